What follows belongs to an exercise in optimizing a design on an open flow for small area and a short achievable clock period; a production flow would make more cautious choices.
Where RTL was checked, it was by simulation tests only, not by an equivalence proof against the original.
Order is by start time. A run may have started before the one above it ended, and the first run may already hold edits.
Not every run is shown, and edits may drop behaviour that the tests do not exercise.
The RTL of runs 2 to 5 was laid out without a check of its function.
No activity file was given, so power comes from the tool's default toggle rates.

==> flow/design.v <==
module ss8pack (
    input  wire         clk,
    input  wire         rst,             
    input  wire         in_valid,
    input  wire [1:0]   in_mode,         
    input  wire         in_ftz,          
    input  wire [255:0] in_x,            
    input  wire [127:0] in_draw,         
    output reg          out_valid,
    output reg  [135:0] out_block,       
    output reg  [4:0]   out_flags
);
    reg         r_valid;
    reg [1:0]   r_mode;
    reg         r_ftz;
    reg [255:0] r_x;
    reg [127:0] r_draw;
    always @(posedge clk) begin
        if (rst) r_valid <= 1'b0;
        else     r_valid <= in_valid;
        r_mode <= in_mode;
        r_ftz  <= in_ftz;
        r_x    <= in_x;
        r_draw <= in_draw;
    end
    wire [15:0] sgn, is_zero, is_inf, is_nan, is_snan, nz_fin, flushed;
    wire [7:0]  ex   [0:15];
    wire [7:0]  mant [0:15];      
    wire [7:0]  effx [0:15];      
    wire [7:0]  mexp [0:15];      
    genvar i;
    generate
        for (i = 0; i < 16; i = i + 1) begin : dec
            wire [15:0] b  = r_x[16*i +: 16];
            wire        sub = (b[14:7] == 8'd0) && (b[6:0] != 7'd0);
            assign sgn[i]     = b[15];
            assign ex[i]      = b[14:7];
            assign flushed[i] = r_ftz && sub;
            assign is_zero[i] = ((b[14:7] == 8'd0) && (b[6:0] == 7'd0)) || flushed[i];
            assign is_inf[i]  = (b[14:7] == 8'hFF) && (b[6:0] == 7'd0);
            assign is_nan[i]  = (b[14:7] == 8'hFF) && (b[6:0] != 7'd0);
            assign is_snan[i] = is_nan[i] && !b[6];
            assign nz_fin[i]  = !is_zero[i] && (b[14:7] != 8'hFF);
            assign mant[i]    = {b[14:7] != 8'd0, b[6:0]};
            assign effx[i]    = (b[14:7] == 8'd0) ? 8'd1 : b[14:7];
            assign mexp[i]    = nz_fin[i] ? b[14:7] : 8'd0;
        end
    endgenerate
    reg [7:0] e0;
    integer k;
    always @(*) begin
        e0 = 8'd0;
        for (k = 0; k < 16; k = k + 1)
            if (mexp[k] > e0) e0 = mexp[k];
    end
    function [9:0] round_elem(input [7:0] m, input [8:0] sh,
                              input [1:0] mode, input [7:0] r);
        reg [31:0] w;
        reg [7:0]  ip, d;
        reg [15:0] rest;
        reg        far, up, inexact;
        reg [8:0]  sum;
        begin
            far = (sh > 9'd24);
            w = {m, 24'd0} >> (far ? 5'd24 : sh[4:0]);
            ip   = far ? 8'd0  : w[31:24];
            d    = far ? 8'd0  : w[23:16];
            rest = far ? {8'd0, m} : w[15:0];
            inexact = (d != 8'd0) || (rest != 16'd0);
            sum = {1'b0, d} + {1'b0, r};
            case (mode)
                2'd0:    up = d[7] && ((d[6:0] != 7'd0) || (rest != 16'd0) || ip[0]);
                2'd2:    up = sum[8];
                default: up = 1'b0;
            endcase
            round_elem = {inexact, {1'b0, ip} + {8'd0, up}};
        end
    endfunction
    wire [8:0] sh1 [0:15];
    wire [9:0] rnd1 [0:15];       
    wire [9:0] rnd2 [0:15];       
    wire [15:0] big1;
    generate
        for (i = 0; i < 16; i = i + 1) begin : rnd
            assign sh1[i]  = {1'b0, e0} + 9'd1 - {1'b0, effx[i]};
            assign rnd1[i] = nz_fin[i] ? round_elem(mant[i], sh1[i], r_mode, r_draw[8*i +: 8]) : 10'd0;
            assign rnd2[i] = nz_fin[i] ? round_elem(mant[i], sh1[i] + 9'd1, r_mode, r_draw[8*i +: 8]) : 10'd0;
            assign big1[i] = (rnd1[i][8:0] == 9'd128);
        end
    endgenerate
    wire any_big  = |big1;
    wire raise    = any_big && (e0 < 8'd254);
    wire clamp    = any_big && !raise;
    wire nonfinite = |(is_inf | is_nan);
    reg [135:0] blk;
    reg [4:0]   flg;
    reg [9:0]   rr;
    reg [7:0]   mag;
    integer j;
    always @(*) begin
        blk = 136'd0;
        flg = 5'd0;
        if (|flushed) flg[4] = 1'b1;
        if (nonfinite) begin
            blk[7:0] = 8'hFF;
            for (j = 0; j < 16; j = j + 1) begin
                if (is_inf[j])       blk[8*(j+1) +: 8] = sgn[j] ? 8'h81 : 8'h7F;
                else if (is_zero[j]) blk[8*(j+1) +: 8] = 8'h00;
                else                 blk[8*(j+1) +: 8] = 8'h80;
                if (is_snan[j] || nz_fin[j]) flg[0] = 1'b1;
            end
        end else begin
            blk[7:0] = raise ? e0 + 8'd1 : e0;
            for (j = 0; j < 16; j = j + 1) begin
                rr  = raise ? rnd2[j] : rnd1[j];
                mag = rr[7:0];
                if (clamp && big1[j]) begin
                    mag = 8'd127;
                    flg[1] = 1'b1;
                    flg[3] = 1'b1;
                end
                if (rr[9]) flg[3] = 1'b1;
                if (nz_fin[j] && mag == 8'd0) flg[2] = 1'b1;
                blk[8*(j+1) +: 8] = sgn[j] ? (8'd0 - mag) : mag;
            end
        end
    end
    always @(posedge clk) begin
        if (rst) out_valid <= 1'b0;
        else     out_valid <= r_valid;
        out_block <= blk;
        out_flags <= flg;
    end
endmodule
==> flow/run.sh <==
#!/bin/bash
# synth_recipe.tcl (not shown) runs the flow's synth.tcl, then flattens the netlist and writes it again
# the make line also repeats each setting of config.mk as NAME=value (left out here)
make -C /OpenROAD-flow-scripts/flow DESIGN_CONFIG=/design/flow/config.mk WORK_HOME=/design/flow/orfs CLKGATE_MAP_FILE= SYNTH_SCRIPT=/design/flow/synth_recipe.tcl finish
==> flow/config.mk <==
export PLATFORM = sky130hd
export DESIGN_NAME = ss8pack
export DESIGN_NICKNAME = ss8pack
export VERILOG_FILES = /design/flow/design.v
export SDC_FILE = /design/flow/constraint.sdc
export NUM_CORES = 4
export LEC_CHECK = 0
export CAP_MARGIN = 20
export CORE_MARGIN = 2
export CORE_UTILIZATION = 40
export SLEW_MARGIN = 20
==> flow/constraint.sdc <==
create_clock -name core_clock -period 40.0 [get_ports {clk}]
set_input_delay 8.0000 -clock core_clock [delete_from_list [all_inputs] [get_ports {clk}]]
set_output_delay 8.0000 -clock core_clock [all_outputs]
set_load 0.01 [all_outputs]
==> results by group, run 1 <==
Run status
  – Status: timing/DRC/antenna clean

STA
  – Final Hold Fails: 0
  – Max frequency: 26.1 MHz
  – Tcrit/Tclk final: 0.956
  – Endpoints failing setup: 0
  – Final min period: 38.24 ns
  – Max-slew violation count: 0
  – Tightest Pin Transition: 1.26 ns
  – Slew margin rel.: 0.150
  – Worst Skew: 0.0527 ns
  – Hold_ws: 0.440 ns

Finish
  – Final nets: 12,000
  – Number of fill cells in the layout: 18,200
  – Layout area overhead: 20.8%
  – Share of layout cells above drive strength 1: 0.126

CTS
  – CTS tree: done
  – Root buffer cell: clkbuf_16
  – CTS max path bufs: 3
  – Clk sinks: 530
  – Clock-pin slew on the worst setup and hold paths: 0.06 ns
  – Clock Latency Late Sink: 0.74 ns
  – TritonCTS buffer count: 67
  – H-tree lvl count: 3
  – Hold-fix buffers, CTS: 0

Worst setup path
  – CP endpoint kind: register
  – Crit-path max cell delay: 0.53 ns
  – WP data arrival: 38.83 ns
  – Critical-path top delay cell: or4_1
  – Critical path type: reg2reg
  – Critical Path RT: 40.59 ns
  – Most used cell, CP: ha_1
  – Max FO, Critical Path: 16
  – Startpoint types: register
  – Top Family by Delay on Critical Path: compound AO/OA/AOI/OAI gates
  – CP bufs+invs: 22

Detailed routing
  – Vias: 88,400
  – Post-route ant nets: 0
  – Initial DRC Count: 10,200
  – WL final: 377,000 µm
  – Avg Vias per Cell: 6.58
  – Iteration count of the initial detailed-routing pass: 9
  – DRC: 0
  – Wire per inst: 28.1 µm

Die
  – Core ar.: 181,000 µm²
  – Die W: 431 µm
  – Initial core utilization: 0.403
  – Std-Cell Rows: 156
  – Io pins: 532
  – Die area: 186,000 µm²
  – DIE HEIGHT: 431 µm

Flow run
  – Max-cap viol count: 0

Synth
  – Sequential share of the synthesized area: 0.145
  – Async S/R FF share, synth: 0
  – Ys Warns: 1
  – Number of synthesized flops with an enable pin: 0
  – Most frequent cell after synthesis: nor2_1
  – Netlist Area Pre-Place: 72,900 µm²
  – Area leader, netlist: dfxtp_1
  – Most frequent cells after synthesis: 1,182 x nor2_1, 1,051 x nand2_1, 808 x a21oi_1
  – Synth top area cells: dfxtp_1 15%, ha_1 9.6%, nor2_1 6.1%
  – Count of different cell masters after synthesis: 138
  – Flops & latches, synth: 530
  – Avg Cell Area, Syn: 7.02 µm²
  – Top FF cell, synth: dfxtp_1
  – Syn_nets: 11,400
  – Synth top area share: 0.145
  – Cells after Synth: 10,400

Worst hold path
  – Hold Path Class: reg2reg

Placement
  – Port bufs: 531
  – Placer Congestion: 1.05
  – Detail Placement HPWL: 293,000 µm

Global routing
  – Largest net degree at the start of global routing: 58
  – Number of global-route vias before repair: 81,800
  – Global-route wire length before repair: 536,000 µm
  – Tot GR Track Use: 0.377
  – Initial antenna violation count: 34
  – GR Overflow Total: 0
## worst reg2reg max path: cells and delay by family (launching register included)
kind	cells	cell delay, ns
simple gates	67	10.17
mux	8	2.30
fa+ha+maj	20	5.99
buf+inv	22	3.56
compound gates	85	15.78
flops	1	0.31
## per-stage QoR
stage / util / instance area (µm²) / cells / setup slack (ns) / TNS, ns
final: 0.487 / 88100 / 13400 / 1.76 / 0
after global routing: 0.487 / 88100 / 13400 / -0.172 / -1.40
after detailed placement: 0.454 / 82200 / 13100 / -1.86 / -103.56
after global placement: 0.454 / 82200 / 13100 / -1.30 / -39.03
after CTS: 0.469 / 84900 / 13300 / 0.00450 / 0
after floorplan: - / 72900 / 10400 / 0.0491 / 0
## final timing paths
path / cells past startpoint / startpoint / slack, ns / end
setup / recovery: 202 / r_x[19]$_DFF_P_ / 1.76 / out_flags[2]$_SDFF_PP0_
hold / removal: 1 / r_valid$_SDFF_PP0_ / 0.44 / out_valid$_SDFF_PP0_
setup reg to reg: 202 / r_x[19]$_DFF_P_ / 1.76 / out_flags[2]$_SDFF_PP0_
hold reg to reg: 1 / r_valid$_SDFF_PP0_ / 0.44 / out_valid$_SDFF_PP0_
## layer usage
layer	wire (µm)	vias up	GRT usage
met3	32600	1061	0.0631
met2	166000	4885	0.600
met1	149000	42300	0.467
li1	-	40100	-
met5	108	-	0
met4	29800	14	0.250
## sequential cells by signal, indices dropped and copies added (netlist names)
signal and cells:
out_flags 5, out_valid 1, r_valid 1, r_x 256
out_block 136, r_draw 128, r_ftz 1, r_mode 2
## layout by cell type (no fill, tap or decap), types with 85 or more instances in the layout
| master | count |
|---|---|
| nand2_1 | 1046 |
| inv_1 | 361 |
| clkdlybuf4s50_1 | 531 |
| a211oi_1 | 99 |
| and2_1 | 139 |
| nor2b_1 | 114 |
| o31ai_1 | 85 |
| nand2b_1 | 134 |
| and3_1 | 108 |
| a31oi_1 | 180 |
| nand3_1 | 399 |
| xor2_1 | 133 |
| nor2_1 | 1143 |
| buf_4 | 509 |
| o211ai_1 | 107 |
| nor3_1 | 343 |
| xnor2_1 | 248 |
| o21ai_0 | 538 |
| mux2_2 | 131 |
| mux2i_1 | 274 |
| ha_1 | 541 |
| nor4_1 | 122 |
| o21a_1 | 103 |
| a21o_1 | 175 |
| nand4_1 | 192 |
| a21oi_1 | 748 |
| or3_1 | 103 |
| dfxtp_1 | 527 |
| o21ai_1 | 86 |
| o22ai_1 | 118 |
## kinds of logic after synthesis
family,share of synthesized area
muxes,0.0680
DFF,0.145
AOI/OAI and AO/OA,0.293
buffers and inverters,0.0516
xor gates and xnor gates,0.0535
adders and majority gates,0.101
and+or+nand+nor,0.287
## layout make-up
class / instances / area, µm² / area share
multi-input combinational: 8918 / 60800 / 0.691
sequential: 530 / 10600 / 0.120
timing repair buffer: 1084 / 9920 / 0.113
tap: 2370 / 2970 / 0.0337
clock buffer: 81 / 1830 / 0.0208
inverter: 383 / 1440 / 0.0163
clock inverter: 39 / 404 / 0.00459
antenna: 35 / 87.6 / 0.000994
## timing repair
action	CTS	global route
pin swaps	13	112
cloned	1	11
gates resized for setup	61	430
setup buffers	23	124
endpoints found under the setup margin	138	139
Power of run 1 is not shown: default switching activity piles up to over one toggle a cycle in this logic, so the estimate is an artifact.
==> run 2, diff against run 1 <==
==> flow/design.v (replaced) <==
module ss8pack (
    input  wire         clk,
    input  wire         rst,             
    input  wire         in_valid,
    input  wire [1:0]   in_mode,         
    input  wire         in_ftz,          
    input  wire [255:0] in_x,            
    input  wire [127:0] in_draw,         
    output reg          out_valid,
    output reg  [135:0] out_block,       
    output reg  [4:0]   out_flags
);
    reg         r_valid;
    reg [1:0]   r_mode;
    reg         r_ftz;
    reg [255:0] r_x;
    reg [127:0] r_draw;
    always @(posedge clk) begin
        if (rst) r_valid <= 1'b0;
        else     r_valid <= in_valid;
        r_mode <= in_mode;
        r_ftz  <= in_ftz;
        r_x    <= in_x;
        r_draw <= in_draw;
    end
    genvar i;
    wire [15:0] sgn, is_inf, is_nan, is_snan, is_zero, nz_fin, flushed, cand;
    wire [8:0]  key [0:15];
    wire        md0 = !r_mode[0] && !r_mode[1];
    generate
        for (i = 0; i < 16; i = i + 1) begin : dec
            wire [15:0] b   = r_x[16*i +: 16];
            wire [7:0]  ex  = b[14:7];
            wire        exz = (ex == 8'd0);
            wire        exf = (ex == 8'hFF);
            wire        fnz = (b[6:0] != 7'd0);
            assign sgn[i]     = b[15];
            assign flushed[i] = r_ftz && exz && fnz;
            assign is_zero[i] = exz && (!fnz || r_ftz);
            assign is_inf[i]  = exf && !fnz;
            assign is_nan[i]  = exf && fnz;
            assign is_snan[i] = exf && fnz && !b[6];
            assign nz_fin[i]  = !is_zero[i] && !exf;
            assign cand[i]    = !exz && (b[6:0] == 7'h7F) &&
                                (md0 || (r_mode[1] && r_draw[8*i+7]));
            assign key[i]     = {ex, cand[i]};
        end
    endgenerate
    wire [8:0] k1 [0:7];
    wire [8:0] k2 [0:3];
    wire [8:0] k3 [0:1];
    generate
        for (i = 0; i < 8; i = i + 1) begin : m1
            assign k1[i] = (key[2*i] > key[2*i+1]) ? key[2*i] : key[2*i+1];
        end
        for (i = 0; i < 4; i = i + 1) begin : m2
            assign k2[i] = (k1[2*i] > k1[2*i+1]) ? k1[2*i] : k1[2*i+1];
        end
        for (i = 0; i < 2; i = i + 1) begin : m3
            assign k3[i] = (k2[2*i] > k2[2*i+1]) ? k2[2*i] : k2[2*i+1];
        end
    endgenerate
    wire [8:0] kmax = (k3[0] > k3[1]) ? k3[0] : k3[1];
    wire [7:0] e0   = kmax[8:1];
    wire any_big    = kmax[0];
    wire e254      = (e0 == 8'd254);
    wire raise     = any_big && !e254;
    wire clamp     = any_big && e254;
    wire nonfinite = |(is_inf | is_nan);
    wire [7:0] eo  = e0 + {7'd0, raise};           
    wire [7:0] e1  = e0 + {6'd0, raise, !raise};   
    wire [7:0]  sig  [0:15];
    wire [15:0] inx, unf;
    generate
        for (i = 0; i < 16; i = i + 1) begin : rnd
            wire [15:0] b    = r_x[16*i +: 16];
            wire [7:0]  ex   = b[14:7];
            wire        hid  = (ex != 8'd0);
            wire [7:0]  m    = {hid, flushed[i] ? 7'd0 : b[6:0]};
            wire [7:0]  effx = {ex[7:1], ex[0] | !hid};
            wire [7:0]  t    = e1 - effx;
            wire        far  = (t[7:4] != 4'd0);
            wire [23:0] w    = {m, 16'd0} >> t[3:0];
            wire [7:0]  ip   = far ? 8'd0 : w[23:16];
            wire [7:0]  d    = far ? 8'd0 : w[15:8];
            wire        rest = far ? (m != 8'd0) : (w[7:0] != 8'd0);
            wire [7:0]  r    = r_draw[8*i +: 8];
            wire [8:0]  dr   = {1'b0, d} + {1'b0, r};
            wire        up2  = dr[8];
            wire        up0  = d[7] && ((d[6:0] != 7'd0) || rest || ip[0]);
            wire        upf  = (r_mode[1] ? up2 : (!r_mode[0] && up0)) &&
                               !(clamp && cand[i] && ex == 8'd254);
            wire        spec = !is_inf[i] && !is_zero[i];
            wire [7:0]  ipn  = nonfinite ? {1'b0, {7{!is_zero[i]}}} : ip;
            wire        upn  = nonfinite ? spec : upf;
            wire        sgnn = nonfinite ? (spec || sgn[i]) : sgn[i];
            wire [7:0]  x    = ipn ^ {8{sgnn}};
            wire [7:0]  p;
            assign p[0] = upn ^ sgnn;
            genvar k;
            for (k = 1; k < 8; k = k + 1) begin : inc
                assign p[k] = p[k-1] && x[k-1];
            end
            assign sig[i] = x ^ p;
            assign inx[i] = (d != 8'd0) || rest;
            assign unf[i] = nz_fin[i] && (ip == 8'd0) && !upf;
        end
    endgenerate
    wire [135:0] blk;
    wire [4:0]   flg;
    assign blk[7:0] = nonfinite ? 8'hFF : eo;
    generate
        for (i = 0; i < 16; i = i + 1) begin : asm
            assign blk[8*(i+1) +: 8] = sig[i];
        end
    endgenerate
    assign flg[0] = nonfinite && |(is_snan | nz_fin);
    assign flg[1] = !nonfinite && clamp;
    assign flg[2] = !nonfinite && |unf;
    assign flg[3] = !nonfinite && |inx;
    assign flg[4] = |flushed;
    always @(posedge clk) begin
        if (rst) out_valid <= 1'b0;
        else     out_valid <= r_valid;
        out_block <= blk;
        out_flags <= flg;
    end
endmodule
==> flow/flow/run.sh (new file) <==
#!/bin/bash
# Layout flow: the standard flow (standard.sh), with the synthesis step
# run by flow/my_synth.tcl instead of synth_recipe.tcl. Each ORFS step keeps
# its own log under orfs/logs/; make's output goes to flow_make.log.
set -euo pipefail
W=$(pwd)
sed "s#SYNTH_SCRIPT=[^ ]*#SYNTH_SCRIPT=$W/flow/my_synth.tcl#" standard.sh > my_standard.sh
grep -q "SYNTH_SCRIPT=$W/flow/my_synth.tcl" my_standard.sh
bash my_standard.sh > flow_make.log 2>&1
==> flow/flow/my_synth.tcl (new file) <==
# The standard synthesis script (synth_recipe.tcl) with two changes to the
# technology mapping of the combinational logic only:
#  - ABC runs Yosys's default liberty script instead of ORFS's abc_*.script;
#  - no full/half adder extraction (ADDER_MAP_FILE unset), so ABC sees all
#    of the logic.
# Registers, flattening and renaming are exactly as in synth_recipe.tcl.
proc synth {args} { yosys synth -nofsm -noshare {*}$args }
proc abc {args} {
  set out {}
  set skip 0
  foreach a $args {
    if {$skip} { set skip 0; continue }
    if {$a eq "-script"} { set skip 1; continue }
    lappend out $a
  }
  puts "abc (default script): $out"
  yosys abc {*}$out
}
if {[info exists ::env(ADDER_MAP_FILE)]} { unset ::env(ADDER_MAP_FILE) }
source $::env(SCRIPTS_DIR)/synth.tcl
# left out here: clear keep_hierarchy, flatten, clean up, hide names made inside functions, write 1_2_yosys.v
==> flow/standard.sh (new file) <==
#!/bin/bash
# synth_recipe.tcl (not shown) runs the flow's synth.tcl, then flattens the netlist and writes it again
# the make line also repeats each setting of config.mk as NAME=value (left out here)
make -C /OpenROAD-flow-scripts/flow DESIGN_CONFIG=/design/flow/config.mk WORK_HOME=/design/flow/orfs CLKGATE_MAP_FILE= SYNTH_SCRIPT=/design/flow/synth_recipe.tcl "${@:-finish}"
--- a/flow/config.mk
+++ b/flow/config.mk
@@ -7,5 +7,5 @@
 export LEC_CHECK = 0
 export CAP_MARGIN = 20
 export CORE_MARGIN = 2
-export CORE_UTILIZATION = 40
+export CORE_UTILIZATION = 55
 export SLEW_MARGIN = 20
removed: flow/run.sh
==> run 2 against run 1 <==
Effect of this change: sequential share of layout area is 12 points higher; via count fell by 60%; first-iteration DRC count fell by 64%; clock skew is 0.019 ns lower; register-to-register slack better by 22 ns; largest cell class unchanged; critical endpoint is now out_flags[2]$_DFF_P_; critical path type unchanged; critical path depth down 157; sequential cell count is the same; core utilization up 20 points; die area fell by 64%.
==> results by group, run 2 <==
Synth
  – Netlist Area Pre-Place: 35,900 µm² (-51%)
  – Top FF cell, synth: dfxtp_1
  – Flops & latches, synth: 530 (unchanged)
  – Async S/R FF share, synth: 0 (unchanged)
  – Sequential share of the synthesized area: 0.296 (+0.150)
  – Syn_nets: 4,671 (-59%)
  – Synth top area share: 0.296 (+0.150)
  – Most frequent cell after synthesis: dfxtp_1
  – Synth top area cells: dfxtp_1 30%, mux2i_1 11%, xnor2_1 6.9%
  – Ys Warns: 1 (unchanged)
  – Area leader, netlist: dfxtp_1
  – Cells after Synth: 4,281 (-59%)
  – Count of different cell masters after synthesis: 112 (-19%)
  – Most frequent cells after synthesis: 530 x dfxtp_1, 417 x nand2_1, 398 x mux2i_1
  – Avg Cell Area, Syn: 8.38 µm² (+20%)
  – Number of synthesized flops with an enable pin: 0 (unchanged)

Worst setup path
  – Crit-path max cell delay: 0.90 ns (+0.37 ns)
  – Critical-path top delay cell: a2111oi_0
  – CP bufs+invs: 2 (-91%)
  – Startpoint types: register
  – Critical path type: reg2reg
  – Critical Path RT: 40.48 ns (-0.11 ns)
  – CP endpoint kind: register
  – Top Family by Delay on Critical Path: compound AO/OA/AOI/OAI gates
  – WP data arrival: 16.67 ns (-22.16 ns)
  – Max FO, Critical Path: 35 (+19)
  – Most used cell, CP: a21oi_1

CTS
  – CTS resizes: 0 (-100%)
  – H-tree lvl count: 2 (-1)
  – Setup Buffers After CTS: 0 (-100%)
  – Clock Latency Late Sink: 0.65 ns (-0.09 ns)
  – CTS tree: done
  – CTS max path bufs: 3 (unchanged)
  – Hold-fix buffers, CTS: 0 (unchanged)
  – TritonCTS buffer count: 56 (-16%)
  – Root buffer cell: clkbuf_16
  – Clock-pin slew on the worst setup and hold paths: 0.07 ns (about the same)
  – Clk sinks: 530 (unchanged)

Finish
  – Layout area overhead: 22.7%
  – Largest registers: r_x x256, out_block x136, r_draw x128
  – Share of layout cells above drive strength 1: 0.0816 (-0.0444)
  – Number of fill cells in the layout: 5,349 (-71%)
  – Final nets: 5,146 (-57%)
  – Commonest cells after routing, fill and taps aside: 531 x clkdlybuf4s50_1, 528 x dfxtp_1, 416 x nand2_1
  – Reg with most FFs: r_x
  – Max reg flops: 256 (unchanged)
  – Commonest non-fill, non-tap cell in the layout: clkdlybuf4s50_1

Die
  – Initial core utilization: 0.557 (+0.154)
  – Die W: 259 µm (-40%)
  – Io pins: 532 (unchanged)
  – DIE HEIGHT: 259 µm (-40%)
  – Core ar.: 64,500 µm² (-64%)
  – Std-Cell Rows: 93 (-40%)
  – Die area: 67,300 µm² (-64%)

Detailed routing
  – WL final: 131,000 µm (-65%)
  – Vias: 35,000 (-60%)
  – Avg Vias per Cell: 6.19 (-5.9%)
  – Post-route ant nets: 0 (unchanged)
  – DRC: 0 (unchanged)
  – Wire per inst: 23.1 µm (-18%)
  – Initial DRC Count: 3,641 (-64%)
  – Iteration count of the initial detailed-routing pass: 6 (-3)

STA
  – TNS Setup: 0 ns (unchanged)
  – Worst Skew: 0.0335 ns (-0.0192 ns)
  – Unrepaired setup endpoints after global routing: false
  – Final Hold Fails: 0 (unchanged)
  – Hold_ws: 0.445 ns (+0.00453 ns)
  – Slew margin rel.: 0.211 (+0.0613)
  – Max frequency: 61.8 MHz (+140%)
  – Endpoints failing setup: 0 (unchanged)
  – Final min period: 16.19 ns (-22.05 ns)
  – Tcrit/Tclk final: 0.405 (-0.551)
  – Max-slew violation count: 0 (unchanged)
  – Tightest Pin Transition: 1.15 ns (-0.106 ns)

Placement
  – Port bufs: 531 (unchanged)
  – Placer Congestion: 1.06 (+1.5%)
  – Detail Placement HPWL: 102,000 µm (-65%)

Flow run
  – Max-cap viol count: 0 (unchanged)

Global routing
  – Largest net degree at the start of global routing: 49 (-16%)
  – Tot GR Track Use: 0.371 (-0.00574)
  – Initial antenna violation count: 12 (-65%)
  – Global-route wire length before repair: 193,000 µm (-64%)
  – Number of global-route vias before repair: 32,700 (-60%)
  – GR Overflow Total: 0 (unchanged)

Worst hold path
  – Hold Path Class: reg2reg

Run status
  – Status: timing/DRC/antenna clean
run 2: changes by cell type in the layout (fill, tap and decap cells not counted), sizes merged, moves of 258 or more:
cell   before  now
a21oi     813  213
buf       545   54
ha        562    0
inv       387  129
nand2    1054  418
nand3     411  118
nor2     1189  335
nor3      370   79
o21ai     636  148
run 2: layout make-up:
type | count | area (µm²) | share of cell area
repair buffers | 585 | 5720 | 0.130
flip-flops and latches | 530 | 10600 | 0.241
clock buffers | 75 | 1580 | 0.0359
diodes | 3 | 7.51 | 0.000170
well taps | 855 | 1070 | 0.0243
multi-input cells | 3459 | 24300 | 0.552
inverters | 124 | 465 | 0.0106
clock inverters | 28 | 263 | 0.00597
run 2: cells by family (layout without fill, tap and decap cells):
| family | count (synthesis) | in the layout | share of synthesized area |
|---|---|---|---|
| other cells | 0 | 3 | 0 |
| mux | 470 | 470 | 0.134 |
| flops | 530 | 530 | 0.296 |
| buf+inv | 292 | 812 | 0.0326 |
| xor+xnor | 474 | 474 | 0.125 |
| compound gates | 778 | 778 | 0.149 |
| fa+ha+maj | 85 | 85 | 0.0251 |
| simple gates | 1652 | 1652 | 0.239 |
run 2: worst reg2reg max path: cells and delay by family, from the launching register on:
family	cells	cell delay [ns]
AOI/OAI and AO/OA	20	6.11
xor gates and xnor gates	2	0.28
buffers and inverters	2	0.72
muxes	4	2.15
DFF	1	0.67
adders and majority gates	5	1.87
and+or+nand+nor	12	4.28
run 2: worst paths after layout:
| path | start | end | slack [ns] | cells after the start |
|---|---|---|---|---|
| worst max-delay path | r_mode[1]$_DFF_P_ | out_flags[2]$_DFF_P_ | 23.81 | 45 |
| worst min-delay path | r_valid$_SDFF_PP0_ | out_valid$_SDFF_PP0_ | 0.44 | 1 |
| worst max register to register | r_mode[1]$_DFF_P_ | out_flags[2]$_DFF_P_ | 23.81 | 45 |
| worst min register to register | r_valid$_SDFF_PP0_ | out_valid$_SDFF_PP0_ | 0.44 | 1 |
run 2: through the flow:
stage / utilization / std cells / area [µm²] / setup WS (ns)
CTS: 0.682 / 5656 / 43900 / 24.24
floorplan: - / 4281 / 35900 / 28.14
global route: 0.683 / 5657 / 44000 / 23.06
finish: 0.683 / 5659 / 44000 / 23.81
global placement: 0.653 / 5553 / 42100 / 24.55
detailed placement: 0.653 / 5553 / 42100 / 24.31
run 2: metal layers:
layer | vias up | GRT usage | part of all wire
met5 | - | 0 | 0.00038
met4 | 8 | 0.174 | 0.052
met3 | 371 | 0.0881 | 0.10
met2 | 1763 | 0.583 | 0.44
met1 | 16500 | 0.480 | 0.41
li1 | 16400 | - | -
Power of run 2 is left out for the same reason.
==> run 3, diff against run 2 <==
--- a/flow/design.v
+++ b/flow/design.v
@@ -23,9 +23,35 @@
         r_x    <= in_x;
         r_draw <= in_draw;
     end
+    function gt9(input [8:0] a, input [8:0] b);
+        reg [8:0] g, e;
+        reg g2, e2, g1, e1, g0;
+        begin
+            g  = a & ~b;
+            e  = ~(a ^ b);
+            g2 = g[8] | (e[8] & g[7]) | (e[8] & e[7] & g[6]);
+            e2 = e[8] & e[7] & e[6];
+            g1 = g[5] | (e[5] & g[4]) | (e[5] & e[4] & g[3]);
+            e1 = e[5] & e[4] & e[3];
+            g0 = g[2] | (e[2] & g[1]) | (e[2] & e[1] & g[0]);
+            gt9 = g2 | (e2 & g1) | (e2 & e1 & g0);
+        end
+    endfunction
+    function [8:0] max4(input [8:0] a, input [8:0] b, input [8:0] c, input [8:0] d);
+        reg ab, ac, ad, bc, bd, cd, sa, sb, sc, sd;
+        begin
+            ab = gt9(a, b); ac = gt9(a, c); ad = gt9(a, d);
+            bc = gt9(b, c); bd = gt9(b, d); cd = gt9(c, d);
+            sa = ab & ac & ad;
+            sb = !ab & bc & bd;
+            sc = !ac & !bc & cd;
+            sd = !sa & !sb & !sc;
+            max4 = ({9{sa}} & a) | ({9{sb}} & b) | ({9{sc}} & c) | ({9{sd}} & d);
+        end
+    endfunction
     genvar i;
     wire [15:0] sgn, is_inf, is_nan, is_snan, is_zero, nz_fin, flushed, cand;
-    wire [8:0]  key [0:15];
+    wire [143:0] key;
     wire        md0 = !r_mode[0] && !r_mode[1];
     generate
         for (i = 0; i < 16; i = i + 1) begin : dec
@@ -43,24 +69,17 @@
             assign nz_fin[i]  = !is_zero[i] && !exf;
             assign cand[i]    = !exz && (b[6:0] == 7'h7F) &&
                                 (md0 || (r_mode[1] && r_draw[8*i+7]));
-            assign key[i]     = {ex, cand[i]};
+            assign key[9*i +: 9] = {ex, cand[i]};
         end
     endgenerate
-    wire [8:0] k1 [0:7];
-    wire [8:0] k2 [0:3];
-    wire [8:0] k3 [0:1];
+    wire [35:0] kq;
     generate
-        for (i = 0; i < 8; i = i + 1) begin : m1
-            assign k1[i] = (key[2*i] > key[2*i+1]) ? key[2*i] : key[2*i+1];
-        end
-        for (i = 0; i < 4; i = i + 1) begin : m2
-            assign k2[i] = (k1[2*i] > k1[2*i+1]) ? k1[2*i] : k1[2*i+1];
-        end
-        for (i = 0; i < 2; i = i + 1) begin : m3
-            assign k3[i] = (k2[2*i] > k2[2*i+1]) ? k2[2*i] : k2[2*i+1];
+        for (i = 0; i < 4; i = i + 1) begin : mq
+            assign kq[9*i +: 9] = max4(key[36*i +: 9], key[36*i+9 +: 9],
+                                       key[36*i+18 +: 9], key[36*i+27 +: 9]);
         end
     endgenerate
-    wire [8:0] kmax = (k3[0] > k3[1]) ? k3[0] : k3[1];
+    wire [8:0] kmax = max4(kq[8:0], kq[17:9], kq[26:18], kq[35:27]);
     wire [7:0] e0   = kmax[8:1];
     wire any_big    = kmax[0];
     wire e254      = (e0 == 8'd254);
@@ -68,7 +87,6 @@
     wire clamp     = any_big && e254;
     wire nonfinite = |(is_inf | is_nan);
     wire [7:0] eo  = e0 + {7'd0, raise};           
-    wire [7:0] e1  = e0 + {6'd0, raise, !raise};   
     wire [7:0]  sig  [0:15];
     wire [15:0] inx, unf;
     generate
@@ -78,16 +96,22 @@
             wire        hid  = (ex != 8'd0);
             wire [7:0]  m    = {hid, flushed[i] ? 7'd0 : b[6:0]};
             wire [7:0]  effx = {ex[7:1], ex[0] | !hid};
-            wire [7:0]  t    = e1 - effx;
+            wire [7:0]  nx   = 8'd1 - effx;
+            wire [7:0]  t    = e0 + nx + {7'd0, raise};
             wire        far  = (t[7:4] != 4'd0);
-            wire [23:0] w    = {m, 16'd0} >> t[3:0];
-            wire [7:0]  ip   = far ? 8'd0 : w[23:16];
-            wire [7:0]  d    = far ? 8'd0 : w[15:8];
-            wire        rest = far ? (m != 8'd0) : (w[7:0] != 8'd0);
+            wire [15:0] w    = {m, 8'd0} >> t[3:0];
+            wire [7:0]  ip   = far ? 8'd0 : w[15:8];
+            wire [7:0]  d    = far ? 8'd0 : w[7:0];
+            wire [8:0]  lm;
+            genvar k;
+            for (k = 0; k < 9; k = k + 1) begin : th
+                assign lm[k] = far || (t[3:0] > k);
+            end
+            wire        stk  = |(m[6:0] & lm[7:1]);      
             wire [7:0]  r    = r_draw[8*i +: 8];
             wire [8:0]  dr   = {1'b0, d} + {1'b0, r};
             wire        up2  = dr[8];
-            wire        up0  = d[7] && ((d[6:0] != 7'd0) || rest || ip[0]);
+            wire        up0  = d[7] && (stk || ip[0]);
             wire        upf  = (r_mode[1] ? up2 : (!r_mode[0] && up0)) &&
                                !(clamp && cand[i] && ex == 8'd254);
             wire        spec = !is_inf[i] && !is_zero[i];
@@ -97,12 +121,11 @@
             wire [7:0]  x    = ipn ^ {8{sgnn}};
             wire [7:0]  p;
             assign p[0] = upn ^ sgnn;
-            genvar k;
             for (k = 1; k < 8; k = k + 1) begin : inc
                 assign p[k] = p[k-1] && x[k-1];
             end
             assign sig[i] = x ^ p;
-            assign inx[i] = (d != 8'd0) || rest;
+            assign inx[i] = |(m & lm[7:0]);
             assign unf[i] = nz_fin[i] && (ip == 8'd0) && !upf;
         end
     endgenerate
==> run 3 against run 2 <==
Effect of this change: wire length rose by 41%; final cell count rose by 15%; sequential share of layout area fell by 2.1 points; cell area rose by 9.5%; clock skew rose by 0.014 ns; synthesized cell count rose by 21%; non-clock buffer count rose by 11; first-iteration DRC count rose by 110%.
==> results by group, run 3 <==
Run status
  – Status: timing/DRC/antenna clean

Worst hold path
  – Hold Crit Depth: 1 (unchanged)
  – Hold Path Class: reg2reg
  – HP Start: r_valid$_SDFF_PP0_

Worst setup path
  – Max FO, Critical Path: 34 (-2.9%)
  – Critical-path top delay cell: nor3_2
  – Critical path type: reg2reg
  – CP endpoint kind: register
  – Crit-path max cell delay: 0.94 ns (+0.04 ns)
  – Worst-case reg-to-reg path depth: 36 (-20%)
  – Startpoint types: register
  – Critical Path RT: 40.55 ns (+0.07 ns)
  – Crit. Startpoint: r_mode[1]$_DFF_P_
  – Crit Reg-Reg Startpoint: r_mode[1]$_DFF_P_
  – WP data arrival: 13.78 ns (-2.89 ns)

STA
  – Max-slew violation count: 0 (unchanged)
  – Tightest Pin Transition: 1.26 ns (+0.102 ns)
  – Unrepaired setup endpoints after global routing: false
  – Final min period: 13.23 ns (-2.96 ns)
  – Max frequency: 75.6 MHz (+22%)
  – Final Hold Fails: 0 (unchanged)
  – Hold_ws: 0.471 ns (+0.0259 ns)
  – Slew margin rel.: 0.160 (-0.0508)
  – Worst Skew: 0.0474 ns (+0.0139 ns)
  – TNS Setup: 0 ns (unchanged)
  – Endpoints failing setup: 0 (unchanged)
  – Tcrit/Tclk final: 0.331 (-0.0741)

Synth
  – Netlist Area Pre-Place: 40,600 µm² (+13%)
  – Count of different cell masters after synthesis: 130 (+16%)
  – Area leader, netlist: dfxtp_1
  – Most frequent cell after synthesis: nand2_1
  – Largest family of logic cells by synthesized area: compound AO/OA/AOI/OAI gates
  – Ys Warns: 1 (unchanged)
  – Top FF cell, synth: dfxtp_1
  – Sequential share of the synthesized area: 0.262 (-0.0341)
  – Avg Cell Area, Syn: 7.84 µm² (-6.4%)
  – Async S/R FF share, synth: 0 (unchanged)
  – Synth top area cells: dfxtp_1 26%, xnor2_1 6.7%, nand2_1 5.5%
  – Simple-gate share of the synthesized area: 0.243 (+0.00344)
  – Synth top area share: 0.262 (-0.0341)
  – Syn_nets: 5,562 (+19%)
  – Most frequent cells after synthesis: 591 x nand2_1, 530 x dfxtp_1, 362 x nor2_1
  – Cells after Synth: 5,172 (+21%)
  – Adder and majority cell fraction of the synthesized area: 0.0121 (-0.0130)
  – Flops & latches, synth: 530 (unchanged)
  – Complex-gate fraction of the synthesized area: 0.245 (+0.0958)
  – Mux contribution to synthesized area: 0.0648 (-0.0688)
  – XOR/XNOR Fraction of Synth Area: 0.125 (about the same)
  – Number of synthesized flops with an enable pin: 0 (unchanged)

Placement
  – Detail Placement HPWL: 145,000 µm (+41%)
  – Placed cells: 6,436 (+16%)
  – Dpl cell area: 46,300 µm² (+10%)
  – Port bufs: 531 (unchanged)
  – Placer Congestion: 1.14 (+7.0%)

CTS
  – TritonCTS buffer count: 53 (-5.4%)
  – Clock Latency Late Sink: 0.67 ns (+0.02 ns)
  – CTS max path bufs: 3 (unchanged)
  – CTS resizes: 0 (unchanged)
  – Root buffer cell: clkbuf_16
  – Clk sinks: 530 (unchanged)
  – CTS tree: done
  – Setup Buffers After CTS: 0 (unchanged)
  – H-tree lvl count: 2 (unchanged)
  – Hold-fix buffers, CTS: 0 (unchanged)
  – Clock-pin slew on the worst setup and hold paths: 0.06 ns (about the same)

Finish
  – Finished Layout Cells: 6,533 (+15%)
  – Final Util: 0.661 (-0.0221)
  – Share of layout cells above drive strength 1: 0.0713 (-0.0104)
  – Layout area overhead: 18.8%
  – Fin area: 48,200 µm² (+9.5%)
  – Commonest non-fill, non-tap cell in the layout: nand2_1
  – Largest registers: r_x x256, out_block x136, r_draw x128
  – Reg with most FFs: r_x
  – Max reg flops: 256 (unchanged)
  – Number of fill cells in the layout: 5,998 (+12%)
  – Commonest cells after routing, fill and taps aside: 591 x nand2_1, 531 x clkdlybuf4s50_1, 529 x dfxtp_1
  – Final nets: 5,922 (+15%)

Flow run
  – Max-cap viol count: 0 (unchanged)

Global routing
  – Tot GR Track Use: 0.461 (+0.0899)
  – Initial antenna violation count: 10 (-2)
  – Number of global-route vias before repair: 41,400 (+26%)
  – Global-route wire length before repair: 263,000 µm (+36%)
  – Largest net degree at the start of global routing: 69 (+41%)
  – GR Overflow Total: 0 (unchanged)

Detailed routing
  – Post-route ant nets: 0 (unchanged)
  – Initial DRC Count: 7,712 (+110%)
  – WL final: 184,000 µm (+41%)
  – Iteration count of the initial detailed-routing pass: 16 (+10)
  – DRC: 0 (unchanged)
  – Vias: 45,000 (+28%)
  – Wire per inst: 28.1 µm (+22%)
  – Avg Vias per Cell: 6.89 (+11%)

Die
  – DIE HEIGHT: 276 µm (+6.2%)
  – Std-Cell Rows: 99 (+6.5%)
  – Io pins: 532 (unchanged)
  – Die area: 76,000 µm² (+13%)
  – Core ar.: 73,000 µm² (+13%)
  – Die W: 276 µm (+6.2%)
  – Initial core utilization: 0.556 (-0.000631)

Power
  – Leakage: 18.5 nW
  – Max IR drop VDD: 0.0000769 V
  – Power Density: 92.0 nW/µm²
run 3: cell count changes in the layout (fill, tap and decap cells not counted), sizes merged, moves of 50 or more:
| cell | change |
|---|---|
| mux2i | -219 |
| a21oi | +54 |
| a211oi | +64 |
| nand2 | +173 |
| o22ai | +60 |
| o21ai | +163 |
| xor2 | +50 |
run 3: path summary, 6_finish.rpt:
check                                         endpoint  slack [ns]
worst max-delay path            out_block[135]$_DFF_P_       26.77
worst min-delay path              out_valid$_SDFF_PP0_        0.47
worst max register to register  out_block[135]$_DFF_P_       26.77
worst min register to register    out_valid$_SDFF_PP0_        0.47
run 3: power breakdown:
group / switching, mW / total [mW] / internal [mW]
registers: 0.0644 / 0.666 / 0.602
clock network: 0.228 / 0.531 / 0.303
logic: 2.09 / 3.24 / 1.15
run 3: worst max-delay path, delay by kind of cell (launching register included):
| kind | cells | cell delay (ns) |
|---|---|---|
| DFF | 1 | 0.46 |
| xor gates and xnor gates | 2 | 0.99 |
| buffers and inverters | 3 | 1.29 |
| AOI/OAI and AO/OA | 21 | 5.71 |
| and+or+nand+nor | 10 | 4.59 |
run 3: per-layer routing:
metal  GRT usage  wire, µm  vias to the layer above
met5           0        50                        -
met4       0.257     12100                        8
met3       0.160     28100                      693
met2       0.668     74900                     3550
met1       0.596     68500                    21100
li1            -         -                    19700
run 3: area by class of cell:
cell class | instances | area [µm²] | area share
timing repair buffer | 596 | 5800 | 0.120
inverter | 169 | 634 | 0.0132
tap | 959 | 1200 | 0.0249
clock buffer | 71 | 1490 | 0.0310
multi-input combinational | 4182 | 28100 | 0.583
clock inverter | 21 | 338 | 0.00701
sequential | 530 | 10600 | 0.220
antenna | 5 | 12.5 | 0.000259
run 3: logic make-up after synthesis:
family | after synthesis
xor gates and xnor gates | 548
muxes | 230
DFF | 530
and+or+nand+nor | 1930
AOI/OAI and AO/OA | 1425
adders and majority gates | 49
buffers and inverters | 460
run 3: stage by stage:
stage | setup slack [ns] | total power, mW
2_1_floorplan | 31.04 | 2.82
4_1_cts | 27.09 | 4.28
6_report | 26.77 | 4.44
3_3_place_gp | 27.41 | 3.72
3_5_place_dp | 27.16 | 3.74
5_1_grt | 26.23 | 4.64
==> run 4, diff against run 3 <==
--- a/flow/config.mk
+++ b/flow/config.mk
@@ -5,7 +5,7 @@
 export SDC_FILE = /design/flow/constraint.sdc
 export NUM_CORES = 4
 export LEC_CHECK = 0
-export CAP_MARGIN = 20
+export CAP_MARGIN = 70
 export CORE_MARGIN = 2
 export CORE_UTILIZATION = 55
-export SLEW_MARGIN = 20
+export SLEW_MARGIN = 70
==> run 4 against run 3 <==
Effect of this change: still clean; clock-buffer cell count decreased by 4; wire length is 2.6% higher; power up 8.2%; critical path depth grew 10; worst setup slack gained 1.1 ns; sequential cell count unchanged; synthesized area unchanged; fmax grew 8.8%; critical path type unchanged; highest routed layer unchanged.
==> results by group, run 4 <==
Finish
  – Register area: 10,700 µm² (+1.1%)
  – Finished Layout Cells: 6,672 (+2.1%)
  – Share of layout cells above drive strength 1: 0.162 (+0.0908)
  – Final nets: 6,059 (+2.3%)
  – Area occupied by multi-input gates: 30,800 µm² (+9.4%)
  – Reg with most FFs: r_x
  – Commonest cells after routing, fill and taps aside: 580 x nand2_1, 532 x clkdlybuf4s50_1, 432 x dfxtp_1
  – Max reg flops: 256 (unchanged)
  – Commonest non-fill, non-tap cell in the layout: nand2_1
  – Layout area overhead: 28.1%
  – Largest registers: r_x x256, out_block x136, r_draw x128
  – Number of fill cells in the layout: 5,489 (-8.5%)

Detailed routing
  – Iteration count of the initial detailed-routing pass: 12 (-4)
  – DRC: 0 (unchanged)
  – Avg Vias per Cell: 6.93 (+0.64%)
  – Initial DRC Count: 7,606 (-1.4%)
  – Post-route ant nets: 0 (unchanged)
  – WL final: 188,000 µm (+2.6%)
  – Vias: 46,200 (+2.8%)
  – Wire per inst: 28.2 µm (+0.48%)

Die
  – Die W: 276 µm (unchanged)
  – Std-Cell Rows: 99 (unchanged)
  – Die area: 76,000 µm² (unchanged)
  – Core ar.: 73,000 µm² (unchanged)
  – DIE HEIGHT: 276 µm (unchanged)
  – Initial core utilization: 0.556 (unchanged)
  – Io pins: 532 (unchanged)

Power
  – Clock power frac: 0.115 (-0.005)
  – Combinational share of power: 0.746 (+0.016)
  – Switching Power: 2.57 mW (+7.8%)
  – Power Density: 92.3 nW/µm² (+0.34%)
  – Cell internal pwr: 2.23 mW (+8.6%)
  – Max IR drop VDD: 0.0000942 V (+22%)
  – Leakage: 19.8 nW (+6.8%)
  – Register share of total power: 0.139 (-0.011)
  – Switching share of power: 0.535 (-0.00168)
  – Pwr Total: 4.80 mW (+8.2%)

Synth
  – Synth top area share: 0.262 (unchanged)
  – Mux contribution to synthesized area: 0.0648 (unchanged)
  – Cells after Synth: 5,172 (unchanged)
  – Most frequent cell after synthesis: nand2_1
  – Number of synthesized flops with an enable pin: 0 (unchanged)
  – Ys Warns: 1 (unchanged)
  – Avg Cell Area, Syn: 7.84 µm² (unchanged)
  – Count of different cell masters after synthesis: 130 (unchanged)
  – XOR/XNOR Fraction of Synth Area: 0.125 (unchanged)
  – Top FF cell, synth: dfxtp_1
  – Flops & latches, synth: 530 (unchanged)
  – Most frequent cells after synthesis: 591 x nand2_1, 530 x dfxtp_1, 362 x nor2_1
  – Synth top area cells: dfxtp_1 26%, xnor2_1 6.7%, nand2_1 5.5%
  – Netlist Area Pre-Place: 40,600 µm² (unchanged)
  – Complex-gate fraction of the synthesized area: 0.245 (unchanged)
  – Largest family of logic cells by synthesized area: compound AO/OA/AOI/OAI gates
  – Simple-gate share of the synthesized area: 0.243 (unchanged)
  – Adder and majority cell fraction of the synthesized area: 0.0121 (unchanged)
  – Sequential share of the synthesized area: 0.262 (unchanged)
  – Area leader, netlist: dfxtp_1
  – Async S/R FF share, synth: 0 (unchanged)
  – Syn_nets: 5,562 (unchanged)

Global routing
  – Tot GR Track Use: 0.469 (+0.00823)
  – M3 GR Usage: 0.158 (-0.00148)
  – Met1 global-route usage: 0.597 (+0.00164)
  – Initial antenna violation count: 4 (-6)
  – GRT Max-Usage Layer: met2
  – GR Overflow Total: 0 (unchanged)
  – Largest net degree at the start of global routing: 69 (unchanged)
  – Grt met2 use: 0.692 (+0.0239)
  – Number of global-route vias before repair: 43,000 (+3.8%)
  – Global-route wire length before repair: 269,000 µm (+2.2%)

Worst setup path
  – Max FO, Critical Path: 35 (+2.9%)
  – Critical Path RT: 40.54 ns (about the same)
  – Most used cell, CP: buf_4
  – Worst-case reg-to-reg path depth: 46 (+28%)
  – Startpoint types: register
  – CP endpoint kind: register
  – WP data arrival: 12.70 ns (-1.08 ns)
  – Critical-path top delay cell: or4_1
  – Critical path type: reg2reg
  – Crit-path max cell delay: 0.70 ns (-0.24 ns)

Placement
  – Placed cells: 6,553 (+1.8%)
  – Detail Placement HPWL: 148,000 µm (+2.0%)
  – Placer Congestion: 1.14 (unchanged)
  – Port bufs: 531 (unchanged)

STA
  – Slew margin rel.: 0.661 (+0.501)
  – Final min period: 12.15 ns (-1.07 ns)
  – TNS Setup: 0 ns (unchanged)
  – Worst Skew: 0.0522 ns (+0.00480 ns)
  – Unrepaired setup endpoints after global routing: false
  – Max frequency: 82.3 MHz (+8.8%)
  – Tcrit/Tclk final: 0.304 (-0.0268)
  – Tightest Pin Transition: 0.508 ns (-0.747 ns)
  – Final Hold Fails: 0 (unchanged)
  – Max-slew violation count: 0 (unchanged)
  – Endpoints failing setup: 0 (unchanged)

Worst hold path
  – Hold Path Class: reg2reg
  – Hold Crit Depth: 1 (unchanged)

CTS
  – TritonCTS buffer count: 53 (unchanged)
  – Clk sinks: 530 (unchanged)
  – CTS resizes: 0 (unchanged)
  – Clock-pin slew on the worst setup and hold paths: 0.07 ns (about the same)
  – Clock Latency Late Sink: 0.67 ns (about the same)
  – CTS max path bufs: 3 (unchanged)
  – CTS tree: done
  – Setup Buffers After CTS: 0 (unchanged)
  – Hold-fix buffers, CTS: 0 (unchanged)
  – Root buffer cell: clkbuf_16
  – H-tree lvl count: 2 (unchanged)

Run status
  – Status: timing/DRC/antenna clean

Flow run
  – Max-cap viol count: 0 (unchanged)
-- run 4: through the flow --
stage | setup slack [ns] | hold WS [ns] | util | cell area [µm²]
finish | 27.85 | 0.472 | 0.712 | 52000
CTS | 28.16 | 0.477 | 0.700 | 51100
detailed placement | 28.22 | 0.470 | 0.673 | 49100
floorplan | 31.04 | 0.414 | - | 40600
global route | 27.61 | 0.485 | 0.712 | 52000
global placement | 27.41 | 0.416 | 0.635 | 46300
-- run 4: per-layer routing --
layer  up-vias  share of wire
met2      3779           0.41
met3       840           0.15
met5         -       0.000058
li1      20000              -
met1     21700           0.37
met4         2          0.071
-- run 4: area by class of cell --
| class | count | area share |
|---|---|---|
| clock inverter | 31 | 0.00867 |
| tap | 959 | 0.0231 |
| multi-input combinational | 4182 | 0.592 |
| clock buffer | 67 | 0.0283 |
| sequential | 530 | 0.206 |
| timing repair buffer | 733 | 0.130 |
| antenna | 1 | 0.0000481 |
| inverter | 169 | 0.0122 |
-- run 4: power by group through the flow --
stage,Clock (mW),Combinational [mW],Sequential [mW]
2_1_floorplan,0,2.16,0.662
3_5_place_dp,0,3.32,0.673
4_1_cts,0.551,3.34,0.663
3_3_place_gp,0,3.05,0.670
6_report,0.550,3.58,0.668
5_1_grt,0.571,3.75,0.671
-- run 4: path summary, 6_finish.rpt --
check        slack, ns                from                    end
max              27.85   r_mode[1]$_DFF_P_  out_block[23]$_DFF_P_
min               0.47  r_valid$_SDFF_PP0_   out_valid$_SDFF_PP0_
max reg2reg      27.85   r_mode[1]$_DFF_P_  out_block[23]$_DFF_P_
min reg2reg       0.47  r_valid$_SDFF_PP0_   out_valid$_SDFF_PP0_
-- run 4: cells by family after synthesis --
family | Yosys count
adder cells (fa/ha/maj) | 49
flip-flops | 530
AO/OA/AOI/OAI | 1425
AND/OR/NAND/NOR | 1930
multiplexers | 230
buffers and inverters | 460
XOR/XNOR | 548
-- run 4: critical path, delay by kind of cell (launching register included) --
family / cells / cell delay, ns
buf+inv: 12 / 2.91
compound gates: 21 / 4.55
mux: 3 / 1.08
flops: 1 / 0.48
simple gates: 9 / 2.54
xor+xnor: 1 / 0.36
==> run 5, diff against run 4 <==
--- a/flow/design.v
+++ b/flow/design.v
@@ -25,16 +25,16 @@
     end
     function gt9(input [8:0] a, input [8:0] b);
         reg [8:0] g, e;
-        reg g2, e2, g1, e1, g0;
+        reg g2, e2, g1, q1, g0;
         begin
             g  = a & ~b;
             e  = ~(a ^ b);
             g2 = g[8] | (e[8] & g[7]) | (e[8] & e[7] & g[6]);
             e2 = e[8] & e[7] & e[6];
             g1 = g[5] | (e[5] & g[4]) | (e[5] & e[4] & g[3]);
-            e1 = e[5] & e[4] & e[3];
+            q1 = e[5] & e[4] & e[3];
             g0 = g[2] | (e[2] & g[1]) | (e[2] & e[1] & g[0]);
-            gt9 = g2 | (e2 & g1) | (e2 & e1 & g0);
+            gt9 = g2 | (e2 & g1) | (e2 & q1 & g0);
         end
     endfunction
     function [8:0] max4(input [8:0] a, input [8:0] b, input [8:0] c, input [8:0] d);
@@ -87,64 +87,99 @@
     wire clamp     = any_big && e254;
     wire nonfinite = |(is_inf | is_nan);
     wire [7:0] eo  = e0 + {7'd0, raise};           
+    wire [7:0] e1  = e0 + {6'd0, raise, !raise};   
+    reg         q_valid;
+    reg [1:0]   q_mode;
+    reg         q_ftz;
+    reg [255:0] q_x;
+    reg [127:0] q_draw;
+    reg [7:0]   q_eo, q_e1;
+    reg         q_clamp, q_nonfinite, q_inv, q_flush;
+    always @(posedge clk) begin
+        if (rst) q_valid <= 1'b0;
+        else     q_valid <= r_valid;
+        q_mode      <= r_mode;
+        q_ftz       <= r_ftz;
+        q_x         <= r_x;
+        q_draw      <= r_draw;
+        q_eo        <= eo;
+        q_e1        <= e1;
+        q_clamp     <= clamp;
+        q_nonfinite <= nonfinite;
+        q_inv       <= nonfinite && |(is_snan | nz_fin);
+        q_flush     <= |flushed;
+    end
+    wire [15:0] q_sgn, q_inf, q_zero, q_nzf, q_flushed, q_cand;
+    wire        q_md0 = !q_mode[0] && !q_mode[1];
+    generate
+        for (i = 0; i < 16; i = i + 1) begin : dec2
+            wire [15:0] b   = q_x[16*i +: 16];
+            wire [7:0]  ex  = b[14:7];
+            wire        exz = (ex == 8'd0);
+            wire        exf = (ex == 8'hFF);
+            wire        fnz = (b[6:0] != 7'd0);
+            assign q_sgn[i]     = b[15];
+            assign q_flushed[i] = q_ftz && exz && fnz;
+            assign q_zero[i]    = exz && (!fnz || q_ftz);
+            assign q_inf[i]     = exf && !fnz;
+            assign q_nzf[i]     = !q_zero[i] && !exf;
+            assign q_cand[i]    = !exz && (b[6:0] == 7'h7F) &&
+                                  (q_md0 || (q_mode[1] && q_draw[8*i+7]));
+        end
+    endgenerate
     wire [7:0]  sig  [0:15];
     wire [15:0] inx, unf;
     generate
         for (i = 0; i < 16; i = i + 1) begin : rnd
-            wire [15:0] b    = r_x[16*i +: 16];
+            wire [15:0] b    = q_x[16*i +: 16];
             wire [7:0]  ex   = b[14:7];
             wire        hid  = (ex != 8'd0);
-            wire [7:0]  m    = {hid, flushed[i] ? 7'd0 : b[6:0]};
+            wire [7:0]  m    = {hid, q_flushed[i] ? 7'd0 : b[6:0]};
             wire [7:0]  effx = {ex[7:1], ex[0] | !hid};
-            wire [7:0]  nx   = 8'd1 - effx;
-            wire [7:0]  t    = e0 + nx + {7'd0, raise};
+            wire [7:0]  t    = q_e1 - effx;
             wire        far  = (t[7:4] != 4'd0);
-            wire [15:0] w    = {m, 8'd0} >> t[3:0];
-            wire [7:0]  ip   = far ? 8'd0 : w[15:8];
-            wire [7:0]  d    = far ? 8'd0 : w[7:0];
-            wire [8:0]  lm;
-            genvar k;
-            for (k = 0; k < 9; k = k + 1) begin : th
-                assign lm[k] = far || (t[3:0] > k);
-            end
-            wire        stk  = |(m[6:0] & lm[7:1]);      
-            wire [7:0]  r    = r_draw[8*i +: 8];
+            wire [23:0] w    = {m, 16'd0} >> t[3:0];
+            wire [7:0]  ip   = far ? 8'd0 : w[23:16];
+            wire [7:0]  d    = far ? 8'd0 : w[15:8];
+            wire        rest = far ? (m != 8'd0) : (w[7:0] != 8'd0);
+            wire [7:0]  r    = q_draw[8*i +: 8];
             wire [8:0]  dr   = {1'b0, d} + {1'b0, r};
             wire        up2  = dr[8];
-            wire        up0  = d[7] && (stk || ip[0]);
-            wire        upf  = (r_mode[1] ? up2 : (!r_mode[0] && up0)) &&
-                               !(clamp && cand[i] && ex == 8'd254);
-            wire        spec = !is_inf[i] && !is_zero[i];
-            wire [7:0]  ipn  = nonfinite ? {1'b0, {7{!is_zero[i]}}} : ip;
-            wire        upn  = nonfinite ? spec : upf;
-            wire        sgnn = nonfinite ? (spec || sgn[i]) : sgn[i];
+            wire        up0  = d[7] && ((d[6:0] != 7'd0) || rest || ip[0]);
+            wire        upf  = (q_mode[1] ? up2 : (!q_mode[0] && up0)) &&
+                               !(q_clamp && q_cand[i] && ex == 8'd254);
+            wire        spec = !q_inf[i] && !q_zero[i];
+            wire [7:0]  ipn  = q_nonfinite ? {1'b0, {7{!q_zero[i]}}} : ip;
+            wire        upn  = q_nonfinite ? spec : upf;
+            wire        sgnn = q_nonfinite ? (spec || q_sgn[i]) : q_sgn[i];
             wire [7:0]  x    = ipn ^ {8{sgnn}};
             wire [7:0]  p;
             assign p[0] = upn ^ sgnn;
+            genvar k;
             for (k = 1; k < 8; k = k + 1) begin : inc
                 assign p[k] = p[k-1] && x[k-1];
             end
             assign sig[i] = x ^ p;
-            assign inx[i] = |(m & lm[7:0]);
-            assign unf[i] = nz_fin[i] && (ip == 8'd0) && !upf;
+            assign inx[i] = (d != 8'd0) || rest;
+            assign unf[i] = q_nzf[i] && (ip == 8'd0) && !upf;
         end
     endgenerate
     wire [135:0] blk;
     wire [4:0]   flg;
-    assign blk[7:0] = nonfinite ? 8'hFF : eo;
+    assign blk[7:0] = q_nonfinite ? 8'hFF : q_eo;
     generate
         for (i = 0; i < 16; i = i + 1) begin : asm
             assign blk[8*(i+1) +: 8] = sig[i];
         end
     endgenerate
-    assign flg[0] = nonfinite && |(is_snan | nz_fin);
-    assign flg[1] = !nonfinite && clamp;
-    assign flg[2] = !nonfinite && |unf;
-    assign flg[3] = !nonfinite && |inx;
-    assign flg[4] = |flushed;
+    assign flg[0] = q_inv;
+    assign flg[1] = !q_nonfinite && q_clamp;
+    assign flg[2] = !q_nonfinite && |unf;
+    assign flg[3] = !q_nonfinite && |inx;
+    assign flg[4] = q_flush;
     always @(posedge clk) begin
         if (rst) out_valid <= 1'b0;
-        else     out_valid <= r_valid;
+        else     out_valid <= q_valid;
         out_block <= blk;
         out_flags <= flg;
     end
==> flow/flow/run.sh (replaced) <==
#!/bin/bash
# Layout flow: the standard flow (standard.sh) with two changes:
#  - the synthesis step is run by flow/my_synth.tcl instead of
#    synth_recipe.tcl (different ABC mapping of the combinational logic);
#  - the port buffers placed by ORFS's buffer_ports are buf_1 cells (ORFS
#    otherwise picks clkdlybuf4s50_1 delay cells here).
# Each ORFS step keeps its own log under orfs/logs/; make's output goes to
# flow_make.log.
set -euo pipefail
W=$(pwd)
sed -e "s#SYNTH_SCRIPT=[^ ]*#SYNTH_SCRIPT=$W/flow/my_synth.tcl#" \
    -e 's#"${@:-finish}"#BUFFER_PORTS_ARGS="-buffer_cell sky130_fd_sc_hd__buf_1" "${@:-finish}"#' \
    standard.sh > my_standard.sh
grep -q "SYNTH_SCRIPT=$W/flow/my_synth.tcl" my_standard.sh
grep -q "BUFFER_PORTS_ARGS" my_standard.sh
bash my_standard.sh > flow_make.log 2>&1
--- a/flow/config.mk
+++ b/flow/config.mk
@@ -5,7 +5,7 @@
 export SDC_FILE = /design/flow/constraint.sdc
 export NUM_CORES = 4
 export LEC_CHECK = 0
-export CAP_MARGIN = 70
+export CAP_MARGIN = 20
 export CORE_MARGIN = 2
 export CORE_UTILIZATION = 55
-export SLEW_MARGIN = 70
+export SLEW_MARGIN = 20
==> run 5 against run 4 <==
Effect of this change: sequential power up 66%; synthesized area up 16%; fmax up 33%; final cell count up 7.4%; core utilization down 8.4 points; wire length down 15%; still clean; highest routed layer unchanged.
==> results by group, run 5 <==
Run status
  – Status: timing/DRC/antenna clean

Global routing
  – Number of global-route vias before repair: 39,700 (-7.5%)
  – Initial antenna violation count: 9 (+5)
  – GR Overflow Total: 0 (unchanged)
  – Global-route wire length before repair: 233,000 µm (-13%)
  – Largest net degree at the start of global routing: 57 (-17%)
  – Tot GR Track Use: 0.349 (-0.120)

Finish
  – Number of fill cells in the layout: 7,572 (+38%)
  – Commonest non-fill, non-tap cell in the layout: dfxtp_1
  – Largest registers: q_x x256, r_x x256, out_block x136
  – Final nets: 6,327 (+4.4%)
  – Share of layout cells above drive strength 1: 0.0667 (-0.0954)
  – Layout area overhead: 13.5%
  – Commonest cells after routing, fill and taps aside: 925 x dfxtp_1, 531 x buf_1, 494 x nand2_1

Die
  – Die W: 297 µm (+7.6%)
  – Core ar.: 85,000 µm² (+17%)
  – DIE HEIGHT: 297 µm (+7.6%)
  – Io pins: 532 (unchanged)
  – Std-Cell Rows: 107 (+8.1%)
  – Initial core utilization: 0.554 (-0.00217)
  – Die area: 88,000 µm² (+16%)

Synth
  – Top FF cell, synth: dfxtp_1
  – Synth top area cells: dfxtp_1 40%, mux2i_1 6.1%, xnor2_1 4.2%
  – Syn_nets: 5,900 (+6.1%)
  – Most frequent cell after synthesis: dfxtp_1
  – Netlist Area Pre-Place: 47,100 µm² (+16%)
  – Ys Warns: 1 (unchanged)
  – Area leader, netlist: dfxtp_1
  – Count of different cell masters after synthesis: 100 (-23%)
  – Most frequent cells after synthesis: 938 x dfxtp_1, 494 x nand2_1, 472 x nor2_1
  – Sequential share of the synthesized area: 0.399 (+0.137)
  – Async S/R FF share, synth: 0 (unchanged)
  – Synth top area share: 0.399 (+0.137)
  – Avg Cell Area, Syn: 8.55 µm² (+8.9%)
  – Cells after Synth: 5,510 (+6.5%)
  – Flops & latches, synth: 938 (+77%)
  – Number of synthesized flops with an enable pin: 0 (unchanged)

Power
  – Max IR drop VDD: 0.0000777 V (-17%)
  – Clock power frac: 0.231 (+0.116)
  – Leakage: 20.5 nW (+3.8%)
  – Power Density: 75.7 nW/µm² (-18%)
  – Register share of total power: 0.275 (+0.136)
  – Switching Power: 1.73 mW (-32%)
  – Switching share of power: 0.429 (-0.106)
  – Cell internal pwr: 2.31 mW (+3.5%)
  – Combinational share of power: 0.494 (-0.252)

Worst setup path
  – Crit-path max cell delay: 0.33 ns (-0.37 ns)
  – Startpoint types: register
  – Top Family by Delay on Critical Path: flip-flops
  – Crit. Startpoint: out_block[45]$_DFF_P_
  – CP endpoint kind: output port
  – Critical path, cell by cell: buf_1
  – Critical path type: reg2out
  – WP data arrival: 1.16 ns (-11.54 ns)
  – CP bufs+invs: 1 (-11)
  – Crit Reg-Reg Startpoint: r_mode[1]$_DFF_P_
  – Max FO, Critical Path: 1 (-97%)
  – Critical Path RT: 32.00 ns (-8.54 ns)
  – Critical-path top delay cell: dfxtp_1

STA
  – Unrepaired setup endpoints after global routing: false
  – Worst Skew: 0.0153 ns (-0.0369 ns)
  – Endpoints failing setup: 0 (unchanged)
  – Tcrit/Tclk final: 0.229 (-0.0749)
  – Tightest Pin Transition: 1.25 ns (+0.739 ns)
  – Max frequency: 109 MHz (+33%)
  – Slew margin rel.: 0.161 (-0.500)
  – Final Hold Fails: 0 (unchanged)
  – TNS Setup: 0 ns (unchanged)
  – Final min period: 9.16 ns (-3.00 ns)
  – PnR worst setup slack: 30.84 ns (+3.00 ns)
  – Max-slew violation count: 0 (unchanged)

Detailed routing
  – Post-route ant nets: 0 (unchanged)
  – Initial DRC Count: 3,981 (-48%)
  – Wire per inst: 22.3 µm (-21%)
  – Avg Vias per Cell: 6.04 (-13%)
  – DRC: 0 (unchanged)
  – WL final: 160,000 µm (-15%)
  – Vias: 43,300 (-6.3%)
  – Iteration count of the initial detailed-routing pass: 9 (-3)

CTS
  – Hold-fix buffers, CTS: 0 (unchanged)
  – TritonCTS buffer count: 94 (+77%)
  – CTS max path bufs: 3 (unchanged)
  – Clock-pin slew on the worst setup and hold paths: 0.07 ns (about the same)
  – Clk sinks: 938 (+77%)
  – CTS resizes: 0 (unchanged)
  – Root buffer cell: clkbuf_16
  – Clock Latency Late Sink: 0.68 ns (about the same)
  – CTS tree: done
  – H-tree lvl count: 3 (+1)
  – Setup Buffers After CTS: 0 (unchanged)

Placement
  – Detail Placement HPWL: 124,000 µm (-16%)
  – Place WS: 31.54 ns (+3.32 ns)
  – Placer Congestion: 1.02 (-10%)
  – Port bufs: 531 (unchanged)

Flow run
  – Max-cap viol count: 0 (unchanged)

Worst hold path
  – Hold Path Class: reg2reg
  – HP Start: r_draw[10]$_DFF_P_
run 5: cell count changes after synthesis, moves of 43 or more:
| cell | change |
|---|---|
| nor2_1 | +110 |
| dfxtp_1 | +408 |
| a211oi_1 | -45 |
| nand2b_1 | +48 |
| nor4_1 | +79 |
| mux2i_1 | +111 |
| nand2_1 | -97 |
| xnor2_1 | -83 |
| mux2_2 | +51 |
| clkbuf_1 | +43 |
| nor2b_1 | +72 |
run 5: path summary, 6_finish.rpt:
kind	end	slack [ns]	depth (start not counted)
setup / recovery	out_block[45]	30.84	1
hold / removal	q_draw[10]$_DFF_P_	0.32	0
setup reg to reg	q_e1[7]$_DFF_P_	31.77	22
hold reg to reg	q_draw[10]$_DFF_P_	0.32	0
run 5: layout make-up:
type	instances	area, µm²	share of cell area
inverters	143	537	0.0100
well taps	1144	1430	0.0268
diodes	8	20.0	0.000375
clock inverters	46	604	0.0113
flip-flops and latches	938	18800	0.352
clock buffers	127	2700	0.0505
repair buffers	593	2460	0.0460
multi-input cells	4167	26900	0.503
run 5: logic make-up after synthesis:
group,synth area share
and+or+nand+nor,0.238
AOI/OAI and AO/OA,0.162
DFF,0.399
buffers and inverters,0.0336
xor gates and xnor gates,0.0758
muxes,0.0798
adders and majority gates,0.0130
run 5: per-layer routing:
metal	wire length [µm]	track usage	part of all wire	vias up
met5	36	0	0.00022	-
met1	64100	0.434	0.40	20300
met3	14500	0.0750	0.091	396
li1	-	-	-	20800
met2	72800	0.570	0.45	1871
met4	8670	0.176	0.054	6
run 5: power by group through the flow:
stage / Clock (mW) / Sequential, mW / Combinational, mW
after detailed placement: 0 / 1.13 / 1.93
after floorplan: 0 / 1.09 / 1.48
after global routing: 0.981 / 1.12 / 2.17
after global placement: 0 / 1.13 / 1.94
after CTS: 0.943 / 1.11 / 1.95
final: 0.932 / 1.11 / 2.00
run 5: through the flow:
stage          area [µm²]   util  hold slack [ns]  total power, mW  cells
6_report            53400  0.629            0.316             4.04   7166
5_1_grt             53400  0.628            0.322             4.27   7163
4_1_cts             53300  0.627            0.316             4.00   7156
3_5_place_dp        50000  0.588            0.312             3.06   6983
3_3_place_gp        50000  0.588            0.311             3.07   6983
2_1_floorplan       47100      -            0.310             2.58   5510
==> run 6, diff against run 5 <==
--- a/flow/design.v
+++ b/flow/design.v
@@ -88,70 +88,31 @@
     wire nonfinite = |(is_inf | is_nan);
     wire [7:0] eo  = e0 + {7'd0, raise};           
     wire [7:0] e1  = e0 + {6'd0, raise, !raise};   
-    reg         q_valid;
-    reg [1:0]   q_mode;
-    reg         q_ftz;
-    reg [255:0] q_x;
-    reg [127:0] q_draw;
-    reg [7:0]   q_eo, q_e1;
-    reg         q_clamp, q_nonfinite, q_inv, q_flush;
-    always @(posedge clk) begin
-        if (rst) q_valid <= 1'b0;
-        else     q_valid <= r_valid;
-        q_mode      <= r_mode;
-        q_ftz       <= r_ftz;
-        q_x         <= r_x;
-        q_draw      <= r_draw;
-        q_eo        <= eo;
-        q_e1        <= e1;
-        q_clamp     <= clamp;
-        q_nonfinite <= nonfinite;
-        q_inv       <= nonfinite && |(is_snan | nz_fin);
-        q_flush     <= |flushed;
-    end
-    wire [15:0] q_sgn, q_inf, q_zero, q_nzf, q_flushed, q_cand;
-    wire        q_md0 = !q_mode[0] && !q_mode[1];
-    generate
-        for (i = 0; i < 16; i = i + 1) begin : dec2
-            wire [15:0] b   = q_x[16*i +: 16];
-            wire [7:0]  ex  = b[14:7];
-            wire        exz = (ex == 8'd0);
-            wire        exf = (ex == 8'hFF);
-            wire        fnz = (b[6:0] != 7'd0);
-            assign q_sgn[i]     = b[15];
-            assign q_flushed[i] = q_ftz && exz && fnz;
-            assign q_zero[i]    = exz && (!fnz || q_ftz);
-            assign q_inf[i]     = exf && !fnz;
-            assign q_nzf[i]     = !q_zero[i] && !exf;
-            assign q_cand[i]    = !exz && (b[6:0] == 7'h7F) &&
-                                  (q_md0 || (q_mode[1] && q_draw[8*i+7]));
-        end
-    endgenerate
     wire [7:0]  sig  [0:15];
     wire [15:0] inx, unf;
     generate
         for (i = 0; i < 16; i = i + 1) begin : rnd
-            wire [15:0] b    = q_x[16*i +: 16];
+            wire [15:0] b    = r_x[16*i +: 16];
             wire [7:0]  ex   = b[14:7];
             wire        hid  = (ex != 8'd0);
-            wire [7:0]  m    = {hid, q_flushed[i] ? 7'd0 : b[6:0]};
+            wire [7:0]  m    = {hid, flushed[i] ? 7'd0 : b[6:0]};
             wire [7:0]  effx = {ex[7:1], ex[0] | !hid};
-            wire [7:0]  t    = q_e1 - effx;
+            wire [7:0]  t    = e1 - effx;
             wire        far  = (t[7:4] != 4'd0);
             wire [23:0] w    = {m, 16'd0} >> t[3:0];
             wire [7:0]  ip   = far ? 8'd0 : w[23:16];
             wire [7:0]  d    = far ? 8'd0 : w[15:8];
             wire        rest = far ? (m != 8'd0) : (w[7:0] != 8'd0);
-            wire [7:0]  r    = q_draw[8*i +: 8];
+            wire [7:0]  r    = r_draw[8*i +: 8];
             wire [8:0]  dr   = {1'b0, d} + {1'b0, r};
             wire        up2  = dr[8];
             wire        up0  = d[7] && ((d[6:0] != 7'd0) || rest || ip[0]);
-            wire        upf  = (q_mode[1] ? up2 : (!q_mode[0] && up0)) &&
-                               !(q_clamp && q_cand[i] && ex == 8'd254);
-            wire        spec = !q_inf[i] && !q_zero[i];
-            wire [7:0]  ipn  = q_nonfinite ? {1'b0, {7{!q_zero[i]}}} : ip;
-            wire        upn  = q_nonfinite ? spec : upf;
-            wire        sgnn = q_nonfinite ? (spec || q_sgn[i]) : q_sgn[i];
+            wire        upf  = (r_mode[1] ? up2 : (!r_mode[0] && up0)) &&
+                               !(clamp && cand[i] && ex == 8'd254);
+            wire        spec = !is_inf[i] && !is_zero[i];
+            wire [7:0]  ipn  = nonfinite ? {1'b0, {7{!is_zero[i]}}} : ip;
+            wire        upn  = nonfinite ? spec : upf;
+            wire        sgnn = nonfinite ? (spec || sgn[i]) : sgn[i];
             wire [7:0]  x    = ipn ^ {8{sgnn}};
             wire [7:0]  p;
             assign p[0] = upn ^ sgnn;
@@ -161,25 +122,25 @@
             end
             assign sig[i] = x ^ p;
             assign inx[i] = (d != 8'd0) || rest;
-            assign unf[i] = q_nzf[i] && (ip == 8'd0) && !upf;
+            assign unf[i] = nz_fin[i] && (ip == 8'd0) && !upf;
         end
     endgenerate
     wire [135:0] blk;
     wire [4:0]   flg;
-    assign blk[7:0] = q_nonfinite ? 8'hFF : q_eo;
+    assign blk[7:0] = nonfinite ? 8'hFF : eo;
     generate
         for (i = 0; i < 16; i = i + 1) begin : asm
             assign blk[8*(i+1) +: 8] = sig[i];
         end
     endgenerate
-    assign flg[0] = q_inv;
-    assign flg[1] = !q_nonfinite && q_clamp;
-    assign flg[2] = !q_nonfinite && |unf;
-    assign flg[3] = !q_nonfinite && |inx;
-    assign flg[4] = q_flush;
+    assign flg[0] = nonfinite && |(is_snan | nz_fin);
+    assign flg[1] = !nonfinite && clamp;
+    assign flg[2] = !nonfinite && |unf;
+    assign flg[3] = !nonfinite && |inx;
+    assign flg[4] = |flushed;
     always @(posedge clk) begin
         if (rst) out_valid <= 1'b0;
-        else     out_valid <= q_valid;
+        else     out_valid <= r_valid;
         out_block <= blk;
         out_flags <= flg;
     end
==> run 6 against run 5 <==
Effect of this change: clock-buffer cell count fell by 57; global-route usage rose by 4.1 points; first-iteration DRC count rose by 4.9%; register-to-register slack got worse by 5.5 ns; final cell count fell by 19%; die area fell by 20%; still clean on timing, DRC and antenna; clock skew rose by 0.011 ns; worst hold slack improved by 0.14 ns; critical path depth rose by 36; highest routed layer unchanged; non-clock buffer count rose by 1; wire length fell by 11%.
==> results by group, run 6 <==
Die
  – Std-Cell Rows: 95 (-11%)
  – Core ar.: 67,300 µm² (-21%)
  – Initial core utilization: 0.556 (+0.00160)
  – Io pins: 532 (unchanged)
  – Die area: 70,100 µm² (-20%)
  – DIE HEIGHT: 265 µm (-11%)
  – Die W: 265 µm (-11%)

STA
  – Endpoints failing setup: 0 (unchanged)
  – Final Hold Fails: 0 (unchanged)
  – TNS Setup: 0 ns (unchanged)
  – Slew margin rel.: 0.151 (-0.0104)
  – Max frequency: 72.8 MHz (-33%)
  – Final min period: 13.73 ns (+4.57 ns)
  – Unrepaired setup endpoints after global routing: false
  – Tightest Pin Transition: 1.26 ns (+0.0163 ns)
  – Tcrit/Tclk final: 0.343 (+0.114)
  – Worst Skew: 0.0266 ns (+0.0112 ns)
  – Max-slew violation count: 0 (unchanged)

Synth
  – Async S/R FF share, synth: 0 (unchanged)
  – Ys Warns: 1 (unchanged)
  – Top FF cell, synth: dfxtp_1
  – Most frequent cell after synthesis: dfxtp_1
  – Simple-gate share of the synthesized area: 0.228 (-0.00999)
  – Most frequent cells after synthesis: 530 x dfxtp_1, 428 x nand2_1, 323 x nor2_1
  – Sequential share of the synthesized area: 0.284 (-0.115)
  – Count of different cell masters after synthesis: 117 (+17%)
  – Synth top area share: 0.284 (-0.115)
  – Complex-gate fraction of the synthesized area: 0.174 (+0.0125)
  – XOR/XNOR Fraction of Synth Area: 0.133 (+0.0569)
  – Netlist Area Pre-Place: 37,400 µm² (-21%)
  – Cells after Synth: 4,492 (-18%)
  – Largest family of logic cells by synthesized area: simple AND/OR/NAND/NOR gates
  – Mux contribution to synthesized area: 0.103 (+0.0230)
  – Area leader, netlist: dfxtp_1
  – Adder and majority cell fraction of the synthesized area: 0.0316 (+0.0186)
  – Flops & latches, synth: 530 (-43%)
  – Syn_nets: 4,882 (-17%)
  – Avg Cell Area, Syn: 8.32 µm² (-2.6%)
  – Number of synthesized flops with an enable pin: 0 (unchanged)
  – Synth top area cells: dfxtp_1 28%, mux2i_1 8.4%, xnor2_1 7.2%

Worst setup path
  – Most used cell, CP: maj3_1
  – Crit Reg-Reg Startpoint: r_mode[1]$_DFF_P_
  – Worst-case reg-to-reg path depth: 37 (+68%)
  – Critical-path top delay cell: nor3b_1
  – Max FO, Critical Path: 45 (+44)
  – Reg-to-reg endpoint: out_block[39]$_DFF_P_
  – Startpoint types: register
  – FF-to-FF setup slack: 26.27 ns (-5.50 ns)
  – WP data arrival: 14.23 ns (+13.07 ns)
  – Critical path type: reg2reg
  – Critical Path RT: 40.51 ns (+8.51 ns)
  – CP endpoint kind: register
  – Crit-path max cell delay: 0.70 ns (+0.37 ns)

CTS
  – TritonCTS buffer count: 54 (-43%)
  – Clock Latency Late Sink: 0.64 ns (-0.04 ns)
  – Clock-pin slew on the worst setup and hold paths: 0.07 ns (about the same)
  – Clk sinks: 530 (-43%)
  – CTS max path bufs: 3 (unchanged)
  – CTS resizes: 0 (unchanged)
  – CTS tree: done
  – Setup Buffers After CTS: 0 (unchanged)
  – H-tree lvl count: 2 (-1)
  – Root buffer cell: clkbuf_16
  – Hold-fix buffers, CTS: 0 (unchanged)

Worst hold path
  – Hold Path End: out_valid$_SDFF_PP0_
  – HP Start: r_valid$_SDFF_PP0_
  – Hold Path Class: reg2reg
  – Hold Crit Depth: 1 (+1)

Global routing
  – Initial antenna violation count: 6 (-3)
  – Largest net degree at the start of global routing: 64 (+12%)
  – Global-route wire length before repair: 210,000 µm (-9.7%)
  – Tot GR Track Use: 0.390 (+0.0408)
  – GR Overflow Total: 0 (unchanged)
  – Number of global-route vias before repair: 34,800 (-12%)

Detailed routing
  – WL final: 142,000 µm (-11%)
  – Vias: 36,900 (-15%)
  – DRC: 0 (unchanged)
  – Iteration count of the initial detailed-routing pass: 9 (unchanged)
  – Wire per inst: 24.3 µm (+8.9%)
  – Post-route ant nets: 0 (unchanged)
  – Avg Vias per Cell: 6.32 (+4.6%)
  – Initial DRC Count: 4,176 (+4.9%)

Finish
  – Final nets: 5,304 (-16%)
  – Layout area overhead: 11.7%
  – Share of layout cells above drive strength 1: 0.0775 (+0.0108)
  – Largest registers: r_x x256, out_block x136, r_draw x128
  – Finished Layout Cells: 5,833 (-19%)
  – Reg with most FFs: r_x
  – Commonest cells after routing, fill and taps aside: 531 x buf_1, 529 x dfxtp_1, 428 x nand2_1
  – Commonest non-fill, non-tap cell in the layout: buf_1
  – Max reg flops: 256

Placement
  – Placer Congestion: 1.04 (+1.5%)
  – Placed cells: 5,731 (-18%)
  – Port bufs: 531 (unchanged)
  – Detail Placement HPWL: 112,000 µm (-9.5%)

Run status
  – Status: timing/DRC/antenna clean

Flow run
  – Max-cap viol count: 0 (unchanged)
[run 6: kinds of logic (layout without fill, tap and decap cells)]
family,after synthesis,after routing
other,0,2
buffers and inverters,377,843
XOR/XNOR,527,527
multiplexers,376,376
adder cells (fa/ha/maj),112,112
AO/OA/AOI/OAI,929,929
AND/OR/NAND/NOR,1641,1641
flip-flops,530,530
[run 6: per-stage QoR]
step | hold slack (ns) | utilization | setup slack (ns) | instance area, µm²
final | 0.456 | 0.621 | 26.27 | 41800
after global routing | 0.470 | 0.621 | 25.65 | 41800
after CTS | 0.458 | 0.620 | 26.68 | 41700
after detailed placement | 0.449 | 0.592 | 26.69 | 39800
after global placement | 0.423 | 0.592 | 26.76 | 39800
after floorplan | 0.414 | - | 29.25 | 37400
[run 6: layer usage]
| metal | track usage | part of all wire | vias up |
|---|---|---|---|
| met2 | 0.609 | 0.43 | 2087 |
| met4 | 0.222 | 0.066 | 4 |
| met3 | 0.0785 | 0.10 | 465 |
| met5 | 0 | 0.00020 | - |
| met1 | 0.501 | 0.40 | 17100 |
| li1 | - | - | 17200 |
[run 6: final cells by class]
cell class                      instances  area [µm²]
Fill cell                            6143       25500
Multi-Input combinational cell       3585       25100
Sequential cell                       530       10600
Timing Repair Buffer                  594        2470
Clock buffer                           70        1550
Tap cell                              873        1090
Inverter                              149         559
Clock inverter                         30         347
Antenna cell                            2        5.00
[run 6: worst max path at each step]
stage                           start                      to  slack (ns)  cells past startpoint
floorplan              r_x[9]$_DFF_P_   out_block[63]$_DFF_P_       29.25                     40
global placement    r_mode[1]$_DFF_P_   out_block[39]$_DFF_P_       26.76                     37
detailed placement  r_mode[1]$_DFF_P_   out_block[39]$_DFF_P_       26.69                     38
CTS                 r_mode[1]$_DFF_P_  out_block[119]$_DFF_P_       26.68                     39
global route        r_mode[1]$_DFF_P_   out_block[39]$_DFF_P_       25.65                     38
finish              r_mode[1]$_DFF_P_   out_block[39]$_DFF_P_       26.27                     37
[run 6: critical path: cells and delay by family, from the launching register on]
family / cells / cell delay [ns]
buf+inv: 2 / 0.90
fa+ha+maj: 4 / 1.68
simple gates: 17 / 6.86
flops: 1 / 0.32
mux: 1 / 0.37
compound gates: 13 / 3.46
Power of run 6 is not shown: the default activity estimate is doubtful for this run.
==> run 7, diff against run 6 <==
--- a/flow/design.v
+++ b/flow/design.v
@@ -37,17 +37,8 @@
             gt9 = g2 | (e2 & g1) | (e2 & q1 & g0);
         end
     endfunction
-    function [8:0] max4(input [8:0] a, input [8:0] b, input [8:0] c, input [8:0] d);
-        reg ab, ac, ad, bc, bd, cd, sa, sb, sc, sd;
-        begin
-            ab = gt9(a, b); ac = gt9(a, c); ad = gt9(a, d);
-            bc = gt9(b, c); bd = gt9(b, d); cd = gt9(c, d);
-            sa = ab & ac & ad;
-            sb = !ab & bc & bd;
-            sc = !ac & !bc & cd;
-            sd = !sa & !sb & !sc;
-            max4 = ({9{sa}} & a) | ({9{sb}} & b) | ({9{sc}} & c) | ({9{sd}} & d);
-        end
+    function [8:0] max2(input [8:0] a, input [8:0] b);
+        max2 = gt9(a, b) ? a : b;
     endfunction
     genvar i;
     wire [15:0] sgn, is_inf, is_nan, is_snan, is_zero, nz_fin, flushed, cand;
@@ -72,47 +63,93 @@
             assign key[9*i +: 9] = {ex, cand[i]};
         end
     endgenerate
-    wire [35:0] kq;
+    wire [71:0] k1;
+    wire [35:0] k2;
+    wire [17:0] k3;
     generate
-        for (i = 0; i < 4; i = i + 1) begin : mq
-            assign kq[9*i +: 9] = max4(key[36*i +: 9], key[36*i+9 +: 9],
-                                       key[36*i+18 +: 9], key[36*i+27 +: 9]);
+        for (i = 0; i < 8; i = i + 1) begin : m1
+            assign k1[9*i +: 9] = max2(key[18*i +: 9], key[18*i+9 +: 9]);
+        end
+        for (i = 0; i < 4; i = i + 1) begin : m2
+            assign k2[9*i +: 9] = max2(k1[18*i +: 9], k1[18*i+9 +: 9]);
+        end
+        for (i = 0; i < 2; i = i + 1) begin : m3
+            assign k3[9*i +: 9] = max2(k2[18*i +: 9], k2[18*i+9 +: 9]);
         end
     endgenerate
-    wire [8:0] kmax = max4(kq[8:0], kq[17:9], kq[26:18], kq[35:27]);
+    wire [8:0] kmax = max2(k3[8:0], k3[17:9]);
     wire [7:0] e0   = kmax[8:1];
     wire any_big    = kmax[0];
     wire e254      = (e0 == 8'd254);
     wire raise     = any_big && !e254;
     wire clamp     = any_big && e254;
     wire nonfinite = |(is_inf | is_nan);
-    wire [7:0] eo  = e0 + {7'd0, raise};           
-    wire [7:0] e1  = e0 + {6'd0, raise, !raise};   
+    reg         q_valid;
+    reg [1:0]   q_mode;
+    reg         q_ftz;
+    reg [255:0] q_x;
+    reg [127:0] q_draw;
+    reg [7:0]   q_e0;
+    reg         q_raise;
+    reg         q_clamp, q_nonfinite, q_inv, q_flush;
+    always @(posedge clk) begin
+        if (rst) q_valid <= 1'b0;
+        else     q_valid <= r_valid;
+        q_mode      <= r_mode;
+        q_ftz       <= r_ftz;
+        q_x         <= r_x;
+        q_draw      <= r_draw;
+        q_e0        <= e0;
+        q_raise     <= raise;
+        q_clamp     <= clamp;
+        q_nonfinite <= nonfinite;
+        q_inv       <= nonfinite && |(is_snan | nz_fin);
+        q_flush     <= |flushed;
+    end
+    wire [7:0]  q_e1 = q_e0 + {6'd0, q_raise, !q_raise};    
+    wire [15:0] q_sgn, q_inf, q_zero, q_nzf, q_flushed, q_cand;
+    wire        q_md0 = !q_mode[0] && !q_mode[1];
+    generate
+        for (i = 0; i < 16; i = i + 1) begin : dec2
+            wire [15:0] b   = q_x[16*i +: 16];
+            wire [7:0]  ex  = b[14:7];
+            wire        exz = (ex == 8'd0);
+            wire        exf = (ex == 8'hFF);
+            wire        fnz = (b[6:0] != 7'd0);
+            assign q_sgn[i]     = b[15];
+            assign q_flushed[i] = q_ftz && exz && fnz;
+            assign q_zero[i]    = exz && (!fnz || q_ftz);
+            assign q_inf[i]     = exf && !fnz;
+            assign q_nzf[i]     = !q_zero[i] && !exf;
+            assign q_cand[i]    = !exz && (b[6:0] == 7'h7F) &&
+                                  (q_md0 || (q_mode[1] && q_draw[8*i+7]));
+        end
+    endgenerate
     wire [7:0]  sig  [0:15];
     wire [15:0] inx, unf;
     generate
         for (i = 0; i < 16; i = i + 1) begin : rnd
-            wire [15:0] b    = r_x[16*i +: 16];
+            wire [15:0] b    = q_x[16*i +: 16];
             wire [7:0]  ex   = b[14:7];
             wire        hid  = (ex != 8'd0);
-            wire [7:0]  m    = {hid, flushed[i] ? 7'd0 : b[6:0]};
+            wire [7:0]  m    = {hid, q_flushed[i] ? 7'd0 : b[6:0]};
             wire [7:0]  effx = {ex[7:1], ex[0] | !hid};
-            wire [7:0]  t    = e1 - effx;
+            wire [7:0]  t    = q_e1 - effx;
             wire        far  = (t[7:4] != 4'd0);
             wire [23:0] w    = {m, 16'd0} >> t[3:0];
             wire [7:0]  ip   = far ? 8'd0 : w[23:16];
             wire [7:0]  d    = far ? 8'd0 : w[15:8];
             wire        rest = far ? (m != 8'd0) : (w[7:0] != 8'd0);
-            wire [7:0]  r    = r_draw[8*i +: 8];
+            wire [7:0]  r    = q_draw[8*i +: 8];
             wire [8:0]  dr   = {1'b0, d} + {1'b0, r};
             wire        up2  = dr[8];
             wire        up0  = d[7] && ((d[6:0] != 7'd0) || rest || ip[0]);
-            wire        upf  = (r_mode[1] ? up2 : (!r_mode[0] && up0)) &&
-                               !(clamp && cand[i] && ex == 8'd254);
-            wire        spec = !is_inf[i] && !is_zero[i];
-            wire [7:0]  ipn  = nonfinite ? {1'b0, {7{!is_zero[i]}}} : ip;
-            wire        upn  = nonfinite ? spec : upf;
-            wire        sgnn = nonfinite ? (spec || sgn[i]) : sgn[i];
+            wire        upf  = (q_mode[1] ? up2 : (!q_mode[0] && up0)) &&
+                               !(q_clamp && q_cand[i] && ex == 8'd254);
+            wire        spec = !q_inf[i] && !q_zero[i];
+            wire [7:0]  ipn  = q_nonfinite ? {1'b0, {7{!q_zero[i]}}} : ip;
+            wire        upn  = q_nonfinite ? spec : upf;
+            wire        sgnn = q_nonfinite ? (spec || q_sgn[i]) : q_sgn[i];
             wire [7:0]  x    = ipn ^ {8{sgnn}};
             wire [7:0]  p;
             assign p[0] = upn ^ sgnn;
@@ -122,25 +159,25 @@
             end
             assign sig[i] = x ^ p;
             assign inx[i] = (d != 8'd0) || rest;
-            assign unf[i] = nz_fin[i] && (ip == 8'd0) && !upf;
+            assign unf[i] = q_nzf[i] && (ip == 8'd0) && !upf;
         end
     endgenerate
     wire [135:0] blk;
     wire [4:0]   flg;
-    assign blk[7:0] = nonfinite ? 8'hFF : eo;
+    assign blk[7:0] = q_nonfinite ? 8'hFF : q_e0 + {7'd0, q_raise};
     generate
         for (i = 0; i < 16; i = i + 1) begin : asm
             assign blk[8*(i+1) +: 8] = sig[i];
         end
     endgenerate
-    assign flg[0] = nonfinite && |(is_snan | nz_fin);
-    assign flg[1] = !nonfinite && clamp;
-    assign flg[2] = !nonfinite && |unf;
-    assign flg[3] = !nonfinite && |inx;
-    assign flg[4] = |flushed;
+    assign flg[0] = q_inv;
+    assign flg[1] = !q_nonfinite && q_clamp;
+    assign flg[2] = !q_nonfinite && |unf;
+    assign flg[3] = !q_nonfinite && |inx;
+    assign flg[4] = q_flush;
     always @(posedge clk) begin
         if (rst) out_valid <= 1'b0;
-        else     out_valid <= r_valid;
+        else     out_valid <= q_valid;
         out_block <= blk;
         out_flags <= flg;
     end
--- a/flow/config.mk
+++ b/flow/config.mk
@@ -8,4 +8,5 @@
 export CAP_MARGIN = 20
 export CORE_MARGIN = 2
 export CORE_UTILIZATION = 55
+export CTS_BUF_LIST = sky130_fd_sc_hd__clkbuf_8
 export SLEW_MARGIN = 20
==> run 7 against run 6 <==
Effect of this change: still clean; synthesized area rose by 16%; sequential share of layout area grew 12 points; die area grew 16%; critical path type is now reg2out.
==> results by group, run 7 <==
Die
  – Die W: 285 µm (+7.7%)
  – Std-Cell Rows: 103 (+8.4%)
  – Io pins: 532 (unchanged)
  – Die area: 81,300 µm² (+16%)
  – DIE HEIGHT: 285 µm (+7.7%)
  – Core ar.: 78,600 µm² (+17%)
  – Initial core utilization: 0.553 (-0.00252)

Synth
  – Most frequent cell after synthesis: dfxtp_1
  – Synth top area share: 0.429 (+0.145)
  – Ys Warns: 1 (unchanged)
  – Syn_nets: 5,448 (+12%)
  – Sequential share of the synthesized area: 0.429 (+0.145)
  – Synth top area cells: dfxtp_1 43%, mux2i_1 5.5%, xnor2_1 5.1%
  – Cells after Synth: 5,058 (+13%)
  – Netlist Area Pre-Place: 43,500 µm² (+16%)
  – Flops & latches, synth: 931 (+76%)
  – Most frequent cells after synthesis: 931 x dfxtp_1, 511 x nor2_1, 478 x nand2_1
  – Top FF cell, synth: dfxtp_1
  – Avg Cell Area, Syn: 8.60 µm² (+3.3%)
  – Area leader, netlist: dfxtp_1
  – Number of synthesized flops with an enable pin: 0 (unchanged)
  – Count of different cell masters after synthesis: 91 (-22%)
  – Async S/R FF share, synth: 0 (unchanged)

Worst setup path
  – Max FO, Critical Path: 1 (-98%)
  – WP data arrival: 1.32 ns (-12.91 ns)
  – Top Family by Delay on Critical Path: flip-flops
  – Critical-path top delay cell: dfxtp_1
  – Critical Path RT: 32.00 ns (-8.51 ns)
  – Critical path type: reg2out
  – Critical path, cell by cell: buf_1
  – FF-to-FF setup slack: 31.70 ns (+5.43 ns)
  – Crit-path max cell delay: 0.32 ns (-0.38 ns)
  – CP endpoint kind: output port
  – CP bufs+invs: 1 (-1)
  – Startpoint types: register

STA
  – TNS Setup: 0 ns (unchanged)
  – Worst Skew: 0.0492 ns (+0.0227 ns)
  – Tightest Pin Transition: 1.28 ns (+0.0159 ns)
  – Slew margin rel.: 0.139 (-0.0112)
  – Unrepaired setup endpoints after global routing: false
  – Final min period: 9.32 ns (-4.40 ns)
  – Final Hold Fails: 0 (unchanged)
  – Max-slew violation count: 0 (unchanged)
  – Endpoints failing setup: 0 (unchanged)
  – Tcrit/Tclk final: 0.233 (-0.110)
  – Max frequency: 107 MHz (+47%)

CTS
  – Clock Latency Late Sink: 0.86 ns (+0.22 ns)
  – Root buffer cell: clkbuf_8
  – Clk sinks: 931 (+76%)
  – Setup Buffers After CTS: 0 (unchanged)
  – Hold-fix buffers, CTS: 0 (unchanged)
  – Clock-pin slew on the worst setup and hold paths: 0.06 ns (about the same)
  – CTS tree: done
  – CTS max path bufs: 3 (unchanged)
  – TritonCTS buffer count: 147 (+170%)
  – CTS resizes: 0 (unchanged)
  – H-tree lvl count: 4 (+2)

Finish
  – Register area: 18,600 µm² (+76%)
  – Layout area overhead: 14.7%
  – Area occupied by multi-input gates: 23,800 µm² (-5.3%)
  – Largest registers: q_x x256, r_x x256, out_block x136
  – Finished Layout Cells: 6,770 (+16%)
  – Commonest non-fill, non-tap cell in the layout: dfxtp_1
  – Number of fill cells in the layout: 7,079 (+15%)
  – Commonest cells after routing, fill and taps aside: 927 x dfxtp_1, 531 x buf_1, 510 x nor2_1
  – Final nets: 5,993 (+13%)
  – Share of layout cells above drive strength 1: 0.0770 (-0.000447)

Global routing
  – Initial antenna violation count: 12 (+6)
  – Tot GR Track Use: 0.332 (-0.0575)
  – Global-route wire length before repair: 210,000 µm (-0.30%)
  – GR Overflow Total: 0 (unchanged)
  – Largest net degree at the start of global routing: 85 (+33%)
  – Met1 global-route usage: 0.450 (-0.0509)
  – Grt met2 use: 0.514 (-0.0952)
  – GRT Max-Usage Layer: met2
  – M3 GR Usage: 0.0682 (-0.0103)
  – Number of global-route vias before repair: 36,600 (+5.1%)

Placement
  – Port bufs: 531 (unchanged)
  – Placer Congestion: 0.972 (-6.4%)
  – Placed cells: 6,504 (+13%)
  – Detail Placement HPWL: 108,000 µm (-3.9%)

Detailed routing
  – Vias: 39,500 (+7.2%)
  – Post-route ant nets: 0 (unchanged)
  – WL final: 140,000 µm (-1.4%)
  – Avg Vias per Cell: 5.84 (-7.6%)
  – Wire per inst: 20.7 µm (-15%)
  – Initial DRC Count: 3,413 (-18%)
  – DRC: 0 (unchanged)
  – Iteration count of the initial detailed-routing pass: 6 (-3)

Flow run
  – Max-cap viol count: 0 (unchanged)

Run status
  – Status: timing/DRC/antenna clean

Worst hold path
  – Hold Path Class: reg2reg
==> run 7: cell count changes in the layout (fill, tap and decap cells not counted), moves of 44 or more <==
cell | previous run | this run
clkbuf_8 | 12 | 182
clkbuf_16 | 55 | 0
a21oi_1 | 216 | 332
o31ai_1 | 18 | 62
nor4_1 | 75 | 129
nand2_1 | 428 | 477
nor2_1 | 323 | 510
nand4_1 | 80 | 138
xnor2_1 | 304 | 243
mux2i_1 | 313 | 239
xor2_1 | 186 | 119
dfxtp_1 | 529 | 927
o21ai_0 | 92 | 313
==> run 7: layout make-up <==
cell class | instances | area share
flip-flops and latches | 931 | 0.374
multi-input cells | 3808 | 0.477
clock inverters | 78 | 0.0132
repair buffers | 595 | 0.0496
inverters | 120 | 0.00904
clock buffers | 182 | 0.0502
well taps | 1050 | 0.0264
diodes | 6 | 0.000301
==> run 7: path summary, 6_finish.rpt <==
check	start	to	cells past startpoint
max	out_block[121]$_DFF_P_	out_block[121]	1
min reg2reg	r_x[95]$_DFF_P_	q_x[95]$_DFF_P_	0
max reg2reg	q_e0[0]$_DFF_P_	out_block[110]$_DFF_P_	28
min	r_x[95]$_DFF_P_	q_x[95]$_DFF_P_	0
==> run 7: through the flow <==
step                       util  hold slack, ns  worst slack, ns  area, µm²
after floorplan               -           0.310            31.67      43500
after global placement    0.592           0.310            31.56      46600
after detailed placement  0.592           0.312            31.54      46600
after CTS                 0.633           0.318            30.62      49700
after global routing      0.634           0.324            30.62      49800
final                     0.634           0.310            30.68      49800
==> run 7: logic make-up (layout without fill, tap and decap cells) <==
kind of cell,Yosys count,after routing,share of synthesized area
and+or+nand+nor,1903,1903,0.216
DFF,931,931,0.429
adders and majority gates,98,98,0.0229
muxes,268,268,0.0628
xor gates and xnor gates,384,384,0.0785
AOI/OAI and AO/OA,1155,1155,0.162
buffers and inverters,319,975,0.0292
other,0,6,0
==> run 7: metal layers <==
layer,vias to the layer above,part of all wire
li1,19300,-
met1,18300,0.44
met2,1663,0.44
met3,304,0.082
met4,6,0.038
met5,-,0.00028
Power of run 7 is not shown: the default activity estimate is doubtful for this run.
==> run 8, diff against run 7 <==
--- a/flow/config.mk
+++ b/flow/config.mk
@@ -8,5 +8,4 @@
 export CAP_MARGIN = 20
 export CORE_MARGIN = 2
 export CORE_UTILIZATION = 55
-export CTS_BUF_LIST = sky130_fd_sc_hd__clkbuf_8
 export SLEW_MARGIN = 20
==> run 8 against run 7 <==
Effect of this change: still clean; critical path depth unchanged; global-route usage down 0.35 points; die area unchanged; via count down 0.31%; wire length down 0.23%; sequential share of layout area down 0.053 points; synthesized area unchanged; critical endpoint is now out_block[46].
==> results by group, run 8 <==
Synth
  – Sequential share of the synthesized area: 0.429 (unchanged)
  – Simple-gate share of the synthesized area: 0.216 (unchanged)
  – Async S/R FF share, synth: 0 (unchanged)
  – Cells after Synth: 5,058 (unchanged)
  – Netlist Area Pre-Place: 43,500 µm² (unchanged)
  – Avg Cell Area, Syn: 8.60 µm² (unchanged)
  – Synth top area share: 0.429 (unchanged)
  – Most frequent cells after synthesis: 931 x dfxtp_1, 511 x nor2_1, 478 x nand2_1
  – Number of synthesized flops with an enable pin: 0 (unchanged)
  – Most frequent cell after synthesis: dfxtp_1
  – Syn_nets: 5,448 (unchanged)
  – Flops & latches, synth: 931 (unchanged)
  – Largest family of logic cells by synthesized area: simple AND/OR/NAND/NOR gates
  – Complex-gate fraction of the synthesized area: 0.162 (unchanged)
  – Top FF cell, synth: dfxtp_1
  – Area leader, netlist: dfxtp_1
  – XOR/XNOR Fraction of Synth Area: 0.0785 (unchanged)
  – Count of different cell masters after synthesis: 91 (unchanged)
  – Mux contribution to synthesized area: 0.0628 (unchanged)
  – Adder and majority cell fraction of the synthesized area: 0.0229 (unchanged)
  – Ys Warns: 1 (unchanged)
  – Synth top area cells: dfxtp_1 43%, mux2i_1 5.5%, xnor2_1 5.1%

Worst setup path
  – Critical path type: reg2out
  – WP data arrival: 1.15 ns (-0.17 ns)
  – Max FO, Critical Path: 1 (unchanged)
  – Crit Reg-Reg Startpoint: r_mode[0]$_DFF_P_
  – Critical Path RT: 32.00 ns (about the same)
  – CP bufs+invs: 1 (unchanged)
  – Reg-to-reg endpoint: q_clamp$_DFF_P_
  – Critical-path top delay cell: dfxtp_1
  – Critical path, cell by cell: buf_1
  – FF-to-FF setup slack: 31.72 ns (+0.02 ns)
  – Crit-path max cell delay: 0.32 ns (about the same)
  – CP endpoint kind: output port
  – Worst-case reg-to-reg path depth: 30 (+7.1%)
  – Startpoint types: register
  – Top Family by Delay on Critical Path: flip-flops

STA
  – Final Hold Fails: 0 (unchanged)
  – Slew margin rel.: 0.179 (+0.0391)
  – Max-slew violation count: 0 (unchanged)
  – Final min period: 9.15 ns (-0.172 ns)
  – Max frequency: 109 MHz (+1.9%)
  – Endpoints failing setup: 0 (unchanged)
  – Hold_ws: 0.316 ns (+0.00637 ns)
  – Tightest Pin Transition: 1.22 ns (-0.0581 ns)
  – TNS Setup: 0 ns (unchanged)
  – Tcrit/Tclk final: 0.229 (-0.00431)
  – PnR worst setup slack: 30.85 ns (+0.172 ns)
  – Worst Skew: 0.0278 ns (-0.0215 ns)
  – Unrepaired setup endpoints after global routing: false

Worst hold path
  – HP Start: r_draw[117]$_DFF_P_
  – Hold Path End: q_draw[117]$_DFF_P_
  – Hold Crit Depth: 0 (unchanged)
  – Hold Path Class: reg2reg

CTS
  – CTS max path bufs: 3 (unchanged)
  – Clock-pin slew on the worst setup and hold paths: 0.06 ns (about the same)
  – TritonCTS buffer count: 92 (-37%)
  – Root buffer cell: clkbuf_16
  – Clk sinks: 931 (unchanged)
  – H-tree lvl count: 3 (-1)
  – CTS resizes: 0 (unchanged)
  – CTS tree: done
  – Setup Buffers After CTS: 0 (unchanged)
  – Hold-fix buffers, CTS: 0 (unchanged)
  – Clock Latency Late Sink: 0.67 ns (-0.19 ns)

Global routing
  – GR Overflow Total: 0 (unchanged)
  – Number of global-route vias before repair: 36,000 (-1.5%)
  – Tot GR Track Use: 0.329 (-0.00350)
  – Largest net degree at the start of global routing: 85 (unchanged)
  – Global-route wire length before repair: 209,000 µm (-0.48%)
  – Initial antenna violation count: 10 (-2)

Placement
  – Placer Congestion: 0.972 (unchanged)
  – Detail Placement HPWL: 108,000 µm (unchanged)
  – Port bufs: 531 (unchanged)
  – Place WS: 31.54 ns (unchanged)

Die
  – Die W: 285 µm (unchanged)
  – Initial core utilization: 0.553 (unchanged)
  – Core ar.: 78,600 µm² (unchanged)
  – DIE HEIGHT: 285 µm (unchanged)
  – Io pins: 532 (unchanged)
  – Std-Cell Rows: 103 (unchanged)
  – Die area: 81,300 µm² (unchanged)

Detailed routing
  – Post-route ant nets: 0 (unchanged)
  – Avg Vias per Cell: 5.90 (+1.1%)
  – Initial DRC Count: 3,314 (-2.9%)
  – Iteration count of the initial detailed-routing pass: 6 (unchanged)
  – WL final: 140,000 µm (-0.23%)
  – Wire per inst: 20.9 µm (+1.1%)
  – Vias: 39,400 (-0.31%)
  – DRC: 0 (unchanged)

Finish
  – Largest registers: q_x x256, r_x x256, out_block x136
  – Final nets: 5,938 (-0.92%)
  – Layout area overhead: 14.8%
  – Share of layout cells above drive strength 1: 0.0665 (-0.0105)
  – Number of fill cells in the layout: 6,983 (-1.4%)
  – Final Util: 0.635 (+0.000907)
  – Commonest cells after routing, fill and taps aside: 927 x dfxtp_1, 531 x buf_1, 510 x nor2_1
  – Commonest non-fill, non-tap cell in the layout: dfxtp_1

Run status
  – Status: timing/DRC/antenna clean

Flow run
  – Max-cap viol count: 0 (unchanged)
==> run 8: cell counts after synthesis <==
No cell type changed its count.
==> run 8: metrics by stage <==
step | instances | instance area (µm²)
floorplan | 5058 | 43500
global placement | 6504 | 46600
detailed placement | 6504 | 46600
CTS | 6675 | 49800
global route | 6678 | 49900
finish | 6678 | 49900
==> run 8: how the worst max path moves through the flow <==
| stage | slack [ns] | cells past startpoint | startpoint | endpoint |
|---|---|---|---|---|
| 2_1_floorplan | 31.67 | 0 | out_block[0]$_SDFF_PP1_ | out_block[0] |
| 5_1_grt | 30.79 | 1 | out_block[46]$_DFF_P_ | out_block[46] |
| 3_3_place_gp | 31.56 | 1 | out_block[72]$_DFF_P_ | out_block[72] |
| 6_report | 30.85 | 1 | out_block[46]$_DFF_P_ | out_block[46] |
| 4_1_cts | 30.80 | 1 | out_block[46]$_DFF_P_ | out_block[46] |
| 3_5_place_dp | 31.54 | 1 | out_block[121]$_DFF_P_ | out_block[121] |
==> run 8: cells by family (layout without fill, tap and decap cells) <==
kind of cell,count (synthesis),count (layout)
AOI/OAI and AO/OA,1155,1155
xor gates and xnor gates,384,384
adders and majority gates,98,98
buffers and inverters,319,886
DFF,931,931
muxes,268,268
other,0,3
and+or+nand+nor,1903,1903
==> run 8: layer usage <==
layer / wire length [µm] / up-vias / track usage
li1: - / 19200 / -
met1: 61300 / 18400 / 0.452
met2: 61600 / 1590 / 0.514
met3: 11200 / 284 / 0.0570
met4: 5540 / 8 / 0.126
met5: 56 / - / 0
==> run 8: cell type report <==
class / instances / area [µm²] / share of cell area
Antenna cell: 3 / 7.51 / 0.000150
Inverter: 120 / 450 / 0.00902
Clock buffer: 116 / 2550 / 0.0512
Timing Repair Buffer: 595 / 2470 / 0.0496
Tap cell: 1050 / 1310 / 0.0263
Sequential cell: 931 / 18600 / 0.374
Multi-Input combinational cell: 3808 / 23800 / 0.477
Clock inverter: 55 / 686 / 0.0137
Power of run 8 is not shown: the default activity estimate is doubtful for this run.
==> run 9, diff against run 8 <==
==> flow/flow/abc.script (new file) <==
strash
&get -n
&fraig -x
&put
scorr
dc2
dretime
strash
dc2
&get -n
&syn2
&dc2
&syn2
&dc2
&dch -f
&nf
&put
buffer
upsize
dnsize
stime -p
==> flow/flow/my_synth.tcl (replaced) <==
# The standard synthesis script (synth_recipe.tcl) with two changes to the
# technology mapping of the combinational logic only:
#  - ABC runs flow/abc.script (Yosys's default liberty script with extra
#    AIG rewriting before mapping) instead of ORFS's abc_*.script;
#  - no full/half adder extraction (ADDER_MAP_FILE unset), so ABC sees all
#    of the logic.
# Registers, flattening and renaming are exactly as in synth_recipe.tcl.
proc synth {args} { yosys synth -nofsm -noshare {*}$args }
set ::my_abc_file [file join [file dirname [file normalize [info script]]] abc.script]
proc abc {args} {
  set out {}
  set skip 0
  foreach a $args {
    if {$skip} { set skip 0; continue }
    if {$a eq "-script"} { set skip 1; continue }
    lappend out $a
  }
  set out [linsert $out 0 -script $::my_abc_file]
  puts "abc: $out"
  yosys abc {*}$out
}
if {[info exists ::env(ADDER_MAP_FILE)]} { unset ::env(ADDER_MAP_FILE) }
source $::env(SCRIPTS_DIR)/synth.tcl
# left out here: clear keep_hierarchy, flatten, clean up, hide names made inside functions, write 1_2_yosys.v
==> run 9 against run 8 <==
Effect of this change: global-route usage grew 2.4 points; via count grew 4.7%; synthesized area shrank 0.86%; sequential cell count is the same; core utilization grew 0.42 points; largest cell class unchanged.
==> results by group, run 9 <==
Power
  – Power Density: 93.9 nW/µm²
  – Pwr Total: 4.65 mW
  – Max IR drop VDD: 0.0000632 V
  – Leakage: 18.7 nW

Die
  – Die W: 284 µm (-0.42%)
  – DIE HEIGHT: 284 µm (-0.42%)
  – Initial core utilization: 0.556 (+0.00335)
  – Std-Cell Rows: 102 (-0.97%)
  – Io pins: 532 (unchanged)
  – Core ar.: 77,500 µm² (-1.5%)
  – Die area: 80,600 µm² (-0.85%)

Worst hold path
  – HP Start: r_draw[38]$_DFF_P_
  – Hold Crit Depth: 0 (unchanged)
  – Hold Path End: q_draw[38]$_DFF_P_
  – Hold Path Class: reg2reg

Placement
  – Port bufs: 531 (unchanged)
  – Dpl cell area: 46,300 µm² (-0.65%)
  – Placed cells: 6,546 (+0.65%)
  – Placer Congestion: 1.00 (+3.1%)
  – Detail Placement HPWL: 114,000 µm (+5.9%)
  – Place WS: 31.54 ns (-0.00330 ns)

Run status
  – Status: timing/DRC/antenna clean

Worst setup path
  – Reg-to-reg endpoint: q_raise$_DFF_P_
  – FF-to-FF setup slack: 31.41 ns (-0.31 ns)
  – Crit Reg-Reg Startpoint: r_mode[1]$_DFF_P_
  – Top Family by Delay on Critical Path: flip-flops
  – WP data arrival: 1.17 ns (+0.02 ns)
  – Max FO, Critical Path: 1 (unchanged)
  – CP endpoint kind: output port
  – Critical path, cell by cell: buf_1
  – Worst-case reg-to-reg path depth: 30 (unchanged)
  – Startpoint types: register
  – Critical-path top delay cell: dfxtp_1
  – Critical path type: reg2out
  – Critical Path RT: 32.00 ns (about the same)
  – Crit-path max cell delay: 0.34 ns (+0.02 ns)
  – CP bufs+invs: 1 (unchanged)

Synth
  – Netlist Area Pre-Place: 43,100 µm² (-0.86%)
  – Synth top area cells: dfxtp_1 43%, xnor2_1 4.8%, nor2_1 4.8%
  – Most frequent cell after synthesis: dfxtp_1
  – Cells after Synth: 5,071 (+0.26%)
  – Syn_nets: 5,461 (+0.24%)
  – Area leader, netlist: dfxtp_1
  – Flops & latches, synth: 931 (unchanged)
  – Synth top area share: 0.432 (+0.00372)
  – Sequential share of the synthesized area: 0.432 (+0.00372)
  – Avg Cell Area, Syn: 8.50 µm² (-1.1%)
  – Most frequent cells after synthesis: 931 x dfxtp_1, 546 x nor2_1, 522 x nand2_1
  – Async S/R FF share, synth: 0 (unchanged)
  – Ys Warns: 1 (unchanged)
  – Top FF cell, synth: dfxtp_1
  – Count of different cell masters after synthesis: 101 (+11%)
  – Number of synthesized flops with an enable pin: 0 (unchanged)

STA
  – Final Hold Fails: 0 (unchanged)
  – Tcrit/Tclk final: 0.229 (+0.000445)
  – Final min period: 9.17 ns (+0.0178 ns)
  – Slew margin rel.: 0.230 (+0.0512)
  – Tightest Pin Transition: 1.14 ns (-0.0776 ns)
  – Endpoints failing setup: 0 (unchanged)
  – Max-slew violation count: 0 (unchanged)
  – Unrepaired setup endpoints after global routing: false
  – Hold_ws: 0.321 ns (+0.00520 ns)
  – PnR worst setup slack: 30.83 ns (-0.0178 ns)
  – TNS Setup: 0 ns (unchanged)
  – Worst Skew: 0.0344 ns (+0.00668 ns)
  – Max frequency: 109 MHz (-0.19%)

Detailed routing
  – Post-route ant nets: 0 (unchanged)
  – Wire per inst: 22.1 µm (+5.4%)
  – Iteration count of the initial detailed-routing pass: 9 (+3)
  – Avg Vias per Cell: 6.14 (+4.1%)
  – Vias: 41,300 (+4.7%)
  – Initial DRC Count: 3,929 (+19%)
  – WL final: 148,000 µm (+6.1%)
  – DRC: 0 (unchanged)

Global routing
  – Largest net degree at the start of global routing: 33 (-61%)
  – GR Overflow Total: 0 (unchanged)
  – Tot GR Track Use: 0.353 (+0.0240)
  – Number of global-route vias before repair: 38,200 (+6.1%)
  – Global-route wire length before repair: 222,000 µm (+6.2%)
  – Initial antenna violation count: 11 (+1)

CTS
  – Clk sinks: 931 (unchanged)
  – CTS max path bufs: 3 (unchanged)
  – Clock-pin slew on the worst setup and hold paths: 0.06 ns (about the same)
  – Hold-fix buffers, CTS: 0 (unchanged)
  – H-tree lvl count: 3 (unchanged)
  – CTS tree: done
  – TritonCTS buffer count: 91 (-1.1%)
  – Clock Latency Late Sink: 0.67 ns (about the same)
  – CTS resizes: 0 (unchanged)
  – Setup Buffers After CTS: 0 (unchanged)
  – Root buffer cell: clkbuf_16

Finish
  – Largest registers: q_x x256, r_x x256, out_block x136
  – Commonest cells after routing, fill and taps aside: 926 x dfxtp_1, 544 x nor2_1, 531 x buf_1
  – Finished Layout Cells: 6,720 (+0.63%)
  – Fin area: 49,500 µm² (-0.80%)
  – Number of fill cells in the layout: 6,903 (-1.1%)
  – Final Util: 0.639 (+0.00423)
  – Commonest non-fill, non-tap cell in the layout: dfxtp_1
  – Final nets: 5,991 (+0.89%)
  – Share of layout cells above drive strength 1: 0.0538 (-0.0127)
  – Layout area overhead: 14.9% (about the same)

Flow run
  – Max-cap viol count: 0 (unchanged)
## run 9: cell count changes after synthesis, moves of 28 or more
cell / before / now
nand3_1: 117 / 158
o22ai_1: 61 / 91
maj3_1: 85 / 50
nand2_1: 478 / 522
a211oi_1: 80 / 31
nor2_1: 511 / 546
o31ai_1: 62 / 34
mux2i_1: 239 / 190
clkbuf_1: 142 / 100
## run 9: layer usage
layer / part of all wire / vias to the layer above / global-route usage
li1: - / 19500 / -
met1: 0.40 / 19300 / 0.451
met2: 0.44 / 2009 / 0.556
met3: 0.091 / 450 / 0.0670
met4: 0.065 / 4 / 0.206
met5: 0.00019 / - / 0
## run 9: cells by family (layout without fill, tap and decap cells)
family          after synthesis  count (layout)  synth area share
compound gates             1281            1281             0.188
fa+ha+maj                    53              53            0.0124
other cells                   0               7                 0
mux                         217             217            0.0512
buf+inv                     289             891            0.0266
flops                       931             931             0.432
xor+xnor                    344             344            0.0699
simple gates               1956            1956             0.219
## run 9: worst max-delay path by stage
stage,endpoint,cells past startpoint,startpoint,slack (ns)
after floorplan,out_block[0],0,out_block[0]$_SDFF_PP1_,31.67
after global placement,out_block[134],1,out_block[134]$_DFF_P_,31.57
after detailed placement,out_block[64],1,out_block[64]$_DFF_P_,31.54
after CTS,out_block[64],1,out_block[64]$_DFF_P_,30.82
after global routing,out_block[36],1,out_block[36]$_DFF_P_,30.80
final,out_block[64],1,out_block[64]$_DFF_P_,30.83
## run 9: power by group
group | switching [mW] | internal (mW) | total (mW)
Sequential | 0.0691 | 1.02 | 1.09
Combinational | 1.78 | 0.885 | 2.66
Clock | 0.370 | 0.530 | 0.900
## run 9: cell type report
class                   instances  area [µm²]  share of cell area
multi-input cells            3851       23500               0.474
flip-flops and latches        931       18600               0.377
clock buffers                 122        2590              0.0524
repair buffers                580        2360              0.0476
well taps                    1040        1300              0.0263
clock inverters                43         593              0.0120
inverters                     146         548              0.0111
diodes                          7        17.5            0.000354
## run 9: worst register-to-register path: cells and delay by family, from the launching register on
family                 cells  cell delay [ns]
and+or+nand+nor            5             2.01
muxes                      2             0.76
DFF                        1             0.31
AOI/OAI and AO/OA         22             4.92
buffers and inverters      1             0.48
==> run 10, diff against run 9 <==
--- a/flow/config.mk
+++ b/flow/config.mk
@@ -8,4 +8,6 @@
 export CAP_MARGIN = 20
 export CORE_MARGIN = 2
 export CORE_UTILIZATION = 55
+export CTS_CLUSTER_DIAMETER = 60
+export CTS_CLUSTER_SIZE = 30
 export SLEW_MARGIN = 20
==> run 10 against run 9 <==
Effect of this change: synthesized area stayed put; cell area shrank 1.7%; clock power shrank about 20%; first-iteration DRC count increased by 4.4%; non-clock buffer count shrank 2; clock-buffer cell count down 59.
==> results by group, run 10 <==
Worst setup path
  – Max FO, Critical Path: 1 (unchanged)
  – Critical Path RT: 32.00 ns (about the same)
  – Reg-to-reg endpoint: q_raise$_DFF_P_
  – FF-to-FF setup slack: 31.35 ns (-0.06 ns)
  – Startpoint types: register
  – Critical path type: reg2out
  – Crit Reg-Reg Startpoint: r_mode[1]$_DFF_P_
  – Critical-path top delay cell: dfxtp_1
  – Critical path, cell by cell: buf_1
  – CP bufs+invs: 1 (unchanged)
  – Worst-case reg-to-reg path depth: 30 (unchanged)
  – Crit-path max cell delay: 0.35 ns (about the same)
  – Top Family by Delay on Critical Path: flip-flops
  – WP data arrival: 1.19 ns (+0.02 ns)
  – CP endpoint kind: output port

Detailed routing
  – DRC: 0 (unchanged)
  – Vias: 40,800 (-1.1%)
  – Iteration count of the initial detailed-routing pass: 8 (-1)
  – Avg Vias per Cell: 6.13 (-0.20%)
  – Initial DRC Count: 4,102 (+4.4%)
  – WL final: 147,000 µm (-0.84%)
  – Post-route ant nets: 0 (unchanged)
  – Wire per inst: 22.1 µm (about the same)

Die
  – Io pins: 532 (unchanged)
  – Initial core utilization: 0.556 (unchanged)
  – Die area: 80,600 µm² (unchanged)
  – Die W: 284 µm (unchanged)
  – Std-Cell Rows: 102 (unchanged)
  – Core ar.: 77,500 µm² (unchanged)
  – DIE HEIGHT: 284 µm (unchanged)

Synth
  – Synth top area share: 0.432 (unchanged)
  – Area leader, netlist: dfxtp_1
  – Count of different cell masters after synthesis: 101 (unchanged)
  – Ys Warns: 1 (unchanged)
  – Async S/R FF share, synth: 0 (unchanged)
  – Netlist Area Pre-Place: 43,100 µm² (unchanged)
  – Avg Cell Area, Syn: 8.50 µm² (unchanged)
  – Top FF cell, synth: dfxtp_1
  – Number of synthesized flops with an enable pin: 0 (unchanged)
  – Cells after Synth: 5,071 (unchanged)
  – Syn_nets: 5,461 (unchanged)
  – Sequential share of the synthesized area: 0.432 (unchanged)
  – Synth top area cells: dfxtp_1 43%, xnor2_1 4.8%, nor2_1 4.8%
  – Most frequent cell after synthesis: dfxtp_1
  – Flops & latches, synth: 931 (unchanged)
  – Most frequent cells after synthesis: 931 x dfxtp_1, 546 x nor2_1, 522 x nand2_1

Finish
  – Finished Layout Cells: 6,658 (-0.92%)
  – Final nets: 5,957 (-0.57%)
  – Largest registers: q_x x256, r_x x256, out_block x136
  – Commonest non-fill, non-tap cell in the layout: dfxtp_1
  – Commonest cells after routing, fill and taps aside: 926 x dfxtp_1, 544 x nor2_1, 531 x buf_1
  – Layout area overhead: 12.9%
  – Share of layout cells above drive strength 1: 0.0453 (-0.00851)

Global routing
  – Global-route wire length before repair: 219,000 µm (-1.1%)
  – Number of global-route vias before repair: 37,700 (-1.4%)
  – Tot GR Track Use: 0.348 (-0.00437)
  – GR Overflow Total: 0 (unchanged)
  – Initial antenna violation count: 12 (+1)
  – Largest net degree at the start of global routing: 33 (unchanged)

Worst hold path
  – Hold Path Class: reg2reg
  – HP Start: r_draw[48]$_DFF_P_
  – Hold Crit Depth: 0 (unchanged)
  – Hold Path End: q_draw[48]$_DFF_P_

STA
  – Tightest Pin Transition: 1.13 ns (-0.0152 ns)
  – TNS Setup: 0 ns (unchanged)
  – Worst Skew: 0.0426 ns (+0.00812 ns)
  – Slew margin rel.: 0.240 (+0.0102)
  – Final Hold Fails: 0 (unchanged)
  – Tcrit/Tclk final: 0.230 (+0.000462)
  – Endpoints failing setup: 0 (unchanged)
  – Unrepaired setup endpoints after global routing: false
  – Final min period: 9.19 ns (+0.0185 ns)
  – Max frequency: 109 MHz (-0.20%)
  – Max-slew violation count: 0 (unchanged)

Placement
  – Detail Placement HPWL: 114,000 µm (unchanged)
  – Placer Congestion: 1.00 (unchanged)
  – Port bufs: 531 (unchanged)
  – Placed cells: 6,546 (unchanged)

CTS
  – H-tree lvl count: 2 (-1)
  – CTS max path bufs: 3 (unchanged)
  – Clock Latency Late Sink: 0.68 ns (about the same)
  – TritonCTS buffer count: 59 (-35%)
  – CTS tree: done
  – Root buffer cell: clkbuf_16
  – Hold-fix buffers, CTS: 0 (unchanged)
  – Clk sinks: 931 (unchanged)
  – Setup Buffers After CTS: 0 (unchanged)
  – CTS resizes: 0 (unchanged)
  – Clock-pin slew on the worst setup and hold paths: 0.10 ns (+0.04 ns)

Power
  – Max IR drop VDD: 0.0000567 V (-10%)
  – Leakage: 18.3 nW (-2.4%)
  – Pwr Total: 4.46 mW (-4.1%)
  – Power Density: 91.6 nW/µm² (-2.4%)

Flow run
  – Max-cap viol count: 0 (unchanged)

Run status
  – Status: timing/DRC/antenna clean
-- run 10: worst max path at each step --
stage	startpoint	end	slack, ns	cells past startpoint
after floorplan	out_block[0]$_SDFF_PP1_	out_block[0]	31.67	0
after global placement	out_block[134]$_DFF_P_	out_block[134]	31.57	1
after detailed placement	out_block[64]$_DFF_P_	out_block[64]	31.54	1
after CTS	out_block[47]$_DFF_P_	out_block[47]	30.79	1
after global routing	out_block[133]$_DFF_P_	out_block[133]	30.78	1
final	out_block[64]$_DFF_P_	out_block[64]	30.81	1
-- run 10: cells by family after synthesis --
kind of cell | Yosys count | share of synthesized area
and+or+nand+nor | 1956 | 0.219
AOI/OAI and AO/OA | 1281 | 0.188
DFF | 931 | 0.432
buffers and inverters | 289 | 0.0266
xor gates and xnor gates | 344 | 0.0699
adders and majority gates | 53 | 0.0124
muxes | 217 | 0.0512
-- run 10: layer usage --
metal / part of all wire / global-route usage / wire (µm) / up-vias
met5: 0.00028 / 0 / 41 / -
met4: 0.062 / 0.189 / 9060 / 6
met3: 0.091 / 0.0629 / 13400 / 395
met2: 0.44 / 0.557 / 65200 / 1918
met1: 0.40 / 0.446 / 59300 / 19100
li1: - / - / - / 19400
-- run 10: layout make-up --
type                       instances  area, µm²
fill                            7001      28800
multi-input combinational       3851      23500
sequential                       931      18600
timing repair buffer             578       2350
clock buffer                      63       1530
tap                             1040       1300
clock inverter                    44        821
inverter                         146        548
antenna                            5       12.5
-- run 10: where the power goes --
part / switching (mW) / internal (mW)
clock: 0.396 / 0.321
sequential: 0.0691 / 1.02
combinational: 1.77 / 0.884
total: 2.24 / 2.22
-- run 10: metrics by stage --
stage / hold slack (ns) / worst slack, ns / utilization / cell area, µm²
3_3_place_gp: 0.310 / 31.57 / 0.597 / 46300
5_1_grt: 0.329 / 30.78 / 0.628 / 48700
6_report: 0.324 / 30.81 / 0.628 / 48700
2_1_floorplan: 0.310 / 31.67 / - / 43100
4_1_cts: 0.327 / 30.79 / 0.628 / 48600
3_5_place_dp: 0.312 / 31.54 / 0.597 / 46300
==> run 11, diff against run 10 <==
--- a/flow/design.v
+++ b/flow/design.v
@@ -138,6 +138,9 @@
             wire        far  = (t[7:4] != 4'd0);
             wire [23:0] w    = {m, 16'd0} >> t[3:0];
             wire [7:0]  ip   = far ? 8'd0 : w[23:16];
+            wire        off  = far || q_nonfinite;
+            wire [7:0]  ipn  = ({8{!off}} & w[23:16]) |
+                               {1'b0, {7{q_nonfinite && !q_zero[i]}}};
             wire [7:0]  d    = far ? 8'd0 : w[15:8];
             wire        rest = far ? (m != 8'd0) : (w[7:0] != 8'd0);
             wire [7:0]  r    = q_draw[8*i +: 8];
@@ -147,7 +150,6 @@
             wire        upf  = (q_mode[1] ? up2 : (!q_mode[0] && up0)) &&
                                !(q_clamp && q_cand[i] && ex == 8'd254);
             wire        spec = !q_inf[i] && !q_zero[i];
-            wire [7:0]  ipn  = q_nonfinite ? {1'b0, {7{!q_zero[i]}}} : ip;
             wire        upn  = q_nonfinite ? spec : upf;
             wire        sgnn = q_nonfinite ? (spec || q_sgn[i]) : q_sgn[i];
             wire [7:0]  x    = ipn ^ {8{sgnn}};
--- a/flow/config.mk
+++ b/flow/config.mk
@@ -7,7 +7,7 @@
 export LEC_CHECK = 0
 export CAP_MARGIN = 20
 export CORE_MARGIN = 2
-export CORE_UTILIZATION = 55
-export CTS_CLUSTER_DIAMETER = 60
-export CTS_CLUSTER_SIZE = 30
+export CORE_UTILIZATION = 70
+export CTS_CLUSTER_DIAMETER = 50
+export CTS_CLUSTER_SIZE = 36
 export SLEW_MARGIN = 20
==> run 11 against run 10 <==
Effect of this change: sequential cell count stayed put; synthesized area fell by 1.3%; non-clock buffer count down 12; die area fell by 22%; clock skew grew 0.0025 ns; global-route usage up 11 points; sequential share of layout area increased by 0.26 points; critical path depth unchanged; synthesized cell count is 2.7% lower; via count up 4.7%; highest routed layer unchanged.
==> results by group, run 11 <==
Run status
  – Status: timing/DRC/antenna clean

CTS
  – Root buffer cell: clkbuf_16
  – Hold-fix buffers, CTS: 0 (unchanged)
  – CTS max path bufs: 3 (unchanged)
  – Clock-pin slew on the worst setup and hold paths: 0.11 ns (about the same)
  – Setup Buffers After CTS: 0 (unchanged)
  – Clock Latency Late Sink: 0.67 ns (about the same)
  – CTS resizes: 0 (unchanged)
  – Clk sinks: 931 (unchanged)
  – CTS tree: done
  – H-tree lvl count: 3 (+1)
  – TritonCTS buffer count: 73 (+24%)

Worst setup path
  – Critical path, cell by cell: buf_1
  – CP bufs+invs: 1 (unchanged)
  – CP endpoint kind: output port
  – Critical Path RT: 32.00 ns (about the same)
  – WP data arrival: 1.22 ns (+0.03 ns)
  – Max FO, Critical Path: 1 (unchanged)
  – Startpoint types: register
  – Top Family by Delay on Critical Path: flip-flops
  – Critical path type: reg2out
  – Critical-path top delay cell: dfxtp_1
  – Crit-path max cell delay: 0.37 ns (+0.02 ns)

Placement
  – Placer Congestion: 1.05 (+4.8%)
  – Detail Placement HPWL: 110,000 µm (-3.2%)
  – Port bufs: 531 (unchanged)

Finish
  – Commonest non-fill, non-tap cell in the layout: dfxtp_1
  – Layout area overhead: 13.7%
  – Number of fill cells in the layout: 3,876 (-45%)
  – Share of layout cells above drive strength 1: 0.0511 (+0.00584)
  – Largest registers: q_x x256, r_x x256, out_block x136
  – Commonest cells after routing, fill and taps aside: 926 x dfxtp_1, 531 x buf_1, 519 x nand2_1
  – Final nets: 5,830 (-2.1%)

STA
  – Max frequency: 108 MHz (-0.34%)
  – Final min period: 9.22 ns (+0.0314 ns)
  – Max-slew violation count: 0 (unchanged)
  – TNS Setup: 0 ns (unchanged)
  – Slew margin rel.: 0.166 (-0.0737)
  – Worst Skew: 0.0450 ns (+0.00247 ns)
  – Unrepaired setup endpoints after global routing: false
  – Final Hold Fails: 0 (unchanged)
  – Tightest Pin Transition: 1.25 ns (+0.121 ns)
  – Tcrit/Tclk final: 0.231 (+0.000785)
  – Hold_ws: 0.317 ns (-0.00702 ns)
  – Endpoints failing setup: 0 (unchanged)

Die
  – Std-Cell Rows: 90 (-12%)
  – Core ar.: 60,200 µm² (-22%)
  – Die W: 250 µm (-12%)
  – Die area: 62,700 µm² (-22%)
  – DIE HEIGHT: 250 µm (-12%)
  – Io pins: 532 (unchanged)
  – Initial core utilization: 0.706 (+0.149)

Global routing
  – Number of global-route vias before repair: 40,700 (+7.9%)
  – Initial antenna violation count: 9 (-3)
  – GR Overflow Total: 0 (unchanged)
  – Tot GR Track Use: 0.460 (+0.112)
  – Global-route wire length before repair: 226,000 µm (+3.1%)
  – Largest net degree at the start of global routing: 44 (+33%)

Synth
  – Synth top area cells: dfxtp_1 44%, mux2i_1 5.4%, xnor2_1 4.6%
  – Sequential share of the synthesized area: 0.438 (+0.00588)
  – Top FF cell, synth: dfxtp_1
  – Flops & latches, synth: 931 (unchanged)
  – Count of different cell masters after synthesis: 97 (-4.0%)
  – Synth top area share: 0.438 (+0.00588)
  – Ys Warns: 1 (unchanged)
  – Syn_nets: 5,325 (-2.5%)
  – Async S/R FF share, synth: 0 (unchanged)
  – Avg Cell Area, Syn: 8.62 µm² (+1.4%)
  – Most frequent cells after synthesis: 931 x dfxtp_1, 520 x nand2_1, 468 x nor2_1
  – Netlist Area Pre-Place: 42,500 µm² (-1.3%)
  – Area leader, netlist: dfxtp_1
  – Cells after Synth: 4,935 (-2.7%)
  – Most frequent cell after synthesis: dfxtp_1
  – Number of synthesized flops with an enable pin: 0 (unchanged)

Flow run
  – Max-cap viol count: 0 (unchanged)

Detailed routing
  – Initial DRC Count: 5,402 (+32%)
  – DRC: 0 (unchanged)
  – Post-route ant nets: 0 (unchanged)
  – Iteration count of the initial detailed-routing pass: 11 (+3)
  – Wire per inst: 24.0 µm (+8.7%)
  – WL final: 151,000 µm (+2.7%)
  – Avg Vias per Cell: 6.80 (+11%)
  – Vias: 42,800 (+4.7%)

Worst hold path
  – Hold Path Class: reg2reg
[run 11: metrics by stage]
step	setup slack, ns	instances	area [µm²]	utilization
after floorplan	31.67	4935	42500	-
after global placement	31.49	6147	45300	0.752
after detailed placement	31.50	6147	45300	0.752
after CTS	30.77	6282	48300	0.801
after global routing	30.76	6282	48300	0.802
final	30.78	6285	48300	0.802
[run 11: layer usage]
layer / vias up / global-route usage / routed length, µm
met2: 3265 / 0.730 / 66500
met4: 10 / 0.337 / 13100
met1: 19700 / 0.546 / 52500
met5: - / 0 / 76
met3: 914 / 0.111 / 18700
li1: 18900 / - / -
[run 11: cells by family after synthesis]
group                    share of synthesized area
adder cells (fa/ha/maj)                     0.0134
flip-flops                                   0.438
AO/OA/AOI/OAI                                0.175
AND/OR/NAND/NOR                              0.215
XOR/XNOR                                    0.0711
buffers and inverters                       0.0264
multiplexers                                0.0606
[run 11: cell type report]
type	instances	area, µm²	area share
clock inverters	60	1100	0.0229
repair buffers	566	2260	0.0467
clock buffers	75	1870	0.0386
inverters	149	559	0.0116
multi-input cells	3719	22900	0.474
diodes	3	7.51	0.000155
flip-flops and latches	931	18600	0.386
well taps	782	978	0.0202
[run 11: path summary, 6_finish.rpt]
path	depth (start not counted)	to	start	slack (ns)
max	1	out_block[133]	out_block[133]$_DFF_P_	30.78
min	0	q_x[15]$_DFF_P_	r_x[15]$_DFF_P_	0.32
max reg2reg	30	q_raise$_DFF_P_	r_x[126]$_DFF_P_	31.49
min reg2reg	0	q_x[15]$_DFF_P_	r_x[15]$_DFF_P_	0.32
Power of run 11 is not shown: the default activity estimate is doubtful for this run.
==> run 12, diff against run 11 <==
--- a/flow/config.mk
+++ b/flow/config.mk
@@ -7,7 +7,7 @@
 export LEC_CHECK = 0
 export CAP_MARGIN = 20
 export CORE_MARGIN = 2
-export CORE_UTILIZATION = 70
-export CTS_CLUSTER_DIAMETER = 50
-export CTS_CLUSTER_SIZE = 36
+export CORE_UTILIZATION = 55
+export CTS_CLUSTER_DIAMETER = 60
+export CTS_CLUSTER_SIZE = 30
 export SLEW_MARGIN = 20
==> run 12 against run 11 <==
Effect of this change: cell area is 0.10% higher; register-to-register slack worse by 0.07 ns; wire length fell by 5.3%.
==> results by group, run 12 <==
Run status
  – Status: timing/DRC/antenna clean

Synth
  – Sequential share of the synthesized area: 0.438 (unchanged)
  – XOR/XNOR Fraction of Synth Area: 0.0711 (unchanged)
  – Most frequent cells after synthesis: 931 x dfxtp_1, 520 x nand2_1, 468 x nor2_1
  – Avg Cell Area, Syn: 8.62 µm² (unchanged)
  – Async S/R FF share, synth: 0 (unchanged)
  – Netlist Area Pre-Place: 42,500 µm² (unchanged)
  – Cells after Synth: 4,935 (unchanged)
  – Ys Warns: 1 (unchanged)
  – Most frequent cell after synthesis: dfxtp_1
  – Synth top area share: 0.438 (unchanged)
  – Complex-gate fraction of the synthesized area: 0.175 (unchanged)
  – Flops & latches, synth: 931 (unchanged)
  – Simple-gate share of the synthesized area: 0.215 (unchanged)
  – Adder and majority cell fraction of the synthesized area: 0.0134 (unchanged)
  – Synth top area cells: dfxtp_1 44%, mux2i_1 5.4%, xnor2_1 4.6%
  – Area leader, netlist: dfxtp_1
  – Number of synthesized flops with an enable pin: 0 (unchanged)
  – Largest family of logic cells by synthesized area: simple AND/OR/NAND/NOR gates
  – Syn_nets: 5,325 (unchanged)
  – Top FF cell, synth: dfxtp_1
  – Mux contribution to synthesized area: 0.0606 (unchanged)
  – Count of different cell masters after synthesis: 97 (unchanged)

CTS
  – CTS tree: done
  – TritonCTS buffer count: 66 (-9.6%)
  – Clock-pin slew on the worst setup and hold paths: 0.10 ns (about the same)
  – CTS resizes: 0 (unchanged)
  – H-tree lvl count: 3 (unchanged)
  – Root buffer cell: clkbuf_16
  – CTS max path bufs: 3 (unchanged)
  – Hold-fix buffers, CTS: 0 (unchanged)
  – Clk sinks: 931 (unchanged)
  – Setup Buffers After CTS: 0 (unchanged)
  – Clock Latency Late Sink: 0.66 ns (about the same)

Placement
  – Placer Congestion: 0.997 (-5.1%)
  – Dpl cell area: 45,600 µm² (+0.75%)
  – Detail Placement HPWL: 111,000 µm (+0.16%)
  – Place WS: 31.44 ns (-0.0657 ns)
  – Placed cells: 6,399 (+4.1%)
  – Port bufs: 531 (unchanged)

Worst setup path
  – Top Family by Delay on Critical Path: flip-flops
  – Crit. Startpoint: out_block[124]$_DFF_P_
  – Critical path type: reg2out
  – Crit-path max cell delay: 0.35 ns (-0.02 ns)
  – Critical-path top delay cell: dfxtp_1
  – Worst-case reg-to-reg path depth: 31 (+3.3%)
  – WP data arrival: 1.16 ns (-0.06 ns)
  – Max FO, Critical Path: 1 (unchanged)
  – Crit Reg-Reg Startpoint: r_mode[1]$_DFF_P_
  – CP endpoint kind: output port
  – Critical Path RT: 32.00 ns (about the same)
  – Startpoint types: register
  – CP Depth: 1 (unchanged)
  – CP bufs+invs: 1 (unchanged)
  – Critical path, cell by cell: buf_1

Die
  – Die area: 79,600 µm² (+27%)
  – Core ar.: 76,200 µm² (+26%)
  – Die W: 282 µm (+13%)
  – Std-Cell Rows: 101 (+12%)
  – Io pins: 532 (unchanged)
  – DIE HEIGHT: 282 µm (+13%)
  – Initial core utilization: 0.558 (-0.148)

Power
  – Switching Power: 2.27 mW
  – Clock power frac: 0.174
  – Max IR drop VDD: 0.0000648 V
  – Power Density: 94.0 nW/µm²
  – Pwr Total: 4.55 mW
  – Register share of total power: 0.239
  – Combinational share of power: 0.587
  – Cell internal pwr: 2.28 mW
  – Leakage: 18.2 nW
  – Switching share of power: 0.499

Finish
  – Area occupied by multi-input gates: 22,900 µm² (about the same)
  – Finished Layout Cells: 6,526 (+3.8%)
  – Commonest non-fill, non-tap cell in the layout: dfxtp_1
  – Layout area overhead: 13.8%
  – Final Util: 0.635 (-0.167)
  – Fin area: 48,400 µm² (+0.10%)
  – Commonest cells after routing, fill and taps aside: 928 x dfxtp_1, 531 x buf_1, 519 x nand2_1
  – Share of layout cells above drive strength 1: 0.0488 (-0.00228)
  – Final nets: 5,829 (-0.017%)
  – Number of fill cells in the layout: 6,720 (+73%)
  – Largest registers: q_x x256, r_x x256, out_block x136
  – Register area: 18,600 µm² (about the same)

Detailed routing
  – WL final: 143,000 µm (-5.3%)
  – Initial DRC Count: 3,979 (-26%)
  – DRC: 0 (unchanged)
  – Wire per inst: 21.9 µm (-8.8%)
  – Iteration count of the initial detailed-routing pass: 8 (-3)
  – Vias: 39,900 (-6.7%)
  – Avg Vias per Cell: 6.11 (-10%)
  – Post-route ant nets: 0 (unchanged)

STA
  – Slew margin rel.: 0.196 (+0.0299)
  – PnR worst setup slack: 30.84 ns (+0.0555 ns)
  – Worst Skew: 0.0437 ns (-0.00130 ns)
  – Endpoints failing setup: 0 (unchanged)
  – Final Hold Fails: 0 (unchanged)
  – Tcrit/Tclk final: 0.229 (-0.00139)
  – Max frequency: 109 MHz (+0.60%)
  – Hold_ws: 0.325 ns (+0.00851 ns)
  – Max-slew violation count: 0 (unchanged)
  – Final min period: 9.16 ns (-0.0555 ns)
  – Unrepaired setup endpoints after global routing: false
  – TNS Setup: 0 ns (unchanged)
  – Tightest Pin Transition: 1.20 ns (-0.0445 ns)

Flow run
  – Max-cap viol count: 0 (unchanged)

Worst hold path
  – Hold Path Class: reg2reg
  – HP Start: r_draw[40]$_DFF_P_
  – Hold Crit Depth: 0 (unchanged)

Global routing
  – GR Overflow Total: 0 (unchanged)
  – Largest net degree at the start of global routing: 44 (unchanged)
  – Initial antenna violation count: 7 (-2)
  – Global-route wire length before repair: 209,000 µm (-7.5%)
  – Tot GR Track Use: 0.342 (-0.118)
  – Number of global-route vias before repair: 36,300 (-11%)
## run 12: cell counts after synthesis
Identical to the previous run, type by type.
## run 12: path summary, 6_finish.rpt
| path | to | slack [ns] |
|---|---|---|
| setup / recovery | out_block[124] | 30.84 |
| hold / removal | q_draw[40]$_DFF_P_ | 0.33 |
| setup reg to reg | q_raise$_DFF_P_ | 31.42 |
| hold reg to reg | q_draw[40]$_DFF_P_ | 0.33 |
## run 12: cell families (layout without fill, tap and decap cells)
| logic type | after synthesis | count (layout) |
|---|---|---|
| xor gates and xnor gates | 343 | 343 |
| muxes | 254 | 254 |
| and+or+nand+nor | 1874 | 1874 |
| DFF | 931 | 931 |
| buffers and inverters | 285 | 841 |
| adders and majority gates | 57 | 57 |
| AOI/OAI and AO/OA | 1191 | 1191 |
| other | 0 | 5 |
## run 12: final cells by class
cell class,instances,share of cell area
inverters,149,0.0116
repair buffers,572,0.0476
clock buffers,71,0.0358
diodes,5,0.000259
flip-flops and latches,931,0.385
clock inverters,49,0.0193
multi-input cells,3719,0.474
well taps,1030,0.0266
## run 12: per-layer routing
metal,routed length [µm],track usage,vias up
met3,12800,0.0547,364
met1,58400,0.446,18600
met5,11,0,-
met4,7770,0.177,2
met2,64000,0.549,2019
li1,-,-,18900
## run 12: power groups by stage
stage	Sequential (mW)	Clock [mW]	Combinational (mW)
CTS	1.09	0.800	2.58
global placement	1.10	0	2.59
floorplan	1.10	0	1.89
detailed placement	1.11	0	2.56
finish	1.09	0.790	2.67
global route	1.10	0.833	2.89

-- separate check: timing with driven ports --
The flow's constraints put no driver on any port. The routed layouts listed below were extracted and timed again, unchanged, in two steps.
Step 1: set_driving_cell puts a clkbuf_16 on clk and a buf_2 on each other input, an assumption about the parent block.
Step 2 moves the port delays by t, midway between the first and last clock arrival at a register: inputs arrive t later, outputs are due t later. That takes back most of the time a late clock gives input paths.
Slacks: ideal ports / drivers / drivers and shift; pairs: ideal ports / drivers.
| run | t (ns) | slack for setup (ns) | hold WS [ns] | latest minus earliest clock arrival (ns) |
|---|---|---|---|---|
| run 1 | 0.804 | 1.758 / 1.758 / 1.758 | 0.440 / 0.440 / 0.440 | 0.053 / 0.053 |
| run 2 | 0.695 | 23.809 / 23.809 / 23.809 | 0.445 / 0.445 / 0.445 | 0.036 / 0.036 |
| run 3 | 0.723 | 26.773 / 26.773 / 26.773 | 0.471 / 0.471 / 0.471 | 0.047 / 0.048 |
| run 4 | 0.717 | 27.847 / 27.847 / 27.847 | 0.472 / 0.472 / 0.472 | 0.053 / 0.052 |
| run 5 | 0.750 | 30.843 / 30.765 / 31.515 | 0.316 / 0.316 / 0.316 | 0.016 / 0.016 |
| run 6 | 0.699 | 26.273 / 26.273 / 26.273 | 0.456 / 0.456 / 0.456 | 0.027 / 0.027 |
| run 7 | 0.905 | 30.675 / 30.603 / 31.507 | 0.310 / 0.310 / 0.310 | 0.050 / 0.049 |
| run 8 | 0.730 | 30.847 / 30.774 / 31.505 | 0.316 / 0.316 / 0.316 | 0.028 / 0.029 |
| run 9 | 0.726 | 30.830 / 30.760 / 31.414 | 0.321 / 0.321 / 0.321 | 0.038 / 0.039 |
| run 10 | 0.730 | 30.811 / 30.742 / 31.346 | 0.324 / 0.324 / 0.324 | 0.046 / 0.046 |
| run 11 | 0.718 | 30.780 / 30.710 / 31.428 | 0.317 / 0.317 / 0.317 | 0.045 / 0.045 |
| run 12 | 0.714 | 30.835 / 30.765 / 31.418 | 0.325 / 0.325 / 0.325 | 0.048 / 0.048 |
After both steps setup and hold are still met in every run listed.
